What follows belongs to an exercise in optimizing a design on an open flow for small area, a short achievable clock period and few clock cycles per item; a production flow would make more cautious choices. Only simulation tests tie the RTL to the original design; equivalence was not proved. Order is by start time. A run may have started before the one above it ended, and the first run may already hold edits. Some runs may be left out. An edit can pass the tests and still lose a function that they never use. Power is estimated from default activity; no workload was simulated.

`flow/design.v`:
```
module zdiv (
    input  wire        clk,
    input  wire        rst,
    input  wire        in_valid,
    output wire        in_ready,
    input  wire [47:0] in_num,
    input  wire [47:0] in_den,
    input  wire [7:0]  in_e,
    output reg         out_valid,
    output reg  [47:0] out_q,
    output reg         out_wrap,
    output reg         out_inv
);
    localparam NW = 177;     
    localparam DW = 175;     
    localparam S_IDLE = 2'd0;
    localparam S_DIV  = 2'd1;
    localparam S_DONE = 2'd2;
    reg [1:0]    state;
    reg [7:0]    count;
    reg [NW-1:0] quo;        
    reg [DW:0]   rem;        
    reg [DW-1:0] den_r;
    reg          neg;
    reg          zero_den;
    assign in_ready = (state == S_IDLE);
    wire [47:0] num_mag = in_num[47] ? (~in_num + 48'd1) : in_num;
    wire [47:0] den_mag = in_den[47] ? (~in_den + 48'd1) : in_den;
    wire [7:0]  s_left  = in_e[7] ? (~in_e + 8'd1) : 8'd0;    
    wire [7:0]  s_right = in_e[7] ? 8'd0 : in_e;              
    wire [NW-1:0] n_init = {{(NW-49){1'b0}}, num_mag, 1'b0} << s_left;
    wire [DW-1:0] d_init = {{(DW-48){1'b0}}, den_mag} << s_right;
    wire [DW+1:0] trial = {rem, quo[NW-1]} - {2'b00, den_r};
    wire          fits  = ~trial[DW+1];
    wire          sticky = |rem;
    wire [NW:0]   t_up   = {1'b0, quo} + {{NW{1'b0}}, 1'b1};
    wire [NW-1:0] mag    = (neg && !sticky) ? {1'b0, quo[NW-1:1]} : t_up[NW:1];
    wire [NW:0]   q_full = neg ? (~{1'b0, mag} + {{NW{1'b0}}, 1'b1}) : {1'b0, mag};
    wire          q_wrap = ~((&q_full[NW:47]) | ~(|q_full[NW:47]));
    always @(posedge clk) begin
        if (rst) begin
            state     <= S_IDLE;
            out_valid <= 1'b0;
        end else begin
            out_valid <= 1'b0;
            case (state)
                S_IDLE: begin
                    if (in_valid) begin
                        quo      <= n_init;
                        rem      <= {(DW+1){1'b0}};
                        den_r    <= d_init;
                        neg      <= in_num[47] ^ in_den[47];
                        zero_den <= (in_den == 48'd0);
                        count    <= 8'd0;
                        state    <= S_DIV;
                    end
                end
                S_DIV: begin
                    if (fits)
                        rem <= trial[DW:0];
                    else
                        rem <= {rem[DW-1:0], quo[NW-1]};
                    quo   <= {quo[NW-2:0], fits};
                    count <= count + 8'd1;
                    if (count == NW - 1)
                        state <= S_DONE;
                end
                S_DONE: begin
                    out_valid <= 1'b1;
                    out_q     <= zero_den ? 48'd0 : q_full[47:0];
                    out_wrap  <= zero_den ? 1'b0  : q_wrap;
                    out_inv   <= zero_den;
                    state     <= S_IDLE;
                end
                default: state <= S_IDLE;
            endcase
        end
    end
endmodule
```
`flow/run.sh`:
```
#!/bin/bash
# synth_recipe.tcl (not shown) runs the flow's synth.tcl, then flattens the netlist and writes it again
# the make line also repeats each setting of config.mk as NAME=value (left out here)
make -C /OpenROAD-flow-scripts/flow DESIGN_CONFIG=/design/flow/config.mk WORK_HOME=/design/flow/orfs CLKGATE_MAP_FILE= SYNTH_SCRIPT=/design/flow/synth_recipe.tcl finish
```
`flow/config.mk`:
```
export PLATFORM = sky130hd
export DESIGN_NAME = zdiv
export DESIGN_NICKNAME = zdiv
export VERILOG_FILES = /design/flow/design.v
export SDC_FILE = /design/flow/constraint.sdc
export NUM_CORES = 4
export LEC_CHECK = 0
export CAP_MARGIN = 20
export CORE_MARGIN = 2
export CORE_UTILIZATION = 30
export PLACE_DENSITY = 0.45
export SLEW_MARGIN = 20
```
`flow/constraint.sdc`:
```
create_clock -name core_clock -period 10.0 [get_ports {clk}]
set_input_delay 2.0000 -clock core_clock [delete_from_list [all_inputs] [get_ports {clk}]]
set_output_delay 2.0000 -clock core_clock [all_outputs]
set_load 0.01 [all_outputs]
```
==> out/qor.yml, run 1 <==
drt-initial-drc-count: 6163
required_ns: 10.45
synth_fp_nets: 7753
dp_cells: 9773
via_count: 58900
viasPerCell: 5.93
slew_viol_final: 0
wl_met2_um: 123000
io_pins: 159
synth_flop_cell: "edfxtp_1"
setup_tns_ns: 0
wl_met3_um: 16000
cts_setup_buffers: 0
synth_cell_types: 99
synth_common_cells: "nand2_1 (1,078), nor2_1 (695), a21oi_1 (654), edfxtp_1 (588), o21ai_0 (430)"
vdd_drop_max_uv: 110
drc_errors: 0
critPathKind: "reg2reg"
grt_pass1_vias: 56100
overflow: 0
skew_ns: 0.0402
crit_chain: "nor4_1 > nand4_1 > or4_1 > or4_2 > buf_4 > nand3_1 > xor2_1 > nand3_1 > nor4_2 > buf_4 > nand3_1 > or3_4 > o21ai_0 > xnor2_1 > or4_1 > or4_1 > or4_1 > nor4_1 > a311oi_1"
crit_family: "simple AND/OR/NAND/NOR gates"
fmax_ghz: 0.115
drt-met1-wl_um: 114000
finalCritPeriodShare_pct: 87.1
fin_cells: 9922
grt_max_degree: 156
p_per_area_mw_per_mm2: 144
setup_viol: 0
drt_pre_antenna_iters: 7
yosysTopAreaCellShare_pct: 30.5
finalNetCount: 7618
fin_crit_ns: 8.71
end_kind: "register"
drive_gt1_share_pct: 4.89
tritoncts: "done"
dpl.hpwl_um: 214000
clock_latency_ns: 0.73
grt_pass1_wl_um: 393000
synth_most_common_cell: "nand2_1"
cts_sinks: 591
core_mm2: 0.192
max_cap_viol_count: 0
fp.dieArea_mm2: 0.197
synth_edf_count: 588
crit_arrival_ns: 9.16
wl_um: 271000
critPathMaxFanout: 41
cp_common_cell: "or4_1"
cts_made_buffers: 80
status: "complete, no violations"
leakage_nw: 23.5
topRoutingLayerUsed: "met5"
wl_per_cell_um: 27.3
syn2layout_area_growth_pct: 11.4
port_buffers: 158
initial_core_util_pct: 30.1
synth_cells: 7464
crit_path_top_delay_cell: "or4_2"
rsz0062_at_grt: "no"
maxSlewHeadroom_pct: 20.5
rows: 161
syn_avg_cell_area_um2: 7.76
cp_num_buf_inv: 2
post_cts_resized: 0
gp_routability_congestion: 1.01
h-tree-depth: 3
fillCellCount: 20700
fp.dieH_um: 443
clock_path_buffers: 3
postCtsHoldBufs: 0
grt_use_total_pct: 26.5
clock-root-buffer: "clkbuf_16"
antenna_found_initial: 14
synth_largest_area_cell: "edfxtp_1"
final-hold-violation-count: 0
fp.dieW_um: 443
ys_seq_area_share_pct: 30.6
ys_seq_elements: 591
syn_area_mm2: 0.0579
clkTransAtPathRegs_ns: 0.08
ys_warn_count: 1
hp-class: "reg2reg"
tightest_slew_ns: 1.18
crit_path_start_kind: "register"
synth_area_leaders: "edfxtp_1 (30%), nand2_1 (7.0%), a21oi_1 (5.6%), xnor2_1 (4.7%), nor2_1 (4.5%)"
async_flop_share_pct: 0
ant_nets: 0
max_stage_delay_ns: 0.95
[metal layers]
layer	global-route usage [%]	vias to the layer above
met1	34.5	28500
met2	42.7	2543
met4	14.8	8
met5	0	-
li1	-	27200
met3	2.97	584
[power breakdown]
group	switching [mW]	internal, mW
sequential	0.230	2.96
combinational	2.11	0.996
clock	1.25	1.73
[placed cells by master, fill, tap and decap left out, types with 81 or more instances in the layout]
cell type        instances
xnor2_1                313
mux2i_1                244
nor2_1                 689
a21o_1                 129
ha_1                   181
buf_4                  112
nor3_1                 209
o31ai_1                 81
clkdlybuf4s50_1        155
nand2_1               1073
o21ai_0                430
a21oi_1                654
xor2_1                 241
inv_1                  286
nand3_1                227
nor4_1                 159
nand4_1                252
edfxtp_1               588
[metrics by stage]
step	area, µm²	worst slack [ns]	hold slack, ns	util, %	total power, mW
2_1_floorplan	58000	-1.03	0.488	-	5.12
3_3_place_gp	61900	1.17	0.585	32.2	6.28
3_5_place_dp	61900	1.30	0.584	32.2	6.26
4_1_cts	64500	1.29	0.589	33.6	9.28
5_1_grt	64500	0.955	0.618	33.6	9.67
6_report	64600	1.29	0.590	33.6	9.28
[final timing paths]
path,start,to,slack [ns],depth (start not counted)
worst max-delay path,rem[93],out_wrap,1.29,19
worst max register to register,rem[93],out_wrap,1.29,19
worst min register to register,count[0],count[0],0.59,1
worst min-delay path,count[0],count[0],0.59,1
[kinds of logic (layout without fill, tap and decap cells)]
group                      Yosys count  count (layout)  synth area share, %
xor gates and xnor gates           557             557                 8.43
and+or+nand+nor                   3167            3167                 26.5
adders and majority gates          182             182                 3.94
DFF                                591             591                 30.6
muxes                              258             258                 4.51
AOI/OAI and AO/OA                 1928            1928                 20.8
buffers and inverters              781             705                 5.21
other                                0               8                    0
[registers in the layout, indices dropped and copies added (netlist names)]
register	count
quo	177
rem	176
den_r	175
out_q	48
count	8
state	2
neg	1
out_inv	1
out_valid	1
out_wrap	1
zero_den	1
[area by class of cell]
class	count	area [µm²]	share of cell area (%)
multi-input cells	6092	37400	57.9
flip-flops and latches	591	17700	27.4
well taps	2526	3160	4.90
repair buffers	278	2570	3.98
clock buffers	86	2020	3.14
inverters	286	1070	1.66
clock inverters	55	633	0.981
diodes	8	20.0	0.0310
Testbench counts, summed over its fixed seeds: cycles 572,808, items 3,200.
==> run 2, diff against run 1 <==
==> flow/design.v (replaced) <==
module zdiv (
    input  wire        clk,
    input  wire        rst,
    input  wire        in_valid,
    output wire        in_ready,
    input  wire [47:0] in_num,
    input  wire [47:0] in_den,
    input  wire [7:0]  in_e,
    output reg         out_valid,
    output wire [47:0] out_q,
    output reg         out_wrap,
    output reg         out_inv
);
    localparam S_IDLE = 2'd0;
    localparam S_RUN  = 2'd1;
    localparam S_FIN  = 2'd2;
    reg [1:0]  state;
    reg [48:0] R;
    reg [47:0] D;
    reg [47:0] Q;
    reg [8:0]  C;
    reg        neg;
    reg        inv;
    reg        first;
    reg        y48;
    reg        ok;
    assign out_q    = Q;
    assign in_ready = (state == S_IDLE) | (state == S_FIN);
    wire   acc      = in_valid & in_ready;
    wire dnorm = D[47] ^ D[46];
    wire d_sk8 = (&D[47:39]) | ~(|D[47:39]);
    wire r_sk8 = (&R[47:39]) | ~(|R[47:39]);
    wire r_sk1 = ~(R[47] ^ R[46]);
    wire        same = ~(R[48] ^ D[47]);
    wire [47:0] sum  = R[47:0] + (D ^ {48{same}}) + {47'd0, same};
    wire c_le0 = C[8] | (C == 9'd0);
    wire c_one = (C == 9'd1);
    wire        r_zero = ~(|R);
    wire        rc     = (R[48] == D[47]) | (D[47] & r_zero);
    wire [48:0] qinc   = {1'b0, Q} + {48'd0, rc};
    wire zero_fin = first & dnorm & c_le0;
    wire d_shift  = ~dnorm;
    wire r_skip8  = first & ~zero_fin & r_sk8;
    wire r_skip1  = first & ~dnorm & ~r_sk8 & r_sk1;
    wire digit    = ~zero_fin & dnorm & ~(first & r_sk8);
    wire [8:0] dinc = d_shift ? (d_sk8 ? 9'd8 : 9'd1) : 9'd0;
    wire [8:0] rdec = r_skip8 ? 9'd8 : ((r_skip1 | digit) ? 9'd1 : 9'd0);
    always @(posedge clk) begin
        if (rst) begin
            state     <= S_IDLE;
            out_valid <= 1'b0;
        end else begin
            out_valid <= (state == S_FIN);
            if (state == S_FIN) begin
                Q        <= first ? 48'd0 : qinc[47:0];
                out_wrap <= ~first & (~ok | (y48 ^ qinc[48] ^ qinc[47]));
                out_inv  <= inv;
            end
            if (acc) begin
                R     <= {in_num[47], in_num};
                D     <= in_den;
                C     <= 9'd2 - {in_e[7], in_e};
                neg   <= in_num[47] ^ in_den[47];
                inv   <= (in_den == 48'd0);
                first <= 1'b1;
                state <= (in_den == 48'd0) ? S_FIN : S_RUN;
            end else if (state == S_FIN) begin
                state <= S_IDLE;
            end else if (state == S_RUN) begin
                if (zero_fin)
                    state <= S_FIN;
                if (d_shift)
                    D <= d_sk8 ? {D[39:0], 8'd0} : {D[46:0], 1'b0};
                if (r_skip8)
                    R <= {R[40:0], 8'd0};
                else if (r_skip1)
                    R <= {R[47:0], 1'b0};
                else if (digit)
                    R <= {sum, 1'b0};
                C <= C + dinc - rdec;
                if (digit) begin
                    first <= 1'b0;
                    if (c_one)
                        state <= S_FIN;
                    if (first) begin
                        Q   <= {48{neg}};
                        y48 <= neg;
                        ok  <= 1'b1;
                    end else begin
                        Q   <= {Q[46:0], same};
                        y48 <= Q[47];
                        ok  <= ok & (y48 == Q[47]);
                    end
                end
            end
        end
    end
endmodule
==> run 2 against run 1 <==
  * Still clean
  * Count of clock-buffer cells in the layout fell by 67
  * Via count decreased by 79%
  * Register-to-register slack improved by 3.8 ns
  * Critical path depth unchanged
  * Area after synthesis is 77% lower
  * Hold slack worse by 0.11 ns
  * Sequential power decreased by 69%
  * Cell count shrank 77%
  * Clock power fell by 75%
==> out/qor.yml, run 2 <==
antenna_found_initial: 0  # was 14
crit_arrival_ns: 5.13  # was 9.16 ns
tightest_slew_ns: 1.08  # was 1.18 ns
h-tree-depth: 4  # was 3
grt_use_total_pct: 20.8  # was 26.5%
syn_avg_cell_area_um2: 8.71  # was 7.76 µm²
skew_ns: 0.0180  # was 0.0402 ns
crit_end: "C[8]"  # was out_wrap
timing.hold.ws_ns: 0.483  # was 0.590 ns
dpl.hpwl_um: 35300  # was 214,000 µm
final-hold-violation-count: 0  # unchanged
hp-class: "reg2reg"  # unchanged
largest_reg_flops: 49  # was 177
cts_made_buffers: 17  # was 80
async_flop_share_pct: 0  # unchanged
ys_seq_elements: 164  # was 591
synth_flop_cell: "edfxtp_1"  # unchanged
gp_routability_congestion: 0.899  # was 1.01
cp-startpoint: "C[7]"  # was rem[93]
leakage_nw: 5.72  # was 23.5 nW
critPathMaxFanout: 62  # was 41
overflow: 0  # unchanged
wl_um: 48100  # was 271,000 µm
slew_viol_final: 0  # unchanged
drt_pre_antenna_iters: 5  # was 7
wl_per_cell_um: 21.5  # was 27.3 µm
synth_most_common_cell: "nand2_1"  # unchanged
syn_area_mm2: 0.0134  # was 0.0579 mm²
fillCellCount: 4556  # was 20.7k
critPathKind: "reg2reg"  # unchanged
rr_endpoint: "C[8]"  # was out_wrap
rr_worst_depth: 19  # unchanged
via_count: 12100  # was 58.9k
rows: 77  # was 161
core_mm2: 0.0440  # was 0.192 mm²
finalPower_mw: 3.11  # was 9.28 mW
fp.dieW_um: 215  # was 443 µm
p_per_area_mw_per_mm2: 193  # was 144 mW/mm²
fin_util_pct: 36.5  # was 33.6%
grt_pass1_vias: 12000  # was 56.1k
cts_sinks: 164  # was 591
synth_cells: 1533  # was 7,464
port_buffers: 158  # unchanged
clkTransAtPathRegs_ns: 0.07  # was 0.08 ns
tritoncts: "done"  # unchanged
drc_errors: 0  # unchanged
io_pins: 159  # unchanged
synth_common_cells: "nand2_1 (190), edfxtp_1 (161), o21ai_0 (127), nor2_1 (107), xnor2_1 (100)"  # was nand2_1 (1,078), nor2_1 (695), a21oi_1 (654), edfxtp_1 (588), o21ai_0 (430)
reg_top3: "R: 49 flops, D: 48 flops, Q: 48 flops"  # was quo: 177 flops, rem: 176 flops, den_r: 175 flops
finalCritPeriodShare_pct: 49.2  # was 87.1%
syn2layout_area_growth_pct: 20.5  # was 11.4%
yosysTopAreaCellShare_pct: 36.2  # was 30.5%
crit_path_start_kind: "register"  # unchanged
grt_max_degree: 90  # was 156
multi_input_area_mm2: 0.00797  # was 0.0374 mm²
drive_gt1_share_pct: 4.88  # was 4.89%
setup_tns_ns: 0  # unchanged
postCtsHoldBufs: 0  # unchanged
fp.dieH_um: 215  # was 443 µm
cts_setup_buffers: 0  # unchanged
ys_warn_count: 1  # unchanged
max_cap_viol_count: 0  # unchanged
seq_area_mm2: 0.00489  # was 0.0177 mm²
rsz0062_at_grt: "no"  # unchanged
synth_edf_count: 161  # was 588
ys_seq_area_share_pct: 36.7  # was 30.6%
viasPerCell: 5.42  # was 5.93
fin_crit_ns: 4.92  # was 8.71 ns
maxSlewHeadroom_pct: 27.6  # was 20.5%
vdd_drop_max_uv: 140  # was 110 µV
synth_largest_area_cell: "edfxtp_1"  # unchanged
setup_viol: 0  # unchanged
synth_cell_types: 82  # was 99
fp.dieArea_mm2: 0.0462  # was 0.197 mm²
finalNetCount: 1797  # was 7,618
layout_common_cells: "nand2_1 (189), edfxtp_1 (161), clkdlybuf4s50_1 (158)"  # was nand2_1 (1,073), nor2_1 (689), a21oi_1 (654)
drt-initial-drc-count: 890  # was 6,163
end_kind: "register"  # unchanged
layout.cells.most_common: "nand2_1"  # unchanged
clock_path_buffers: 2  # was 3
rr_startpoint: "C[7]"  # was rem[93]
synth_fp_nets: 1704  # was 7,753
largest-register: "R"  # was quo
ant_nets: 0  # unchanged
clock-root-buffer: "clkbuf_16"  # unchanged
grt_pass1_wl_um: 73700  # was 393,000 µm
clock_latency_ns: 0.50  # was 0.73 ns
fmax_ghz: 0.203  # was 0.115 GHz
post_cts_resized: 0  # unchanged
status: "complete, no violations"  # unchanged
required_ns: 10.20  # was 10.45 ns
initial_core_util_pct: 30.3  # was 30.1%
synth_area_leaders: "edfxtp_1 (36%), xnor2_1 (6.6%), ha_1 (5.7%), nand2_1 (5.3%), o21ai_0 (4.8%)"  # was edfxtp_1 (30%), nand2_1 (7.0%), a21oi_1 (5.6%), xnor2_1 (4.7%), nor2_1 (4.5%)
rrSetupSlack_ns: 5.08  # was 1.29 ns
## run 2: cell types whose count changed after synthesis, sizes merged, moves of 296 or more
cell / change
a21oi: -558
clkbuf: -347
nor2: -587
o21ai: -296
edfxtp: -427
nand2: -888
## run 2: worst min path at each step
stage	endpoint	depth (start not counted)	slack, ns	startpoint
2_1_floorplan	out_inv	0	0.40	inv
3_3_place_gp	out_inv	0	0.46	inv
3_5_place_dp	out_inv	0	0.46	inv
4_1_cts	out_inv	0	0.49	inv
5_1_grt	out_inv	0	0.50	inv
6_report	out_inv	0	0.48	inv
## run 2: metrics by stage
step	instances	instance area, µm²	worst slack (ns)
6_report	2233	16100	5.08
5_1_grt	2231	16100	4.76
4_1_cts	2231	16100	5.09
3_5_place_dp	2199	15500	4.73
3_3_place_gp	2199	15500	4.74
2_1_floorplan	1533	13400	2.87
## run 2: cells by family after synthesis
kind of cell    after synthesis  share of synthesized area, %
xor+xnor                    132                          8.66
flops                       164                          36.7
buf+inv                     141                          4.18
mux                          52                          3.91
fa+ha+maj                    64                          6.17
compound gates              455                          22.1
simple gates                525                          18.4
## run 2: layer usage
layer / share of wire (%) / track usage, % / wire length, µm
met5: 0 / 0 / 0
met4: 2.4 / 7.36 / 1160
met3: 4.4 / 3.89 / 2120
met2: 45 / 32.1 / 21600
met1: 48 / 29.0 / 23300
## run 2: final cells by class
| cell class | instances | share of cell area, % |
|---|---|---|
| antenna | 2 | 0.0311 |
| clock buffer | 19 | 2.69 |
| clock inverter | 13 | 1.23 |
| inverter | 42 | 1.00 |
| multi-input combinational | 1228 | 49.5 |
| sequential | 164 | 30.4 |
| tap | 592 | 4.60 |
| timing repair buffer | 173 | 10.5 |
## run 2: power breakdown
group	switching [mW]	leakage [nW]	internal [mW]	total (mW)
Clock	0.322	0.302	0.422	0.744
Combinational	0.797	3.88	0.574	1.37
Sequential	0.109	1.54	0.882	0.991
Total	1.23	5.72	1.88	3.11
## run 2: critical path, cell delays in order (launching register included)
cell and delay, ns:
edfxtp_1 0.41, inv_1 0.10, ha_1 0.14, nand2_1 0.09, o41ai_1 0.54, nand2_1 0.14, nand3_2 0.10, buf_4 0.54
inv_1 0.59, fa_1 0.68, inv_1 0.05, ha_1 0.28, a21oi_1 0.20, inv_1 0.06, a21oi_1 0.15, o21bai_1 0.10
a21oi_1 0.16, o21bai_1 0.09, xnor2_1 0.14, o21ai_0 0.08
Testbench counts for the RTL of run 2, summed over its fixed seeds: cycles 104,573, items 3,200.
==> run 3, diff against run 2 <==
==> flow/design.v (replaced) <==
module zdiv (
    input  wire        clk,
    input  wire        rst,
    input  wire        in_valid,
    output wire        in_ready,
    input  wire [47:0] in_num,
    input  wire [47:0] in_den,
    input  wire [7:0]  in_e,
    output reg         out_valid,
    output wire [47:0] out_q,
    output reg         out_wrap,
    output reg         out_inv
);
    localparam S_IDLE = 2'd0;
    localparam S_RUN  = 2'd1;
    localparam S_FIN  = 2'd2;
    reg [1:0]  state;
    reg [48:0] R;
    reg [47:0] D;
    reg [47:0] Q;
    reg [8:0]  C;
    reg        cle0;     
    reg        cone;     
    reg        neg;
    reg        inv;
    reg        first;
    reg        y48;
    reg        ok;
    assign out_q    = Q;
    wire   ld       = (state == S_IDLE) | (state == S_FIN);
    assign in_ready = ld;
    wire dnorm = D[47] ^ D[46];
    wire d_sk8 = (&D[47:39]) | ~(|D[47:39]);
    wire r_sk8 = (&R[47:39]) | ~(|R[47:39]);
    wire r_sk1 = ~(R[47] ^ R[46]);
    wire        same = ~(R[48] ^ D[47]);
    wire [47:0] sum;
    padd48 u_add (.a(R[47:0]), .b(D ^ {48{same}}), .cin(same), .s(sum));
    wire        r_zero = ~(|R);
    wire        rc     = (R[48] == D[47]) | (D[47] & r_zero);
    reg  [47:0] qpre;
    integer     qi;
    always @(*) begin
        qpre = Q;
        for (qi = 1; qi < 48; qi = qi * 2)
            qpre = qpre & ((qpre << qi) | ((48'd1 << qi) - 48'd1));
    end
    wire [47:0] qp1    = Q ^ {qpre[46:0], 1'b1};
    wire        qall1  = qpre[47];
    wire [47:0] qinc   = rc ? qp1 : Q;
    wire        qco    = rc & qall1;
    wire zero_fin = first & dnorm & cle0;
    wire d_shift  = ~dnorm;
    wire r_skip8  = first & ~zero_fin & r_sk8;
    wire r_skip1  = first & ~dnorm & ~r_sk8 & r_sk1;
    wire digit    = ~zero_fin & dnorm & ~(first & r_sk8);
    wire [8:0] dinc = d_shift ? (d_sk8 ? 9'd8 : 9'd1) : 9'd0;
    wire [8:0] rdec = r_skip8 ? 9'd8 : ((r_skip1 | digit) ? 9'd1 : 9'd0);
    wire [8:0] c_run = C + dinc - rdec;
    wire [8:0] c_ld  = 9'd2 - {in_e[7], in_e};
    wire [8:0] c_nx  = ld ? c_ld : c_run;
    wire den_zero = (in_den == 48'd0);
    always @(posedge clk) begin
        if (rst) begin
            state     <= S_IDLE;
            out_valid <= 1'b0;
        end else begin
            out_valid <= (state == S_FIN);
            if (ld)
                state <= ~in_valid ? S_IDLE : (den_zero ? S_FIN : S_RUN);
            else if ((zero_fin | (digit & cone)))
                state <= S_FIN;
        end
    end
    always @(posedge clk) begin
        if (state == S_FIN) begin
            Q        <= first ? 48'd0 : qinc;
            out_wrap <= ~first & (~ok | (y48 ^ qco ^ qinc[47]));
            out_inv  <= inv;
        end
        if (ld | (state == S_RUN)) begin
            C    <= c_nx;
            cle0 <= c_nx[8] | (c_nx == 9'd0);
            cone <= (c_nx == 9'd1);
        end
        if (ld) begin
            R     <= {in_num[47], in_num};
            D     <= in_den;
            neg   <= in_num[47] ^ in_den[47];
            inv   <= den_zero;
            first <= 1'b1;
        end else if (state == S_RUN) begin
            if (d_shift)
                D <= d_sk8 ? {D[39:0], 8'd0} : {D[46:0], 1'b0};
            if (r_skip8)
                R <= {R[40:0], 8'd0};
            else if (r_skip1)
                R <= {R[47:0], 1'b0};
            else if (digit)
                R <= {sum, 1'b0};
            if (digit) begin
                first <= 1'b0;
                if (first) begin
                    Q   <= {48{neg}};
                    y48 <= neg;
                    ok  <= 1'b1;
                end else begin
                    Q   <= {Q[46:0], same};
                    y48 <= Q[47];
                    ok  <= ok & (y48 == Q[47]);
                end
            end
        end
    end
endmodule
module padd48 (
    input  wire [47:0] a,
    input  wire [47:0] b,
    input  wire        cin,
    output wire [47:0] s
);
    reg [47:0] g, p;
    reg [47:0] gn, pn;
    integer i, k;
    always @(*) begin
        p = a ^ b;
        g = a & b;
        g[0] = g[0] | (p[0] & cin);
        for (k = 1; k < 48; k = k * 2) begin
            gn = g; pn = p;
            for (i = 0; i < 48; i = i + 1)
                if (i & k) begin
                    gn[i] = g[i] | (p[i] & g[(i & ~(k - 1)) - 1]);
                    pn[i] = p[i] & p[(i & ~(k - 1)) - 1];
                end
            g = gn; p = pn;
        end
    end
    wire [47:0] pp = a ^ b;
    assign s = pp ^ {g[46:0], cin};
endmodule
==> flow/flow/run.sh (new file) <==
#!/bin/bash
# Standard ORFS layout (standard.sh, standard synthesis unchanged),
# with two changes to how the layout is made:
#  - repair_timing aims for a setup slack margin of 7 ns (timing is still
#    constrained and signed off at the design's 10 ns clock);
#  - port buffers use sky130_fd_sc_hd__buf_1 instead of the default choice.
# Each tool's full output stays in orfs/logs; the make output goes to
# standard.log.
set -o pipefail
bash standard.sh \
  "SETUP_SLACK_MARGIN=7" \
  "BUFFER_PORTS_ARGS=-buffer_cell sky130_fd_sc_hd__buf_1" \
  finish > standard.log 2>&1
==> flow/standard.sh (new file) <==
#!/bin/bash
# synth_recipe.tcl (not shown) runs the flow's synth.tcl, then flattens the netlist and writes it again
# the make line also repeats each setting of config.mk as NAME=value (left out here)
make -C /OpenROAD-flow-scripts/flow DESIGN_CONFIG=/design/flow/config.mk WORK_HOME=/design/flow/orfs CLKGATE_MAP_FILE= SYNTH_SCRIPT=/design/flow/synth_recipe.tcl "${@:-finish}"
--- a/flow/config.mk
+++ b/flow/config.mk
@@ -6,7 +6,9 @@
 export NUM_CORES = 4
 export LEC_CHECK = 0
+export ABC_AREA = 1
 export CAP_MARGIN = 20
 export CORE_MARGIN = 2
-export CORE_UTILIZATION = 30
-export PLACE_DENSITY = 0.45
+export CORE_UTILIZATION = 55
+export PLACE_DENSITY = 0.7
+export SETUP_SLACK_MARGIN = 5
 export SLEW_MARGIN = 20
removed: flow/run.sh
==> run 3 against run 2 <==
  * Critical endpoint is now R[33]
  * Critical path type unchanged
  * Cell count is 19% higher
  * Largest cell class unchanged
  * Global-route usage increased by 15 points
  * Count of clock-buffer cells in the layout shrank 2
  * Critical path depth shrank 3
  * Via count increased by 31%
==> out/qor.yml, run 3 <==
synth_cell_types: 48  # was 82
drt-initial-drc-count: 2061  # was 890
cp_num_buf_inv: 4  # was 5
fin_crit_ns: 3.45  # was 4.92 ns
ys_seq_elements: 166  # was 164
synth_cells: 2103  # was 1,533
reg_top3: "R: 49 flops, D: 48 flops, Q: 48 flops"  # unchanged
dp_cells: 2514  # was 2,199
syn_area_mm2: 0.0141  # was 0.0134 mm²
crit_arrival_ns: 3.65  # was 5.13 ns
initial_core_util_pct: 56.0  # was 30.3%
drc_errors: 0  # unchanged
postCtsHoldBufs: 0  # unchanged
tightest_slew_ns: 0.916  # was 1.08 ns
max_cap_viol_count: 0  # unchanged
ys_warn_count: 2  # was 1
fmax_ghz: 0.289  # was 0.203 GHz
async_flop_share_pct: 0  # unchanged
syn_avg_cell_area_um2: 6.70  # was 8.71 µm²
wl_per_cell_um: 19.7  # was 21.5 µm
cts_sinks: 166  # was 164
fp.dieW_um: 164  # was 215 µm
antenna_found_initial: 0  # unchanged
yosysTopAreaCellShare_pct: 24.3  # was 36.2%
clock_latency_ns: 0.46  # was 0.50 ns
status: "complete, no violations"  # unchanged
fp.dieH_um: 164  # was 215 µm
layout.cells.most_common: "nand2_1"  # unchanged
antenna_cells: 0  # was 2
via_count: 15900  # was 12.1k
synth-xor-area-share_pct: 6.03  # was 8.66%
ys_seq_area_share_pct: 31.7  # was 36.7%
slew_viol_final: 0  # unchanged
cts_made_buffers: 17  # unchanged
clkTransAtPathRegs_ns: 0.08  # was 0.07 ns
port_buffers: 158  # unchanged
grt_pass1_wl_um: 75700  # was 73,700 µm
viasPerCell: 5.98  # was 5.42
io_pins: 159  # unchanged
tritoncts: "done"  # unchanged
layout_common_cells: "nand2_1 (386), inv_1 (282), nor2_1 (180)"  # was nand2_1 (189), edfxtp_1 (161), clkdlybuf4s50_1 (158)
final-hold-violation-count: 0  # unchanged
largest_reg_flops: 49  # unchanged
finalNetCount: 2484  # was 1,797
clock-root-buffer: "clkbuf_16"  # unchanged
crit_chain: "buf_6 > xor2_4 > buf_6 > buf_12 > buf_16 > xor2_1 > ha_1 > nand2_2 > nor2_2 > nand2_2 > nor2_2 > nand2_2 > nand2_4 > fa_2 > o211ai_1 > nand3_1"  # was inv_1 > ha_1 > nand2_1 > o41ai_1 > nand2_1 > nand3_2 > buf_4 > inv_1 > fa_1 > inv_1 > ha_1 > a21oi_1 > inv_1 > a21oi_1 > o21bai_1 > a21oi_1 > o21bai_1 > xnor2_1 > o21ai_0
syn2layout_area_growth_pct: 29.8  # was 20.5%
dpl.hpwl_um: 32500  # was 35,300 µm
setup_tns_ns: 0  # unchanged
grt_max_degree: 81  # was 90
wl_um: 52200  # was 48,100 µm
largest-register: "R"  # unchanged
gp_routability_congestion: 0.976  # was 0.899
synth_most_common_cell: "nand2_1"  # unchanged
fp.dieArea_mm2: 0.0269  # was 0.0462 mm²
grt_pass1_vias: 14200  # was 12.0k
ant_nets: 0  # unchanged
drt_pre_antenna_iters: 8  # was 5
synthAdderAreaFrac_pct: 6.20  # was 6.17%
synth_largest_area_cell: "edfxtp_1"  # unchanged
synth_fp_nets: 2275  # was 1,704
crit_path_start_kind: "register"  # unchanged
clock_path_buffers: 2  # unchanged
critPathMaxFanout: 5  # was 62
hp-class: "reg2reg"  # unchanged
synth_flop_cell: "edfxtp_1"  # unchanged
grt_use_total_pct: 36.1  # was 20.8%
drive_gt1_share_pct: 22.4  # was 4.88%
rows: 58  # was 77
critPathKind: "reg2reg"  # unchanged
synth_area_leaders: "edfxtp_1 (24%), nand2_1 (12%), inv_1 (8.0%), dfxtp_1 (7.4%), a21oi_1 (7.1%)"  # was edfxtp_1 (36%), xnor2_1 (6.6%), ha_1 (5.7%), nand2_1 (5.3%), o21ai_0 (4.8%)
crit_path_top_delay_cell: "fa_2"  # was fa_1
rsz0062_at_grt: "yes"  # was no
overflow: 0  # unchanged
fin_cells: 2655  # was 2,233
skew_ns: 0.0191  # was 0.0180 ns
maxSlewHeadroom_pct: 38.8  # was 27.6%
finalCritPeriodShare_pct: 34.5  # was 49.2%
h-tree-depth: 4  # unchanged
end_kind: "register"  # unchanged
setup_viol: 0  # unchanged
synthMuxAreaShare_pct: 0.213  # was 3.91%
max_stage_delay_ns: 0.46  # was 0.68 ns
synth-compound-area-share_pct: 17.7  # was 22.1%
cp_common_cell: "nand2_2"  # was inv_1
synth_edf_count: 114  # was 161
synth_common_cells: "nand2_1 (466), inv_1 (299), a21oi_1 (199), nor2_1 (199), o21ai_0 (181)"  # was nand2_1 (190), edfxtp_1 (161), o21ai_0 (127), nor2_1 (107), xnor2_1 (100)
synth-simple-area-share_pct: 27.1  # was 18.4%
core_mm2: 0.0252  # was 0.0440 mm²
synth_comb_area_leader: "simple AND/OR/NAND/NOR gates"  # was compound AO/OA/AOI/OAI gates
crit_family: "adder cells"  # was buffers and inverters
required_ns: 10.19  # was 10.20 ns
run 3: cell count changes after synthesis, sizes merged, moves of 77 or more:
cell,before,now
nand3,50,141
nor2,108,204
inv,42,304
a21oi,96,199
xnor2,100,23
nand2,190,472
run 3: stage by stage:
step           setup WS (ns)  cell area (µm²)  hold WS, ns  utilization (%)
3_5_place_dp            5.76            14900        0.415             59.3
4_1_cts                 6.67            17000        0.451             67.3
2_1_floorplan           6.79            14300        0.400                -
3_3_place_gp            5.87            14900        0.417             59.3
6_report                6.55            18300        0.446             72.6
5_1_grt                 6.43            18300        0.463             72.6
run 3: final timing paths:
path	from	endpoint	slack, ns	cells past startpoint
worst max-delay path	D[47]	R[33]	6.55	16
worst min-delay path	inv	out_inv	0.45	0
worst max register to register	D[47]	R[33]	6.55	16
worst min register to register	inv	out_inv	0.45	0
run 3: routing by layer:
layer / vias to the layer above / global-route usage (%) / wire length (µm)
li1: 7360 / - / -
met1: 7438 / 52.0 / 21800
met2: 965 / 55.2 / 23400
met3: 124 / 7.27 / 5550
met4: 0 / 9.49 / 1510
met5: - / 0 / 0
run 3: cell families after synthesis:
kind of cell / Yosys count
AO/OA/AOI/OAI: 467
XOR/XNOR: 97
adder cells (fa/ha/maj): 65
buffers and inverters: 395
flip-flops: 166
multiplexers: 3
AND/OR/NAND/NOR: 910
run 3: final cells by class:
type / count / area [µm²]
clock inverters: 15 / 178
multi-input cells: 1546 / 9600
clock buffers: 17 / 425
repair buffers: 272 / 1870
inverters: 307 / 1200
flip-flops and latches: 166 / 4580
well taps: 330 / 413
fillers: 2044 / 6900
repair inverters: 2 / 17.5
run 3: repair_timing:
action	4_1_cts	5_1_grt
setup buffers	56	36
pin swaps	59	127
cloned	13	4
gates resized for setup	221	249
endpoints found under the setup margin	201	173
Testbench counts for the RTL of run 3, summed over its fixed seeds: cycles 104,573, items 3,200.
Power of run 3 is not shown: the default activity estimate is doubtful for this run.
==> run 4, diff against run 3 <==
==> flow/design.v (replaced) <==
module zdiv (
    input  wire        clk,
    input  wire        rst,
    input  wire        in_valid,
    output wire        in_ready,
    input  wire [47:0] in_num,
    input  wire [47:0] in_den,
    input  wire [7:0]  in_e,
    output reg         out_valid,
    output wire [47:0] out_q,
    output reg         out_wrap,
    output reg         out_inv
);
    localparam S_IDLE = 2'd0;
    localparam S_RUN  = 2'd1;
    localparam S_FIN  = 2'd2;
    reg [1:0]  state;
    reg [48:0] R;
    reg [47:0] D;
    reg [47:0] Q;
    reg [8:0]  C;
    reg        cle0;     
    reg        cone;     
    reg        neg;
    reg        inv;
    reg        first;
    reg        y48;
    reg        ok;
    assign out_q    = Q;
    wire   ld       = (state == S_IDLE) | (state == S_FIN);
    assign in_ready = ld;
    wire dnorm = D[47] ^ D[46];
    wire d_sk8 = (&D[47:39]) | ~(|D[47:39]);
    wire d_sk2 = (&D[47:45]) | ~(|D[47:45]);
    wire r_sk8 = (&R[47:39]) | ~(|R[47:39]);
    wire r_sk2 = (&R[47:45]) | ~(|R[47:45]);
    wire        same = ~(R[48] ^ D[47]);
    wire [47:0] sum;
    padd48 u_add (.a(R[47:0]), .b(D ^ {48{same}}), .cin(same), .s(sum));
    wire zero_fin = first & ((dnorm & cle0) | inv);
    wire r_skip8  = first & ~zero_fin & r_sk8;
    wire r_skip2  = first & ~zero_fin & ~r_sk8 & r_sk2;
    wire digit    = dnorm & ~zero_fin & ~(first & (r_sk8 | r_sk2));
    wire fill     = zero_fin | (digit & first);
    wire [8:0] dinc = dnorm ? 9'd0 : (d_sk8 ? 9'd8 : (d_sk2 ? 9'd2 : 9'd1));
    wire [8:0] rdec = r_skip8 ? 9'd8 : (r_skip2 ? 9'd2 : (digit ? 9'd1 : 9'd0));
    wire [8:0] c_run = C + dinc - rdec;
    wire [8:0] c_ld  = 9'd2 - {in_e[7], in_e};
    wire [8:0] c_nx  = ld ? c_ld : c_run;
    wire        r_zero = ~(|R);
    wire        rc     = first ? neg : ((R[48] == D[47]) | (D[47] & r_zero));
    wire [48:0] qinc   = {1'b0, Q} + {48'd0, rc};
    wire den_zero = ~(|in_den);
    always @(posedge clk) begin
        if (rst) begin
            state     <= S_IDLE;
            out_valid <= 1'b0;
        end else begin
            out_valid <= (state == S_FIN);
            if (ld)
                state <= in_valid ? S_RUN : S_IDLE;
            else if (state == S_RUN && (zero_fin | (digit & cone)))
                state <= S_FIN;
        end
    end
    always @(posedge clk) begin
        if (state == S_FIN) begin
            Q        <= qinc[47:0];
            out_wrap <= ~ok | (y48 ^ qinc[48] ^ qinc[47]);
            out_inv  <= inv;
        end
        if (ld | (state == S_RUN)) begin
            C    <= c_nx;
            cle0 <= c_nx[8] | (c_nx == 9'd0);
            cone <= (c_nx == 9'd1);
        end
        if (ld) begin
            R     <= {in_num[47], in_num};
            D     <= in_den;
            neg   <= (in_num[47] ^ in_den[47]) & ~den_zero;
            inv   <= den_zero;
            first <= 1'b1;
        end else if (state == S_RUN) begin
            if (~dnorm)
                D <= d_sk8 ? {D[39:0], 8'd0} : (d_sk2 ? {D[45:0], 2'd0} : {D[46:0], 1'b0});
            if (r_skip8)
                R <= {R[40:0], 8'd0};
            else if (r_skip2)
                R <= {R[46:0], 2'd0};
            else if (digit)
                R <= {sum, 1'b0};
            if (digit)
                first <= 1'b0;
            if (fill) begin
                Q   <= {48{neg}};
                y48 <= neg;
                ok  <= 1'b1;
            end else if (digit) begin
                Q   <= {Q[46:0], same};
                y48 <= Q[47];
                ok  <= ok & (y48 == Q[47]);
            end
        end
    end
endmodule
module padd48 (
    input  wire [47:0] a,
    input  wire [47:0] b,
    input  wire        cin,
    output wire [47:0] s
);
    reg [47:0] g, p;
    reg [47:0] gn, pn;
    integer i, k;
    always @(*) begin
        p = a ^ b;
        g = a & b;
        g[0] = g[0] | (p[0] & cin);
        for (k = 1; k < 48; k = k * 2) begin
            gn = g; pn = p;
            for (i = 0; i < 48; i = i + 1)
                if (i & k) begin
                    gn[i] = g[i] | (p[i] & g[(i & ~(k - 1)) - 1]);
                    pn[i] = p[i] & p[(i & ~(k - 1)) - 1];
                end
            g = gn; p = pn;
        end
    end
    wire [47:0] pp = a ^ b;
    assign s = pp ^ {g[46:0], cin};
endmodule
==> run 4 against run 3 <==
  * Count of clock-buffer cells in the layout unchanged
  * Final area up 1.4%
  * Wire length down 0.16%
  * Synthesized cell count down 6.3%
  * Register-to-register slack worse by 0.08 ns
  * First-iteration DRC count up 17%
  * Core utilization up 3.2 points
  * Worst setup slack worse by 0.084 ns
  * Sequential cell count unchanged
==> out/qor.yml, run 4 <==
clkTransAtPathRegs_ns: 0.07  # was 0.08 ns
finalNetCount: 2422  # was 2,484
postCtsHoldBufs: 0  # unchanged
crit_arrival_ns: 3.74  # was 3.65 ns
setup_viol: 0  # unchanged
hp-class: "reg2reg"  # unchanged
wl_per_cell_um: 20.1  # was 19.7 µm
async_flop_share_pct: 0  # unchanged
finalCritPeriodShare_pct: 35.4  # was 34.5%
synth_cell_types: 56  # was 48
critPathKind: "reg2reg"  # unchanged
grt_use_total_pct: 37.1  # was 36.1%
fmax_ghz: 0.283  # was 0.289 GHz
via_count: 15900  # about the same
largest-register: "R"  # unchanged
layout_common_cells: "nand2_1 (391), inv_1 (205), a21oi_1 (178)"  # was nand2_1 (386), inv_1 (282), nor2_1 (180)
slew_viol_final: 0  # unchanged
ys_seq_elements: 166  # unchanged
grt_pass1_vias: 14400  # was 14.2k
port_buffers: 158  # unchanged
largest_reg_flops: 49  # unchanged
final-hold-violation-count: 0  # unchanged
timing.hold.ws_ns: 0.462  # was 0.446 ns
ant_nets: 0  # unchanged
syn_area_mm2: 0.0138  # was 0.0141 mm²
clock_path_buffers: 2  # unchanged
max_stage_delay_ns: 0.42  # was 0.46 ns
synth_area_leaders: "edfxtp_1 (25%), nand2_1 (12%), a21oi_1 (7.6%), dfxtp_1 (7.6%), inv_1 (6.1%)"  # was edfxtp_1 (24%), nand2_1 (12%), inv_1 (8.0%), dfxtp_1 (7.4%), a21oi_1 (7.1%)
rsz0062_at_grt: "yes"  # unchanged
drt-initial-drc-count: 2408  # was 2,061
tightest_slew_ns: 1.04  # was 0.916 ns
rr_startpoint: "D[47]"  # unchanged
h-tree-depth: 4  # unchanged
clock_latency_ns: 0.45  # was 0.46 ns
fillCellCount: 1798  # was 2,044
clock-root-buffer: "clkbuf_16"  # unchanged
initial_core_util_pct: 56.3  # was 56.0%
crit_path_start_kind: "register"  # unchanged
cts_made_buffers: 17  # unchanged
multi_input_area_mm2: 0.00966  # was 0.00960 mm²
drc_errors: 0  # unchanged
setup_tns_ns: 0  # unchanged
fin_crit_ns: 3.54  # was 3.45 ns
skew_ns: 0.0162  # was 0.0191 ns
crit_family: "adder cells"  # unchanged
grt_pass1_wl_um: 77000  # was 75,700 µm
ys_warn_count: 2  # unchanged
end_kind: "register"  # unchanged
core_mm2: 0.0245  # was 0.0252 mm²
ys_seq_area_share_pct: 32.4  # was 31.7%
maxSlewHeadroom_pct: 30.4  # was 38.8%
status: "complete, no violations"  # unchanged
synth_cells: 1970  # was 2,103
cp-startpoint: "D[47]"  # unchanged
wl_met2_um: 23500  # was 23,400 µm
dpl.hpwl_um: 30900  # was 32,500 µm
holdCritStartpoint: "inv"  # unchanged
synth_common_cells: "nand2_1 (455), inv_1 (223), nor2_1 (210), a21oi_1 (208)"  # was nand2_1 (466), inv_1 (299), a21oi_1 (199), nor2_1 (199), o21ai_0 (181)
topRoutingLayerUsed: "met4"  # unchanged
seq_area_mm2: 0.00457  # was 0.00458 mm²
drt_pre_antenna_iters: 8  # unchanged
fp.dieW_um: 162  # was 164 µm
syn_avg_cell_area_um2: 6.99  # was 6.70 µm²
grt_max_degree: 86  # was 81
critPathMaxFanout: 6  # was 5
synth_largest_area_cell: "edfxtp_1"  # unchanged
yosysTopAreaCellShare_pct: 24.9  # was 24.3%
layout.cells.most_common: "nand2_1"  # unchanged
overflow: 0  # unchanged
antenna_found_initial: 1  # was 0
cp_num_buf_inv: 4  # unchanged
required_ns: 10.20  # was 10.19 ns
tritoncts: "done"  # unchanged
crit_chain: "buf_4 > buf_6 > xnor2_4 > buf_8 > buf_12 > xor2_2 > ha_1 > nand2_1 > nand2_1 > nand2_2 > nand2_4 > a21oi_4 > nand2_8 > nand2_4 > nand2_4 > fa_2 > xor2_1 > a21oi_1 > o21ai_1"  # was buf_6 > xor2_4 > buf_6 > buf_12 > buf_16 > xor2_1 > ha_1 > nand2_2 > nor2_2 > nand2_2 > nor2_2 > nand2_2 > nand2_4 > fa_2 > o211ai_1 > nand3_1
wl_um: 52100  # was 52,200 µm
synth_edf_count: 114  # unchanged
crit_path_top_delay_cell: "edfxtp_1"  # was fa_2
synth_fp_nets: 2143  # was 2,275
gp_routability_congestion: 0.971  # was 0.976
wl_met3_um: 5890  # was 5550 µm
viasPerCell: 6.15  # was 5.98
drive_gt1_share_pct: 27.5  # was 22.4%
fp.dieArea_mm2: 0.0263  # was 0.0269 mm²
synth_most_common_cell: "nand2_1"  # unchanged
reg_top3: "R: 49 flops, D: 48 flops, Q: 48 flops"  # unchanged
rrSetupSlack_ns: 6.46  # was 6.55 ns
rows: 57  # was 58
cp_common_cell: "nand2_4"  # was nand2_2
fp.dieH_um: 162  # was 164 µm
max_cap_viol_count: 0  # unchanged
syn2layout_area_growth_pct: 34.7  # was 29.8%
cts_sinks: 166  # unchanged
synth_flop_cell: "edfxtp_1"  # unchanged
io_pins: 159  # unchanged
drt-met1-wl_um: 20600  # was 21,800 µm
[run 4: changes by cell type after synthesis, sizes merged, moves of 15 or more]
| cell | change |
|---|---|
| inv | -74 |
| nor4 | +17 |
| buf | -15 |
| nand3 | -24 |
| a21oi | +17 |
| a31oi | +33 |
| o21ai | -99 |
| nor2 | +15 |
[run 4: what timing repair did]
| item | CTS | global route |
|---|---|---|
| cloned | 15 | 0 |
| resized for setup | 309 | 228 |
| setup buffers | 99 | 56 |
| setup endpoints to repair | 205 | 183 |
| pin swaps | 95 | 153 |
[run 4: cell type report]
type                       count  area share, %
inverter                     231           4.99
sequential                   166           24.7
clock inverter                15           1.02
tap                          324           2.19
clock buffer                  17           2.29
timing repair inverter         2         0.0945
multi-input combinational   1501           52.1
antenna                        1         0.0135
timing repair buffer         330           12.6
[run 4: kinds of logic after synthesis]
logic type	Yosys count	synth area share [%]
XOR/XNOR	98	6.24
AND/OR/NAND/NOR	905	28.4
buffers and inverters	308	8.82
multiplexers	1	0.0727
adder cells (fa/ha/maj)	66	6.49
flip-flops	166	32.4
AO/OA/AOI/OAI	426	17.6
[run 4: path summary, 6_finish.rpt]
kind | end | cells past startpoint
setup / recovery | R[34] | 19
hold / removal | out_inv | 0
setup reg to reg | R[34] | 19
hold reg to reg | out_inv | 0
[run 4: routing by layer]
metal	track usage (%)	vias up
met4	13.2	0
li1	-	7204
met5	0	-
met3	6.33	187
met2	57.6	1128
met1	52.3	7388
[run 4: per-stage QoR]
stage	util, %	worst slack (ns)	cell area [µm²]	instances
after global routing	75.8	6.35	18500	2587
after global placement	59.6	5.51	14600	2384
after floorplan	-	6.88	13900	1970
after CTS	70.5	6.50	17300	2530
final	75.8	6.46	18500	2587
after detailed placement	59.6	5.47	14600	2384
Testbench counts for the RTL of run 4, summed over its fixed seeds: cycles 99,441, items 3,200.
Power of run 4 is not shown: the default activity estimate is doubtful for this run.
==> run 5, diff against run 4 <==
==> flow/flow/run.sh (replaced) <==
#!/bin/bash
# Standard ORFS layout (standard.sh, standard synthesis unchanged),
# with two changes to how the layout is made:
#  - repair_timing aims for a setup slack margin of 6.5 ns (timing is still
#    constrained and signed off at the design's 10 ns clock);
#  - port buffers use sky130_fd_sc_hd__buf_1 instead of the default choice.
# Each tool's full output stays in orfs/logs; the make output goes to
# standard.log.
set -o pipefail
bash standard.sh \
  "SETUP_SLACK_MARGIN=6.5" \
  "BUFFER_PORTS_ARGS=-buffer_cell sky130_fd_sc_hd__buf_1" \
  finish > standard.log 2>&1
==> run 5 against run 4 <==
  * Via count decreased by 7.5%
  * Clock skew increased by 0.0072 ns
  * Final area decreased by 10%
  * Maximum frequency increased by 2.0%
  * Count of clock-buffer cells in the layout increased by 2
  * Still clean on timing, DRC and antenna
  * Area after synthesis unchanged
  * Sequential cell count unchanged
  * Register-to-register slack improved by 0.07 ns
  * Global-route usage decreased by 2.9 points
  * Non-clock buffer count decreased by 70
==> out/qor.yml, run 5 <==
status: "complete, no violations"  # unchanged
postCtsHoldBufs: 0  # unchanged
synth_flop_cell: "edfxtp_1"  # unchanged
layout_common_cells: "nand2_1 (430), inv_1 (215), a21oi_1 (199)"  # was nand2_1 (391), inv_1 (205), a21oi_1 (178)
fmax_ghz: 0.288  # was 0.283 GHz
ys_seq_elements: 166  # unchanged
met2_usage_pct: 53.9  # was 57.6%
via_count: 14700  # was 15.9k
synth_most_common_cell: "nand2_1"  # unchanged
finalCritPeriodShare_pct: 34.7  # was 35.4%
max_cap_viol_count: 0  # unchanged
fp.dieW_um: 162  # unchanged
synth_cell_types: 56  # unchanged
layout.cells.most_common: "nand2_1"  # unchanged
critPathKind: "reg2reg"  # unchanged
clock-root-buffer: "clkbuf_16"  # unchanged
synth_cells: 1970  # unchanged
port_buffers: 158  # unchanged
fillCellCount: 2115  # was 1,798
overflow: 0  # unchanged
drt-initial-drc-count: 1751  # was 2,408
viasPerCell: 5.86  # was 6.15
reg_top3: "R: 49 flops, D: 48 flops, Q: 48 flops"  # unchanged
hp-class: "reg2reg"  # unchanged
required_ns: 10.19  # was 10.20 ns
initial_core_util_pct: 56.3  # unchanged
clock_latency_ns: 0.46  # was 0.45 ns
setup_tns_ns: 0  # unchanged
largest-register: "R"  # unchanged
finalNetCount: 2347  # was 2,422
core_mm2: 0.0245  # unchanged
synth_area_leaders: "edfxtp_1 (25%), nand2_1 (12%), a21oi_1 (7.6%), dfxtp_1 (7.6%), inv_1 (6.1%)"  # unchanged
syn_avg_cell_area_um2: 6.99  # unchanged
rows: 57  # unchanged
grt_use_total_pct: 34.2  # was 37.1%
synth_edf_count: 114  # unchanged
grt_max_degree: 86  # unchanged
fin_crit_ns: 3.47  # was 3.54 ns
tightest_slew_ns: 1.04  # about the same
cts_made_buffers: 17  # unchanged
slew_viol_final: 0  # unchanged
drive_gt1_share_pct: 12.9  # was 27.5%
maxSlewHeadroom_pct: 30.4  # about the same
met1_usage_pct: 49.4  # was 52.3%
drt_pre_antenna_iters: 6  # was 8
skew_ns: 0.0234  # was 0.0162 ns
cts_sinks: 166  # unchanged
crit_arrival_ns: 3.66  # was 3.74 ns
multi_input_area_mm2: 0.00867  # was 0.00966 mm²
timing.hold.ws_ns: 0.471  # was 0.462 ns
h-tree-depth: 4  # unchanged
grt_pass1_wl_um: 71300  # was 77,000 µm
syn_area_mm2: 0.0138  # unchanged
setup_viol: 0  # unchanged
wl_um: 46700  # was 52,100 µm
top_usage_layer: "met2"  # unchanged
async_flop_share_pct: 0  # unchanged
syn2layout_area_growth_pct: 21.1  # was 34.7%
clkTransAtPathRegs_ns: 0.08  # was 0.07 ns
yosysTopAreaCellShare_pct: 24.9  # unchanged
ys_warn_count: 2  # unchanged
seq_area_mm2: 0.00447  # was 0.00457 mm²
ys_seq_area_share_pct: 32.4  # unchanged
largest_reg_flops: 49  # unchanged
place_area_mm2: 0.0146  # about the same
crit_path_start_kind: "register"  # unchanged
synth_common_cells: "nand2_1 (455), inv_1 (223), nor2_1 (210), a21oi_1 (208)"  # unchanged
gp_routability_congestion: 0.963  # was 0.971
rrSetupSlack_ns: 6.53  # was 6.46 ns
final_area_mm2: 0.0167  # was 0.0185 mm²
rsz0062_at_grt: "yes"  # unchanged
critPathMaxFanout: 11  # was 6
dpl.hpwl_um: 31400  # was 30,900 µm
ant_nets: 0  # unchanged
grtUsageMet3_pct: 5.11  # was 6.33%
tritoncts: "done"  # unchanged
wl_per_cell_um: 18.6  # was 20.1 µm
fp.dieArea_mm2: 0.0263  # unchanged
grt_pass1_vias: 13500  # was 14.4k
clock_path_buffers: 2  # unchanged
drc_errors: 0  # unchanged
end_kind: "register"  # unchanged
io_pins: 159  # unchanged
final-hold-violation-count: 0  # unchanged
synth_largest_area_cell: "edfxtp_1"  # unchanged
fp.dieH_um: 162  # unchanged
antenna_found_initial: 1  # unchanged
synth_fp_nets: 2143  # unchanged
## run 5: cell count changes in the layout (fill, tap and decap cells not counted), moves of 21 or more
cell / before / now
a21oi_1: 178 / 199
buf_1: 109 / 158
buf_4: 131 / 86
buf_6: 31 / 3
clkbuf_2: 23 / 0
dfxtp_1: 6 / 50
dfxtp_2: 26 / 1
nand2_1: 391 / 430
nand2_2: 53 / 22
nand3_1: 77 / 111
nand3_2: 32 / 2
o21ai_0: 74 / 98
## run 5: final timing paths
kind,start,end,cells after the start
worst max-delay path,D[47],R[34],19
worst min-delay path,inv,out_inv,0
worst max register to register,D[47],R[34],19
worst min register to register,inv,out_inv,0
## run 5: per-stage QoR
step,util (%),cells,setup slack (ns)
floorplan,-,1970,6.55
global placement,59.5,2387,5.63
detailed placement,59.5,2387,5.57
CTS,64.7,2456,6.49
global route,68.1,2512,6.38
finish,68.1,2512,6.53
## run 5: what timing repair did
action | CTS | global route
gates resized for setup | 59 | 95
endpoints found under the setup margin | 86 | 99
setup buffers | 33 | 50
gates cloned | 4 | 4
pin swaps | 16 | 57
## run 5: worst max-delay path: stages, from the launching register on
cell      delay (ns)
edfxtp_1        0.42
buf_6           0.16
xnor2_4         0.21
buf_4           0.15
buf_6           0.12
buf_16          0.14
xor2_1          0.20
ha_1            0.30
nand2_1         0.09
inv_1           0.06
nand2_2         0.11
inv_1           0.08
nand2_1         0.11
inv_1           0.08
a21oi_4         0.14
nand2_4         0.08
fa_2            0.34
xor2_1          0.16
a21oi_1         0.15
o21ai_1         0.09
## run 5: logic make-up (layout without fill, tap and decap cells)
group | Yosys count | after routing | share of synthesized area (%)
muxes | 1 | 1 | 0.0727
AOI/OAI and AO/OA | 426 | 426 | 17.6
and+or+nand+nor | 905 | 905 | 28.4
other | 0 | 1 | 0
buffers and inverters | 308 | 525 | 8.82
DFF | 166 | 166 | 32.4
adders and majority gates | 66 | 66 | 6.49
xor gates and xnor gates | 98 | 98 | 6.24
## run 5: layer usage
metal / part of all wire (%) / up-vias
li1: - / 7047
met1: 43 / 6831
met2: 45 / 773
met3: 9.5 / 68
met4: 1.8 / 0
met5: 0 / -
## run 5: area by class of cell
type,count,share of cell area [%]
inverter,231,5.36
clock buffer,19,2.78
clock inverter,13,1.04
antenna,1,0.0150
sequential,166,26.8
timing repair inverter,2,0.0901
timing repair buffer,260,9.44
tap,324,2.43
multi-input combinational,1496,52.0
Power of run 5 is not shown: the default activity estimate is doubtful for this run.
==> run 6, diff against run 5 <==
--- a/flow/design.v
+++ b/flow/design.v
@@ -50,5 +50,19 @@
     wire        r_zero = ~(|R);
     wire        rc     = first ? neg : ((R[48] == D[47]) | (D[47] & r_zero));
-    wire [48:0] qinc   = {1'b0, Q} + {48'd0, rc};
+    reg  [48:0] qcy;
+    reg  [6:0]  qbc;
+    integer     qi, qj;
+    always @(*) begin
+        qbc[0] = 1'b1;
+        for (qj = 0; qj < 6; qj = qj + 1)
+            qbc[qj + 1] = qbc[qj] & (&Q[qj * 8 +: 8]);
+        for (qj = 0; qj < 6; qj = qj + 1) begin
+            qcy[qj * 8] = qbc[qj];
+            for (qi = 1; qi < 8; qi = qi + 1)
+                qcy[qj * 8 + qi] = qcy[qj * 8 + qi - 1] & Q[qj * 8 + qi - 1];
+        end
+        qcy[48] = qbc[6];
+    end
+    wire [48:0] qinc   = rc ? {qcy[48], Q ^ qcy[47:0]} : {1'b0, Q};
     wire den_zero = ~(|in_den);
     always @(posedge clk) begin
==> run 6 against run 5 <==
  * Worst setup slack worse by 0.095 ns
  * Wire length down 10%
  * Non-clock buffer count down 28
  * Final area down 4.7%
  * Maximum frequency down 2.7%
  * Hold slack worse by 0.011 ns
  * Global-route usage down 3.1 points
==> out/qor.yml, run 6 <==
tightest_slew_ns: 0.999  # was 1.04 ns
crit_arrival_ns: 3.76  # was 3.66 ns
maxSlewHeadroom_pct: 33.3  # was 30.4%
clock_latency_ns: 0.45  # was 0.46 ns
initial_core_util_pct: 55.7  # was 56.3%
largest-register: "R"  # unchanged
synth_flop_cell: "edfxtp_1"  # unchanged
fp.dieW_um: 161  # was 162 µm
slew_viol_final: 0  # unchanged
grt_pass1_vias: 12500  # was 13.5k
skew_ns: 0.0133  # was 0.0234 ns
final-hold-violation-count: 0  # unchanged
synth_cells: 1915  # was 1,970
setup_tns_ns: 0  # unchanged
crit_path_start_kind: "register"  # unchanged
synth_largest_area_cell: "edfxtp_1"  # unchanged
ys_warn_count: 2  # unchanged
syn_avg_cell_area_um2: 7.04  # was 6.99 µm²
reg_top3: "R: 49 flops, D: 48 flops, Q: 48 flops"  # unchanged
rows: 57  # unchanged
setup_viol: 0  # unchanged
max_cap_viol_count: 0  # unchanged
overflow: 0  # unchanged
postCtsHoldBufs: 0  # unchanged
cts_made_buffers: 17  # unchanged
status: "complete, no violations"  # unchanged
grt_max_degree: 80  # was 86
clock-root-buffer: "clkbuf_16"  # unchanged
finalCritPeriodShare_pct: 35.7  # was 34.7%
via_count: 13800  # was 14.7k
h-tree-depth: 4  # unchanged
io_pins: 159  # unchanged
crit_path_top_delay_cell: "edfxtp_1"  # unchanged
synth_area_leaders: "edfxtp_1 (25%), nand2_1 (14%), ha_1 (8.9%), a21oi_1 (8.2%), dfxtp_1 (7.7%)"  # was edfxtp_1 (25%), nand2_1 (12%), a21oi_1 (7.6%), dfxtp_1 (7.6%), inv_1 (6.1%)
synth_edf_count: 114  # unchanged
ys_seq_area_share_pct: 33.1  # was 32.4%
async_flop_share_pct: 0  # unchanged
finalNetCount: 2300  # was 2,347
rsz0062_at_grt: "yes"  # unchanged
drt_pre_antenna_iters: 6  # unchanged
synth_fp_nets: 2127  # was 2,143
max_stage_delay_ns: 0.43  # was 0.42 ns
largest_reg_flops: 49  # unchanged
syn2layout_area_growth_pct: 17.9  # was 21.1%
grt_use_total_pct: 31.1  # was 34.2%
wl_per_cell_um: 17.2  # was 18.6 µm
antenna_found_initial: 0  # was 1
core_mm2: 0.0242  # was 0.0245 mm²
gp_routability_congestion: 0.897  # was 0.963
synth_cell_types: 47  # was 56
synth_most_common_cell: "nand2_1"  # unchanged
fp.dieArea_mm2: 0.0258  # was 0.0263 mm²
end_kind: "register"  # unchanged
clkTransAtPathRegs_ns: 0.07  # was 0.08 ns
yosysTopAreaCellShare_pct: 25.4  # was 24.9%
ys_seq_elements: 166  # unchanged
port_buffers: 158  # unchanged
layout.cells.most_common: "nand2_1"  # unchanged
synth_common_cells: "nand2_1 (503), inv_1 (254), a21oi_1 (221), nor2_1 (168), edfxtp_1 (114)"  # was nand2_1 (455), inv_1 (223), nor2_1 (210), a21oi_1 (208)
wl_um: 41800  # was 46,700 µm
critPathKind: "reg2reg"  # unchanged
cts_sinks: 166  # unchanged
seq_area_mm2: 0.00448  # was 0.00447 mm²
multi_input_area_mm2: 0.00798  # was 0.00867 mm²
drive_gt1_share_pct: 10.0  # was 12.9%
ant_nets: 0  # unchanged
fin_crit_ns: 3.57  # was 3.47 ns
fmax_ghz: 0.280  # was 0.288 GHz
syn_area_mm2: 0.0135  # was 0.0138 mm²
fp.dieH_um: 161  # was 162 µm
viasPerCell: 5.69  # was 5.86
fin_util_pct: 65.7  # was 68.1%
grt_pass1_wl_um: 64400  # was 71,300 µm
tritoncts: "done"  # unchanged
critPathMaxFanout: 23  # was 11
required_ns: 10.19  # about the same
hp-class: "reg2reg"  # unchanged
cp_common_cell: "nor2_1"  # was inv_1
dpl.hpwl_um: 27100  # was 31,400 µm
fillCellCount: 2152  # was 2,115
clock_path_buffers: 2  # unchanged
crit_chain: "inv_2 > or2_4 > nand2_8 > buf_16 > xnor2_1 > ha_1 > nand2_1 > nor2_1 > nor2_1 > nand2_1 > a21oi_2 > nand2_4 > fa_1 > xnor2_1 > nor2_1 > a211oi_2 > o21ai_1"  # was buf_6 > xnor2_4 > buf_4 > buf_6 > buf_16 > xor2_1 > ha_1 > nand2_1 > inv_1 > nand2_2 > inv_1 > nand2_1 > inv_1 > a21oi_4 > nand2_4 > fa_2 > xor2_1 > a21oi_1 > o21ai_1
drc_errors: 0  # unchanged
layout_common_cells: "nand2_1 (483), inv_1 (249), a21oi_1 (215)"  # was nand2_1 (430), inv_1 (215), a21oi_1 (199)
drt-initial-drc-count: 1451  # was 1,751
[run 6: changes by cell type after synthesis, moves of 7 or more]
cell / previous run / this run
a21oi_1: 208 / 221
buf_6: 3 / 10
clkbuf_1: 48 / 38
ha_1: 57 / 96
inv_1: 223 / 254
nand2_1: 455 / 503
nand3_1: 114 / 88
nor2_1: 210 / 168
nor3_1: 39 / 10
o211ai_1: 20 / 8
o21ai_0: 104 / 83
xnor2_1: 20 / 49
xor2_1: 78 / 15
[run 6: logic make-up after synthesis]
logic type | count (synthesis) | synth area share, %
xor gates and xnor gates | 64 | 4.16
and+or+nand+nor | 835 | 25.6
DFF | 166 | 33.1
AOI/OAI and AO/OA | 401 | 16.4
buffers and inverters | 344 | 10.5
adders and majority gates | 105 | 10.3
[run 6: stage by stage]
| stage | hold WS, ns | area (µm²) | cells | setup WS (ns) |
|---|---|---|---|---|
| 2_1_floorplan | 0.426 | 13500 | 1915 | 6.52 |
| 3_3_place_gp | 0.439 | 14200 | 2328 | 5.31 |
| 3_5_place_dp | 0.455 | 14200 | 2328 | 5.20 |
| 4_1_cts | 0.452 | 15300 | 2391 | 6.44 |
| 5_1_grt | 0.455 | 15900 | 2425 | 6.28 |
| 6_report | 0.460 | 15900 | 2426 | 6.43 |
[run 6: path summary, 6_finish.rpt]
kind / startpoint / to / slack (ns) / cells after the start
worst max-delay path: D[47] / R[34] / 6.43 / 17
worst min register to register: inv / out_inv / 0.46 / 0
worst max register to register: D[47] / R[34] / 6.43 / 17
worst min-delay path: inv / out_inv / 0.46 / 0
[run 6: repair_timing]
action	4_1_cts	5_1_grt
setup buffers	25	30
pin swaps	9	36
cloned	6	4
gates resized for setup	55	71
setup endpoints to repair	99	68
[run 6: critical path: cells and delay by family (launching register included)]
kind,cells,cell delay (ns)
AND/OR/NAND/NOR,8,0.76
XOR/XNOR,2,0.59
AO/OA/AOI/OAI,3,0.38
buffers and inverters,2,0.35
flip-flops,1,0.43
adder cells (fa/ha/maj),2,0.80
[run 6: layout make-up]
| type | count | area share (%) |
|---|---|---|
| Timing Repair Buffer | 232 | 8.61 |
| Clock buffer | 20 | 3.02 |
| Tap cell | 324 | 2.55 |
| Timing Repair inverter | 2 | 0.126 |
| Inverter | 263 | 6.59 |
| Sequential cell | 166 | 28.2 |
| Multi-Input combinational cell | 1406 | 50.2 |
| Antenna cell | 1 | 0.0157 |
| Clock inverter | 12 | 0.669 |
[run 6: per-layer routing]
layer	track usage [%]	share of wire [%]	routed length [µm]
met5	0	0	0
met4	10.5	2.4	1010
met3	4.49	9.6	4030
met2	46.9	45	18800
met1	45.8	43	18000
Testbench counts for the RTL of run 6, summed over its fixed seeds: cycles 99,441, items 3,200.
Power of run 6 is not shown: the default activity estimate is doubtful for this run.
==> run 7, diff against run 6 <==
--- a/flow/design.v
+++ b/flow/design.v
@@ -48,5 +48,5 @@
     wire [8:0] c_ld  = 9'd2 - {in_e[7], in_e};
     wire [8:0] c_nx  = ld ? c_ld : c_run;
-    wire        r_zero = ~(|R);
+    wire        r_zero = ~(|R[48:1]);
     wire        rc     = first ? neg : ((R[48] == D[47]) | (D[47] & r_zero));
     reg  [48:0] qcy;
==> run 7 against run 6 <==
  * Synthesized cell count rose by 0.26%
  * Non-clock buffer count fell by 10
  * Count of clock-buffer cells in the layout fell by 1
  * Critical path type unchanged
  * Critical endpoint unchanged
==> out/qor.yml, run 7 <==
fin_crit_ns: 3.48  # was 3.57 ns
largest-register: "R"  # unchanged
synth_flop_cell: "edfxtp_1"  # unchanged
syn_avg_cell_area_um2: 7.00  # was 7.04 µm²
antenna_found_initial: 1  # was 0
drt_pre_antenna_iters: 6  # unchanged
h-tree-depth: 4  # unchanged
critPathMaxFanout: 11  # was 23
end_kind: "register"  # unchanged
drt-initial-drc-count: 1404  # was 1,451
synth_cell_types: 51  # was 47
rrSetupSlack_ns: 6.52  # was 6.43 ns
setup_viol: 0  # unchanged
grt_pass1_vias: 12300  # was 12.5k
met2_usage_pct: 47.5  # was 46.9%
syn2layout_area_growth_pct: 17.4  # was 17.9%
slew_viol_final: 0  # unchanged
cp_common_cell: "nand2_1"  # was nor2_1
status: "complete, no violations"  # unchanged
synth_cells: 1920  # was 1,915
drc_errors: 0  # unchanged
setup_tns_ns: 0  # unchanged
crit_chain: "or2_4 > nand2_8 > buf_16 > xor2_1 > ha_1 > nand2_1 > nand2_1 > nand2_1 > nand2_1 > nand2_2 > nand2_4 > a21oi_4 > nand2_4 > fa_1 > xnor2_1 > nor2_1 > a211oi_1 > o21ai_0"  # was inv_2 > or2_4 > nand2_8 > buf_16 > xnor2_1 > ha_1 > nand2_1 > nor2_1 > nor2_1 > nand2_1 > a21oi_2 > nand2_4 > fa_1 > xnor2_1 > nor2_1 > a211oi_2 > o21ai_1
crit_arrival_ns: 3.66  # was 3.76 ns
fillCellCount: 2133  # was 2,152
seq_area_mm2: 0.00447  # was 0.00448 mm²
ys_seq_elements: 166  # unchanged
synth_common_cells: "nand2_1 (556), inv_1 (228), nor2_1 (181), a21oi_1 (148), nand3_1 (120)"  # was nand2_1 (503), inv_1 (254), a21oi_1 (221), nor2_1 (168), edfxtp_1 (114)
required_ns: 10.19  # about the same
maxSlewHeadroom_pct: 35.2  # was 33.3%
rr_worst_depth: 18  # was 17
grt_pass1_wl_um: 64000  # was 64,400 µm
synth_area_leaders: "edfxtp_1 (25%), nand2_1 (16%), ha_1 (8.9%), dfxtp_1 (7.7%), inv_1 (6.4%)"  # was edfxtp_1 (25%), nand2_1 (14%), ha_1 (8.9%), a21oi_1 (8.2%), dfxtp_1 (7.7%)
met1_usage_pct: 43.7  # was 45.8%
yosysTopAreaCellShare_pct: 25.5  # was 25.4%
clkTransAtPathRegs_ns: 0.07  # about the same
viasPerCell: 5.68  # was 5.69
grtUsageMet3_pct: 7.72  # was 4.49%
ant_nets: 0  # unchanged
crit_path_top_delay_cell: "edfxtp_1"  # unchanged
fmax_ghz: 0.288  # was 0.280 GHz
synth_edf_count: 114  # unchanged
rr_endpoint: "R[34]"  # unchanged
wl_per_cell_um: 17.4  # was 17.2 µm
skew_ns: 0.0201  # was 0.0133 ns
syn_area_mm2: 0.0134  # was 0.0135 mm²
clock_latency_ns: 0.45  # about the same
synth_largest_area_cell: "edfxtp_1"  # unchanged
async_flop_share_pct: 0  # unchanged
min_delay_path_depth: 0  # unchanged
gp_routability_congestion: 0.948  # was 0.897
overflow: 0  # unchanged
grt_use_total_pct: 31.1  # about the same
critPathKind: "reg2reg"  # unchanged
clock-root-buffer: "clkbuf_16"  # unchanged
tightest_slew_ns: 0.971  # was 0.999 ns
clock_path_buffers: 2  # unchanged
hp-class: "reg2reg"  # unchanged
layout_common_cells: "nand2_1 (543), inv_1 (219), nor2_1 (175)"  # was nand2_1 (483), inv_1 (249), a21oi_1 (215)
max_stage_delay_ns: 0.48  # was 0.43 ns
hold_end: "out_inv"  # unchanged
rsz0062_at_grt: "yes"  # unchanged
drive_gt1_share_pct: 9.29  # was 10.0%
dpl.hpwl_um: 27200  # was 27,100 µm
rows: 57  # unchanged
reg_top3: "R: 49 flops, D: 48 flops, Q: 48 flops"  # unchanged
ys_seq_area_share_pct: 33.2  # was 33.1%
max_cap_viol_count: 0  # unchanged
crit_path_start_kind: "register"  # unchanged
layout.cells.most_common: "nand2_1"  # unchanged
io_pins: 159  # unchanged
fp.dieW_um: 160  # was 161 µm
finalNetCount: 2297  # was 2,300
grt_max_degree: 85  # was 80
holdCritStartpoint: "inv"  # unchanged
multi_input_area_mm2: 0.00808  # was 0.00798 mm²
core_mm2: 0.0242  # unchanged
wl_um: 42200  # was 41,800 µm
postCtsHoldBufs: 0  # unchanged
synth_most_common_cell: "nand2_1"  # unchanged
final-hold-violation-count: 0  # unchanged
cts_sinks: 166  # unchanged
initial_core_util_pct: 55.6  # was 55.7%
rr_startpoint: "D[47]"  # unchanged
tritoncts: "done"  # unchanged
cts_made_buffers: 17  # unchanged
fp.dieArea_mm2: 0.0257  # was 0.0258 mm²
port_buffers: 158  # unchanged
fp.dieH_um: 160  # was 161 µm
synth_fp_nets: 2132  # was 2,127
finalCritPeriodShare_pct: 34.8  # was 35.7%
top_usage_layer: "met2"  # unchanged
largest_reg_flops: 49  # unchanged
ys_warn_count: 2  # unchanged
via_count: 13800  # about the same
-- run 7: cell types whose count changed after synthesis, sizes merged, moves of 13 or more --
cell / change
nor2: +13
nand2: +56
a21oi: -73
xor2: +38
xnor2: -40
nand3: +33
inv: -27
-- run 7: layout make-up --
| class | instances | area share [%] |
|---|---|---|
| Antenna cell | 1 | 0.0159 |
| Timing Repair Buffer | 222 | 8.24 |
| Clock buffer | 19 | 3.01 |
| Multi-Input combinational cell | 1439 | 51.2 |
| Clock inverter | 13 | 0.737 |
| Timing Repair inverter | 3 | 0.127 |
| Inverter | 236 | 5.78 |
| Tap cell | 324 | 2.57 |
| Sequential cell | 166 | 28.3 |
-- run 7: through the flow --
stage | std cells | instance area [µm²] | worst slack, ns | hold WS (ns) | util (%)
after detailed placement | 2333 | 14200 | 5.66 | 0.468 | 58.7
after floorplan | 1920 | 13500 | 6.52 | 0.426 | -
after global routing | 2423 | 15800 | 6.37 | 0.505 | 65.3
after global placement | 2333 | 14200 | 5.75 | 0.451 | 58.7
after CTS | 2381 | 15200 | 6.50 | 0.496 | 62.8
final | 2423 | 15800 | 6.52 | 0.491 | 65.3
-- run 7: routing by layer --
layer	vias to the layer above	wire length [µm]
li1	6689	-
met4	0	1150
met3	92	4220
met1	6271	18000
met5	-	0
met2	710	18800
-- run 7: logic make-up after synthesis --
| kind of cell | after synthesis | synth area share [%] |
|---|---|---|
| adders and majority gates | 105 | 10.3 |
| muxes | 1 | 0.0745 |
| xor gates and xnor gates | 62 | 4.04 |
| AOI/OAI and AO/OA | 325 | 13.7 |
| buffers and inverters | 317 | 9.41 |
| and+or+nand+nor | 944 | 29.3 |
| DFF | 166 | 33.2 |
-- run 7: repair_timing --
action,4_1_cts,5_1_grt
setup endpoints to repair,67,56
resized for setup,38,58
setup buffers,10,33
pin swaps,6,29
gates cloned,6,8
-- run 7: critical path: cells and delay by family, from the launching register on --
kind,cells,cell delay (ns)
compound gates,3,0.43
xor+xnor,2,0.32
fa+ha+maj,2,0.68
buf+inv,1,0.17
flops,1,0.48
simple gates,10,1.12
-- run 7: worst max-delay path by stage --
stage,cells past startpoint,start,to,slack (ns)
6_report,18,D[47],R[34],6.52
5_1_grt,18,R[48],R[34],6.37
4_1_cts,18,D[47],R[34],6.50
3_5_place_dp,18,D[47],R[34],5.66
3_3_place_gp,18,D[47],R[34],5.75
2_1_floorplan,20,D[47],R[34],6.52
Testbench counts for the RTL of run 7, summed over its fixed seeds: cycles 99,441, items 3,200.
Power of run 7 is not shown: the default activity estimate is doubtful for this run.
==> run 8, diff against run 7 <==
==> flow/flow/run.sh (replaced) <==
#!/bin/bash
# Standard ORFS layout (standard.sh, standard synthesis unchanged),
# with three changes to how the layout is made:
#  - repair_timing aims for a setup slack margin of 6.5 ns (timing is still
#    constrained and signed off at the design's 10 ns clock);
#  - port buffers use sky130_fd_sc_hd__buf_1 instead of the default choice;
#  - the clock tree is built from sky130_fd_sc_hd__clkbuf_8.
# Each tool's full output stays in orfs/logs; the make output goes to
# standard.log.
set -o pipefail
bash standard.sh \
  "SETUP_SLACK_MARGIN=6.5" \
  "BUFFER_PORTS_ARGS=-buffer_cell sky130_fd_sc_hd__buf_1" \
  "CTS_BUF_LIST=sky130_fd_sc_hd__clkbuf_8" \
  finish > standard.log 2>&1
==> run 8 against run 7 <==
  * Synthesized cell count is the same
  * Global-route usage is essentially flat
  * Area after synthesis is the same
  * Critical path depth shrank 2
  * Die area is the same
  * Register-to-register slack lost 0.05 ns
  * Sequential cell count is the same
  * Non-clock buffer count grew 1
  * Via count grew 0.80%
  * Final area shrank 0.91%
  * Count of clock-buffer cells in the layout shrank 2
  * Critical path type unchanged
  * Largest cell class unchanged
  * Highest routed layer unchanged
==> out/qor.yml, run 8 <==
status: "complete, no violations"  # unchanged
synth_cell_types: 51  # unchanged
setup_tns_ns: 0  # unchanged
drc_errors: 0  # unchanged
dp_cells: 2333  # unchanged
finalCritPeriodShare_pct: 35.2  # was 34.8%
antenna_found_initial: 1  # unchanged
largest_reg_flops: 49  # unchanged
syn2layout_area_growth_pct: 16.3  # was 17.4%
core_mm2: 0.0242  # unchanged
wl_um: 42300  # was 42,200 µm
grt_pass1_vias: 12300  # about the same
synth_fp_nets: 2132  # unchanged
largest-register: "R"  # unchanged
port_buffers: 158  # unchanged
syn_avg_cell_area_um2: 7.00  # unchanged
fin_crit_ns: 3.52  # was 3.48 ns
viasPerCell: 5.72  # was 5.68
ant_nets: 0  # unchanged
wl_per_cell_um: 17.4  # about the same
syn_area_mm2: 0.0134  # unchanged
rr_endpoint: "R[34]"  # unchanged
min_delay_path_depth: 0  # unchanged
h-tree-depth: 4  # unchanged
grt_pass1_wl_um: 63900  # was 64,000 µm
ys_seq_area_share_pct: 33.2  # unchanged
io_pins: 159  # unchanged
via_count: 13900  # was 13.8k
required_ns: 10.22  # was 10.19 ns
dpl.hpwl_um: 27200  # unchanged
grt_max_degree: 85  # unchanged
max_cap_viol_count: 0  # unchanged
maxSlewHeadroom_pct: 35.0  # was 35.2%
end_kind: "register"  # unchanged
ys_warn_count: 2  # unchanged
tightest_slew_ns: 0.975  # was 0.971 ns
crit_path_top_delay_cell: "edfxtp_1"  # unchanged
synth_edf_count: 114  # unchanged
final-hold-violation-count: 0  # unchanged
fp.dieArea_mm2: 0.0257  # unchanged
ys_seq_elements: 166  # unchanged
holdCritStartpoint: "inv"  # unchanged
postCtsHoldBufs: 0  # unchanged
layout.cells.most_common: "nand2_1"  # unchanged
synth_flop_cell: "edfxtp_1"  # unchanged
rsz0062_at_grt: "yes"  # unchanged
drive_gt1_share_pct: 9.58  # was 9.29%
fmax_ghz: 0.284  # was 0.288 GHz
crit_arrival_ns: 3.75  # was 3.66 ns
cts_made_buffers: 17  # unchanged
initial_core_util_pct: 55.6  # unchanged
crit_path_start_kind: "register"  # unchanged
rr_worst_depth: 16  # was 18
cts_sinks: 166  # unchanged
drt-initial-drc-count: 1384  # was 1,404
yosysTopAreaCellShare_pct: 25.5  # unchanged
synth_most_common_cell: "nand2_1"  # unchanged
synth_cells: 1920  # unchanged
clkTransAtPathRegs_ns: 0.10  # was 0.07 ns
cp_common_cell: "nand2_4"  # was nand2_1
finalNetCount: 2298  # was 2,297
critPathMaxFanout: 7  # was 11
synth_common_cells: "nand2_1 (556), inv_1 (228), nor2_1 (181), a21oi_1 (148), nand3_1 (120)"  # unchanged
drt_pre_antenna_iters: 6  # unchanged
fp.dieW_um: 160  # unchanged
critPathKind: "reg2reg"  # unchanged
synth_largest_area_cell: "edfxtp_1"  # unchanged
cp_num_buf_inv: 2  # was 1
rrSetupSlack_ns: 6.48  # was 6.52 ns
clock_path_buffers: 2  # unchanged
layout_common_cells: "nand2_1 (542), inv_1 (218), nor2_1 (175)"  # was nand2_1 (543), inv_1 (219), nor2_1 (175)
grt_use_total_pct: 31.1  # about the same
clock-root-buffer: "clkbuf_8"  # was clkbuf_16
max_stage_delay_ns: 0.48  # about the same
fin_cells: 2424  # was 2,423
setup_viol: 0  # unchanged
fp.dieH_um: 160  # unchanged
tritoncts: "done"  # unchanged
overflow: 0  # unchanged
reg_top3: "R: 49 flops, D: 48 flops, Q: 48 flops"  # unchanged
hold_end: "out_inv"  # unchanged
skew_ns: 0.0272  # was 0.0201 ns
gp_routability_congestion: 0.948  # unchanged
rows: 57  # unchanged
hp-class: "reg2reg"  # unchanged
clock_latency_ns: 0.48  # was 0.45 ns
async_flop_share_pct: 0  # unchanged
crit_chain: "or2_4 > nand2_8 > clkbuf_16 > xor2_1 > ha_1 > nand2_1 > inv_1 > a21oi_2 > nand2_4 > a21oi_4 > nand2_4 > fa_1 > xnor2_1 > nor2_1 > a211oi_1 > o21ai_0"  # was or2_4 > nand2_8 > buf_16 > xor2_1 > ha_1 > nand2_1 > nand2_1 > nand2_1 > nand2_1 > nand2_2 > nand2_4 > a21oi_4 > nand2_4 > fa_1 > xnor2_1 > nor2_1 > a211oi_1 > o21ai_0
synth_area_leaders: "edfxtp_1 (25%), nand2_1 (16%), ha_1 (8.9%), dfxtp_1 (7.7%), inv_1 (6.4%)"  # unchanged
slew_viol_final: 0  # unchanged
rr_startpoint: "R[48]"  # was D[47]
crit_family: "simple AND/OR/NAND/NOR gates"  # unchanged
## run 8: cell count changes in the layout (fill, tap and decap cells not counted), sizes merged
cell,previous run,this run
inv,245,244
clkbuf,24,22
bufinv,1,4
buf,215,216
## run 8: layout make-up
type | count | area (µm²)
repair buffers | 223 | 1310
diodes | 1 | 2.50
clock inverters | 15 | 176
clock buffers | 17 | 234
fillers | 2151 | 8540
inverters | 236 | 916
multi-input cells | 1439 | 8110
repair inverters | 3 | 20.0
flip-flops and latches | 166 | 4470
well taps | 324 | 405
## run 8: per-stage QoR
step | cell area, µm² | hold slack, ns | utilization (%) | worst slack, ns
floorplan | 13500 | 0.426 | - | 6.52
CTS | 15000 | 0.505 | 62.1 | 6.47
finish | 15600 | 0.496 | 64.7 | 6.48
global placement | 14200 | 0.451 | 58.7 | 5.75
global route | 15600 | 0.518 | 64.7 | 6.36
detailed placement | 14200 | 0.468 | 58.7 | 5.66
## run 8: repair_timing
| item | CTS | global route |
|---|---|---|
| setup buffers | 14 | 30 |
| setup endpoints to repair | 68 | 55 |
| gates cloned | 5 | 9 |
| pin swaps | 5 | 28 |
| resized for setup | 37 | 60 |
## run 8: worst max-delay path by stage
| stage | cells after the start | slack (ns) | start | end |
|---|---|---|---|---|
| final | 16 | 6.48 | R[48] | R[34] |
| after global placement | 18 | 5.75 | D[47] | R[34] |
| after global routing | 16 | 6.36 | R[48] | R[34] |
| after detailed placement | 18 | 5.66 | D[47] | R[34] |
| after floorplan | 20 | 6.52 | D[47] | R[34] |
| after CTS | 18 | 6.47 | D[47] | R[34] |
## run 8: worst reg2reg max path: stages, from the launching register on
cell	delay (ns)
edfxtp_1	0.48
or2_4	0.33
nand2_8	0.14
clkbuf_16	0.19
xor2_1	0.17
ha_1	0.31
nand2_1	0.11
inv_1	0.07
a21oi_2	0.21
nand2_4	0.13
a21oi_4	0.20
nand2_4	0.07
fa_1	0.40
xnor2_1	0.16
nor2_1	0.07
a211oi_1	0.16
o21ai_0	0.09
## run 8: kinds of logic after synthesis
kind of cell	count (synthesis)	share of synthesized area, %
buffers and inverters	317	9.41
and+or+nand+nor	944	29.3
muxes	1	0.0745
xor gates and xnor gates	62	4.04
adders and majority gates	105	10.3
AOI/OAI and AO/OA	325	13.7
DFF	166	33.2
## run 8: layer usage
layer  track usage [%]  vias up  routed length, µm
li1                  -     6694                  -
met1              43.6     6333              17700
met2              47.7      749              19000
met3              7.49       96               4330
met4              9.50        0               1210
met5                 0        -                  0
Power of run 8 is not shown: the default activity estimate is doubtful for this run.

port drivers added, routing unchanged:
The flow's constraints put no driver on any port. The routed layouts listed below were extracted and timed again, unchanged, in two steps. Step 1: set_driving_cell puts a clkbuf_16 on clk and a buf_2 on each other input, an assumption about the parent block. Step 2 times the ports against the registers' clock, not the clock port: input delays grow and output delays shrink by t, the midpoint of the rising clock arrivals with the driver on. a / b / c = no drivers / after step 1 / after step 2; a / b = the first two.
| run | t, ns | setup WS [ns] | worst hold slack (ns) | pins driven straight from the clock port |
|---|---|---|---|---|
| run 1 | 0.795 | 1.289 / 1.289 / 1.289 | 0.590 / 0.590 / 0.590 | 1 |
| run 2 | 0.546 | 5.075 / 5.075 / 4.783 | 0.483 / 0.483 / 0.483 | 1 |
| run 3 | 0.498 | 6.545 / 6.545 / 6.545 | 0.446 / 0.446 / 0.446 | 1 |
| run 4 | 0.497 | 6.461 / 6.461 / 6.461 | 0.462 / 0.462 / 0.462 | 1 |
| run 5 | 0.496 | 6.529 / 6.489 / 6.529 | 0.471 / 0.471 / 0.471 | 1 |
| run 6 | 0.489 | 6.434 / 6.434 / 6.286 | 0.460 / 0.460 / 0.460 | 1 |
| run 7 | 0.486 | 6.523 / 6.523 / 6.379 | 0.491 / 0.491 / 0.491 | 1 |
| run 8 | 0.514 | 6.476 / 6.476 / 6.369 | 0.496 / 0.496 / 0.496 | 1 |
After both steps setup and hold are still met in every run listed. For run 2, which loses most, drivers alone change the setup slack by 0.000 ns; drivers and shift together by -0.292 ns.
